Background: an optimization exercise with open tools, aiming at a short achievable clock period and few clock cycles per item. Do not read the settings as production practice. The RTL was checked by simulation tests, not by an equivalence proof against the original design. Runs are listed by start time; runs that overlapped did not see each other's results, and the first one shown may already differ from the original design. Not every run is shown, and edits may drop behaviour that the tests do not exercise.

===== flow/config.mk =====
export PLATFORM = sky130hd
export DESIGN_NAME = chk_unit
export DESIGN_NICKNAME = chk_unit
export VERILOG_FILES = /design/flow/design.v
export SDC_FILE = /design/flow/constraint.sdc
export NUM_CORES = 4
export LEC_CHECK = 0
export CAP_MARGIN = 40
export CORE_MARGIN = 2
export CORE_UTILIZATION = 30
export SLEW_MARGIN = 30

===== flow/constraint.sdc =====
create_clock -name core_clock -period 28.0 [get_ports {clk}]
set_input_delay 5.6000 -clock core_clock [delete_from_list [all_inputs] [get_ports {clk}]]
set_output_delay 5.6000 -clock core_clock [all_outputs]
set_load 0.01 [all_outputs]

===== flow/design.v =====
module chk_unit (
    input  wire        clk,
    input  wire        rst,
    input  wire        req_valid,
    input  wire        req_write,
    input  wire [8:0]  req_addr,
    input  wire [31:0] req_wdata,
    output wire        req_ready,
    output reg         resp_valid,
    output reg  [1:0]  resp_status,
    output reg  [31:0] resp_rdata
);
    localparam [8:0] A_STATUS = 9'h00C, A_EVENT  = 9'h010,
                     A_CFG    = 9'h100,
                     A_POLY_L = 9'h104, A_POLY_H = 9'h108,
                     A_INIT_L = 9'h10C, A_INIT_H = 9'h110,
                     A_XOR_L  = 9'h114, A_XOR_H  = 9'h118,
                     A_FOLD_L = 9'h11C, A_FOLD_H = 9'h120,
                     A_CMD    = 9'h124, A_DATA   = 9'h128,
                     A_RES_L  = 9'h12C, A_RES_H  = 9'h130,
                     A_LEN    = 9'h134, A_STREAM = 9'h138,
                     A_PASS   = 9'h13C, A_FAIL   = 9'h140,
                     A_BYT_L  = 9'h144, A_BYT_H  = 9'h148;
    localparam [1:0] ST_OK = 2'd0, ST_INVALID = 2'd1, ST_DENIED = 2'd2;
    localparam [2:0] S_IDLE  = 3'd0,   
                     S_PRE   = 3'd1,   
                     S_WORD  = 3'd2,   
                     S_FLUSH = 3'd3,   
                     S_SUF   = 3'd4,   
                     S_OUT1  = 3'd5,   
                     S_OUT2  = 3'd6;   
    reg  [6:0]  cfg_width;
    reg         cfg_refin, cfg_refout, cfg_chk_lsb, cfg_fold64;
    reg  [1:0]  cfg_fold, cfg_mode;
    reg  [63:0] poly, init, xorout, fold;
    reg  [31:0] stg_poly, stg_init, stg_xor, stg_fold;
    reg         stg_poly_v, stg_init_v, stg_xor_v, stg_fold_v;
    reg  [31:0] lat_poly, lat_init, lat_xor, lat_fold, lat_res, lat_byt;
    reg         lat_poly_v, lat_init_v, lat_xor_v, lat_fold_v, lat_res_v, lat_byt_v;
    reg         busy, result_valid, pass;
    reg  [1:0]  event_bits;
    reg  [63:0] result;
    reg  [31:0] len_res;
    reg  [31:0] pass_cnt, fail_cnt;
    reg  [63:0] bytes_cnt;
    reg  [2:0]  state;
    reg  [63:0] crc;           
    reg  [31:0] pend;          
    reg         pend_v;
    reg  [31:0] cur;           
    reg  [2:0]  wcnt;          
    reg  [2:0]  wpos;          
    reg         fin_pend;      
    reg  [2:0]  fin_last;      
    reg  [3:0]  fcnt;          
    reg  [63:0] hold;          
    reg  [3:0]  hcnt;          
    reg  [31:0] len;           
    reg  [63:0] fin_val;       
    wire [6:0]  shamt   = 7'd64 - cfg_width;
    wire [63:0] poly_a  = poly << shamt;
    wire [63:0] init_a  = init << shamt;
    wire [63:0] wmask   = ~64'd0 >> shamt;
    wire [6:0]  wplus7  = cfg_width + 7'd7;
    wire [3:0]  nb      = wplus7[6:3];                
    wire        chkmode = cfg_mode[1];
    wire [3:0]  foldlen = cfg_fold64 ? 4'd8 : 4'd4;
    function [7:0] rev8(input [7:0] b);
        integer i;
        begin
            for (i = 0; i < 8; i = i + 1) rev8[i] = b[7 - i];
        end
    endfunction
    function [63:0] rev64(input [63:0] v);
        integer i;
        begin
            for (i = 0; i < 64; i = i + 1) rev64[i] = v[63 - i];
        end
    endfunction
    function [63:0] crc_byte(input [63:0] r, input [7:0] b, input [63:0] p);
        integer i;
        reg [63:0] t;
        begin
            t = r ^ {b, 56'd0};
            for (i = 0; i < 8; i = i + 1)
                t = t[63] ? ((t << 1) ^ p) : (t << 1);
            crc_byte = t;
        end
    endfunction
    wire [3:0]  fidx     = foldlen - fcnt;
    wire [63:0] fold_sh  = cfg_fold64 ? fold : {fold[31:0], 32'd0};
    wire [7:0]  fold_b   = fold_sh[63 - 8 * fidx -: 8];
    wire [7:0]  cur_b    = cur[31 - 8 * wpos -: 8];
    wire [7:0]  hold_old = hold[8 * hcnt - 1 -: 8];   
    wire [7:0]  hold_nb  = hold[8 * nb - 1 -: 8];     
    reg         feed;
    reg  [7:0]  feed_b;
    always @(*) begin
        feed   = 1'b0;
        feed_b = 8'd0;
        case (state)
            S_PRE, S_SUF: begin
                feed   = 1'b1;
                feed_b = fold_b;
            end
            S_WORD: begin
                if (!chkmode) begin
                    feed   = 1'b1;
                    feed_b = cur_b;
                end else if (hcnt == nb) begin
                    feed   = 1'b1;
                    feed_b = hold_nb;
                end
            end
            S_FLUSH: begin
                feed   = 1'b1;
                feed_b = hold_old;
            end
            default: ;
        endcase
    end
    wire [63:0] crc_next = crc_byte(crc, cfg_refin ? rev8(feed_b) : feed_b, poly_a);
    wire [63:0] res_swap  = rev64_bytes(fin_val) >> (8 * (4'd8 - nb));
    wire [63:0] chk_exp   = cfg_chk_lsb ? res_swap : fin_val;
    wire [63:0] nbmask    = ~64'd0 >> (8 * (4'd8 - nb));
    wire        verdict   = (len > {28'd0, nb}) && ((hold & nbmask) == chk_exp);
    function [63:0] rev64_bytes(input [63:0] v);
        integer i;
        begin
            for (i = 0; i < 8; i = i + 1) rev64_bytes[8 * i +: 8] = v[8 * (7 - i) +: 8];
        end
    endfunction
    assign req_ready = (state == S_IDLE) && !fin_pend;
    wire        acc  = req_valid && req_ready;
    wire        wr   = acc && req_write;
    wire        rd   = acc && !req_write;
    wire [8:0]  addr = {req_addr[8:2], 2'b00};
    wire [31:0] wd   = req_wdata;
    wire [31:0] cfg_word = {1'b0, cfg_width, 3'b000, cfg_refin, cfg_refout, cfg_chk_lsb,
                            cfg_fold, cfg_fold64, 13'd0, cfg_mode};
    wire        cfg_ok   = (wd[30:24] >= 7'd8) && (wd[30:24] <= 7'd64) && (wd[17:16] != 2'd3);
    wire [63:0] poly_new = {wd, stg_poly_v ? stg_poly : poly[31:0]};
    wire        poly_ok  = poly_new[0] && ((poly_new >> cfg_width) == 64'd0);
    wire [31:0] status_word = {28'd0, 1'b0, pass, result_valid, busy};
    reg  [31:0] rdata;
    always @(*) begin
        case (addr)
            A_STATUS: rdata = status_word;
            A_EVENT:  rdata = {30'd0, event_bits};
            A_CFG:    rdata = cfg_word;
            A_POLY_L: rdata = poly[31:0];
            A_POLY_H: rdata = lat_poly_v ? lat_poly : poly[63:32];
            A_INIT_L: rdata = init[31:0];
            A_INIT_H: rdata = lat_init_v ? lat_init : init[63:32];
            A_XOR_L:  rdata = xorout[31:0];
            A_XOR_H:  rdata = lat_xor_v ? lat_xor : xorout[63:32];
            A_FOLD_L: rdata = fold[31:0];
            A_FOLD_H: rdata = lat_fold_v ? lat_fold : fold[63:32];
            A_RES_L:  rdata = result[31:0];
            A_RES_H:  rdata = lat_res_v ? lat_res : result[63:32];
            A_LEN:    rdata = len_res;
            A_PASS:   rdata = pass_cnt;
            A_FAIL:   rdata = fail_cnt;
            A_BYT_L:  rdata = bytes_cnt[31:0];
            A_BYT_H:  rdata = lat_byt_v ? lat_byt : bytes_cnt[63:32];
            default:  rdata = 32'd0;
        endcase
    end
    reg [1:0] wstatus;
    always @(*) begin
        wstatus = ST_OK;
        case (addr)
            A_CFG:    if (busy || !cfg_ok) wstatus = ST_INVALID;
            A_POLY_L, A_INIT_L, A_XOR_L, A_FOLD_L,
            A_INIT_H, A_XOR_H, A_FOLD_H:
                      if (busy) wstatus = ST_INVALID;
            A_POLY_H: if (busy || !poly_ok) wstatus = ST_INVALID;
            A_STREAM: wstatus = ST_DENIED;
            default:  ;
        endcase
    end
    always @(posedge clk) begin
        if (rst) begin
            cfg_width    <= 7'd32;
            cfg_refin    <= 1'b1;
            cfg_refout   <= 1'b1;
            cfg_chk_lsb  <= 1'b0;
            cfg_fold     <= 2'd0;
            cfg_fold64   <= 1'b0;
            cfg_mode     <= 2'd0;
            poly         <= 64'h0000_0000_1EDC_6F41;
            init         <= 64'h0000_0000_FFFF_FFFF;
            xorout       <= 64'h0000_0000_FFFF_FFFF;
            fold         <= 64'd0;
            stg_poly     <= 32'd0;
            stg_init     <= 32'd0;
            stg_xor      <= 32'd0;
            stg_fold     <= 32'd0;
            stg_poly_v   <= 1'b0;
            stg_init_v   <= 1'b0;
            stg_xor_v    <= 1'b0;
            stg_fold_v   <= 1'b0;
            lat_poly     <= 32'd0;
            lat_init     <= 32'd0;
            lat_xor      <= 32'd0;
            lat_fold     <= 32'd0;
            lat_res      <= 32'd0;
            lat_byt      <= 32'd0;
            lat_poly_v   <= 1'b0;
            lat_init_v   <= 1'b0;
            lat_xor_v    <= 1'b0;
            lat_fold_v   <= 1'b0;
            lat_res_v    <= 1'b0;
            lat_byt_v    <= 1'b0;
            busy         <= 1'b0;
            result_valid <= 1'b0;
            pass         <= 1'b0;
            event_bits   <= 2'd0;
            result       <= 64'd0;
            len_res      <= 32'd0;
            pass_cnt     <= 32'd0;
            fail_cnt     <= 32'd0;
            bytes_cnt    <= 64'd0;
            state        <= S_IDLE;
            crc          <= 64'd0;
            pend         <= 32'd0;
            pend_v       <= 1'b0;
            cur          <= 32'd0;
            wcnt         <= 3'd0;
            wpos         <= 3'd0;
            fin_pend     <= 1'b0;
            fin_last     <= 3'd0;
            fcnt         <= 4'd0;
            hold         <= 64'd0;
            hcnt         <= 4'd0;
            len          <= 32'd0;
            fin_val      <= 64'd0;
            resp_valid   <= 1'b0;
            resp_status  <= 2'd0;
            resp_rdata   <= 32'd0;
        end else begin
            resp_valid  <= acc;
            resp_status <= wr ? wstatus : ST_OK;
            resp_rdata  <= rd ? rdata : 32'd0;
            if (rd) begin
                case (addr)
                    A_POLY_L: begin lat_poly <= poly[63:32];      lat_poly_v <= 1'b1; end
                    A_INIT_L: begin lat_init <= init[63:32];      lat_init_v <= 1'b1; end
                    A_XOR_L:  begin lat_xor  <= xorout[63:32];    lat_xor_v  <= 1'b1; end
                    A_FOLD_L: begin lat_fold <= fold[63:32];      lat_fold_v <= 1'b1; end
                    A_RES_L:  begin lat_res  <= result[63:32];    lat_res_v  <= 1'b1; end
                    A_BYT_L:  begin lat_byt  <= bytes_cnt[63:32]; lat_byt_v  <= 1'b1; end
                    A_POLY_H: lat_poly_v <= 1'b0;
                    A_INIT_H: lat_init_v <= 1'b0;
                    A_XOR_H:  lat_xor_v  <= 1'b0;
                    A_FOLD_H: lat_fold_v <= 1'b0;
                    A_RES_H:  lat_res_v  <= 1'b0;
                    A_BYT_H:  lat_byt_v  <= 1'b0;
                    default: ;
                endcase
            end
            if (wr) begin
                case (addr)
                    A_EVENT: event_bits <= event_bits & ~wd[1:0];
                    A_CFG: if (!busy && cfg_ok) begin
                        cfg_width   <= wd[30:24];
                        cfg_refin   <= wd[20];
                        cfg_refout  <= wd[19];
                        cfg_chk_lsb <= wd[18];
                        cfg_fold    <= wd[17:16];
                        cfg_fold64  <= wd[15];
                        cfg_mode    <= wd[1:0];
                    end
                    A_POLY_L: if (!busy) begin stg_poly <= wd; stg_poly_v <= 1'b1; end
                    A_INIT_L: if (!busy) begin stg_init <= wd; stg_init_v <= 1'b1; end
                    A_XOR_L:  if (!busy) begin stg_xor  <= wd; stg_xor_v  <= 1'b1; end
                    A_FOLD_L: if (!busy) begin stg_fold <= wd; stg_fold_v <= 1'b1; end
                    A_POLY_H: if (!busy) begin
                        stg_poly_v <= 1'b0;
                        if (poly_ok) poly <= poly_new;
                    end
                    A_INIT_H: if (!busy) begin
                        stg_init_v <= 1'b0;
                        init <= {wd, stg_init_v ? stg_init : init[31:0]};
                    end
                    A_XOR_H: if (!busy) begin
                        stg_xor_v <= 1'b0;
                        xorout <= {wd, stg_xor_v ? stg_xor : xorout[31:0]};
                    end
                    A_FOLD_H: if (!busy) begin
                        stg_fold_v <= 1'b0;
                        fold <= {wd, stg_fold_v ? stg_fold : fold[31:0]};
                    end
                    A_DATA: begin
                        if (!busy) begin
                            event_bits[1] <= 1'b1;
                        end else begin
                            if (pend_v) begin
                                cur   <= pend;
                                wcnt  <= 3'd4;
                                wpos  <= 3'd0;
                                state <= S_WORD;
                            end
                            pend   <= wd;
                            pend_v <= 1'b1;
                        end
                    end
                    A_CMD: begin
                        if (wd[31]) begin
                            busy         <= 1'b1;
                            result_valid <= 1'b0;
                            crc          <= init_a;
                            pend_v       <= 1'b0;
                            hold         <= 64'd0;
                            hcnt         <= 4'd0;
                            len          <= 32'd0;
                            if (cfg_fold == 2'd1) begin
                                fcnt  <= foldlen;
                                state <= S_PRE;
                            end
                        end
                        if (wd[30]) begin
                            if (!busy && !wd[31]) begin
                                event_bits[1] <= 1'b1;
                            end else begin
                                fin_pend <= 1'b1;
                                fin_last <= (wd[1:0] == 2'd0) ? 3'd4 : {1'b0, wd[1:0]};
                            end
                        end
                    end
                    default: ;
                endcase
            end
            if (feed)
                crc <= crc_next;
            case (state)
                S_IDLE: begin
                    if (fin_pend) begin
                        if (pend_v) begin
                            pend_v <= 1'b0;
                            cur    <= pend;
                            wcnt   <= fin_last;
                            wpos   <= 3'd0;
                            state  <= S_WORD;
                        end else begin
                            fin_pend <= 1'b0;
                            if (chkmode && len <= {28'd0, nb} && hcnt != 4'd0) begin
                                state <= S_FLUSH;
                            end else if (cfg_fold == 2'd2) begin
                                fcnt  <= foldlen;
                                state <= S_SUF;
                            end else begin
                                state <= S_OUT1;
                            end
                        end
                    end
                end
                S_PRE: begin
                    fcnt <= fcnt - 4'd1;
                    if (fcnt == 4'd1)
                        state <= S_IDLE;
                end
                S_WORD: begin
                    len  <= len + 32'd1;
                    wpos <= wpos + 3'd1;
                    wcnt <= wcnt - 3'd1;
                    if (chkmode) begin
                        hold <= {hold[55:0], cur_b};
                        if (hcnt != nb)
                            hcnt <= hcnt + 4'd1;
                    end
                    if (wcnt == 3'd1)
                        state <= S_IDLE;
                end
                S_FLUSH: begin
                    hcnt <= hcnt - 4'd1;
                    if (hcnt == 4'd1) begin
                        if (cfg_fold == 2'd2) begin
                            fcnt  <= foldlen;
                            state <= S_SUF;
                        end else begin
                            state <= S_OUT1;
                        end
                    end
                end
                S_SUF: begin
                    fcnt <= fcnt - 4'd1;
                    if (fcnt == 4'd1)
                        state <= S_OUT1;
                end
                S_OUT1: begin
                    fin_val <= ((cfg_refout ? rev64(crc) : (crc >> shamt)) ^ xorout) & wmask;
                    state   <= S_OUT2;
                end
                S_OUT2: begin
                    result       <= fin_val;
                    len_res      <= len;
                    bytes_cnt    <= bytes_cnt + {32'd0, len};
                    result_valid <= 1'b1;
                    busy         <= 1'b0;
                    if (chkmode) begin
                        pass <= verdict;
                        if (verdict) begin
                            pass_cnt <= pass_cnt + 32'd1;
                        end else begin
                            fail_cnt      <= fail_cnt + 32'd1;
                            event_bits[0] <= 1'b1;
                        end
                        if (len <= {28'd0, nb})
                            event_bits[1] <= 1'b1;
                    end
                    state <= S_IDLE;
                end
                default: state <= S_IDLE;
            endcase
        end
    end
endmodule

===== flow/run.sh =====
#!/bin/bash
# synth_recipe.tcl (not shown) runs the flow's synth.tcl, then flattens the netlist and writes it again
# the make line also repeats each setting of config.mk as NAME=value (left out here)
make -C /OpenROAD-flow-scripts/flow DESIGN_CONFIG=/design/flow/config.mk WORK_HOME=/design/flow/orfs CLKGATE_MAP_FILE= SYNTH_SCRIPT=/design/flow/synth_recipe.tcl finish

==> results of run 1 <==
-- through the flow --
step                util, %  cells  setup slack (ns)  instance area (um2)  hold WS [ns]
floorplan                 -  10260             18.58                77560        0.4298
global placement      31.73  13120             17.43                81520        0.4375
detailed placement    31.89  13150             17.42                81930        0.4411
CTS                   33.72  13390             17.37                86640        0.4292
global route          33.84  13420             16.86                86940        0.4583
finish                33.85  13430             17.33                86970        0.4480
-- metal layers --
layer  wire, um  vias up
met4      28260       14
met5         88        -
li1           -    35350
met3      47820     1059
met2     152300     5124
met1     148400    38520
-- worst register-to-register path, delay by kind of cell (launching register included) --
family | cells | cell delay, ns
AO/OA/AOI/OAI | 8 | 2.61
XOR/XNOR | 4 | 1.32
adder cells (fa/ha/maj) | 2 | 0.97
buffers and inverters | 4 | 1.81
flip-flops | 1 | 0.37
multiplexers | 1 | 0.57
AND/OR/NAND/NOR | 10 | 2.93
-- Yosys cell counts, types with 71 or more instances --
| cell type | instances |
|---|---|
| nand3_1 | 219 |
| clkbuf_1 | 683 |
| a21oi_1 | 1195 |
| o22ai_1 | 116 |
| xnor2_1 | 565 |
| mux4_2 | 181 |
| buf_1 | 90 |
| nor3_1 | 147 |
| dfxtp_1 | 1175 |
| a211oi_1 | 90 |
| mux2i_1 | 487 |
| nand2_1 | 2260 |
| xor2_1 | 139 |
| nor2_1 | 880 |
| mux2_2 | 127 |
| a22oi_1 | 135 |
| o21ai_0 | 351 |
| a211o_1 | 81 |
| o211ai_1 | 76 |
| inv_1 | 97 |
| and3_1 | 128 |
| a221oi_1 | 71 |
-- logic make-up after synthesis --
group	Yosys count	synth area share [%]
simple gates	4018	22.08
buf+inv	957	4.841
flops	1175	30.33
xor+xnor	713	8.173
compound gates	2543	20.23
mux	795	13.39
fa+ha+maj	59	0.9615
-- final cells by class --
cell class	count	area [um2]	area share (%)
clock buffers	191	3900	4.484
inverters	105	401.6	0.4618
diodes	16	40.04	0.04604
flip-flops and latches	1175	23540	27.07
clock inverters	53	814.5	0.9365
multi-input cells	8128	50730	58.33
well taps	3384	4234	4.868
repair buffers	378	3308	3.804
-- flip-flops by register name (all words and copies together), names as in the netlist, 64 cells and up --
name / cells
fold: 64
init: 64
hold: 64
result: 64
bytes_cnt: 64
xorout: 64
crc: 64
fin_val: 64
poly: 64
-- worst min path at each step --
stage | from | endpoint | slack, ns
after floorplan | cfg_mode[0]$_SDFFE_PP0P_ | cfg_mode[0]$_SDFFE_PP0P_ | 0.43
final | stg_fold[27]$_SDFFE_PP0P_ | fold[27]$_SDFFE_PP0P_ | 0.45
after CTS | pend[13]$_SDFFE_PP0P_ | cur[13]$_SDFF_PP0_ | 0.43
after global routing | stg_fold[30]$_SDFFE_PP0P_ | fold[30]$_SDFFE_PP0P_ | 0.46
after detailed placement | stg_fold[19]$_SDFFE_PP0P_ | fold[19]$_SDFFE_PP0P_ | 0.44
after global placement | stg_xor[16]$_SDFFE_PP0P_ | stg_xor[16]$_SDFFE_PP0P_ | 0.44
==> results.cfg, run 1 <==
[grt]
top_usage_layer = met2
grt_pass1_vias = 70520
grt_util_met3_pct = 7.203
use_met2_pct = 38.67
grt_overflow = 0
grtUsageTotal_pct = 27.37
met1_usage_pct = 36.67
grt_pass1_wl_mm = 529.5
grt_start_max_net_pins = 191
antenna_found_initial = 24

[hold_path]
hp-class = flip-flop to flip-flop
hold_path_depth = 2

[worst_setup_path]
rr_endpoint = crc[16]$_SDFFE_PP0P_
crit_type = flip-flop to flip-flop
crit_family = simple AND/OR/NAND/NOR gates
rr_worst_depth = 29
max_stage_delay_ns = 0.68
critPathLaunch = cfg_width[0]$_SDFFE_PP0P_
cp_data_required_time_ns = 28.73
critPathLaunchType = flip-flop
r2r_slack_ns = 17.33
crit_path_end = crc[16]$_SDFFE_PP0P_
crit_arrival_ns = 11.40
critPathBufInv = 4
cpMaxStageDelayCell = nor2_8
reg2reg_from = cfg_width[0]$_SDFFE_PP0P_
worstPathMaxFanout = 53
cp-end-kind = flip-flop
cp.depth = 29

[outcome]
outcome = no timing/DRC/antenna violations

[die]
fp.dieW_um = 512.5
start_util_pct = 30.19
floorplan.die_area_mm2 = 0.2626
ios = 81
fp-row-count = 186
die_h_um = 512.5
core_area_mm2 = 0.2569

[cells_and_area]
n_fill_cell = 27350
nNetsFinal = 10030
final_cell_mix = nand2_1, a21oi_1, dfxtp_1, nor2_1, xnor2_1
syn_to_final_growth_pct = 12.14
mostFrequentLayoutCell = nand2_1
layout-drive-gt1-share_pct = 10.06

[synth]
synth_top_area_share_pct = 30.33
synth_nets = 10360
synthFlopType = dfxtp_1
seq_area_frac_synth_pct = 30.33
syn_avg_cell_area_um2 = 7.559
synth_warnings = 1
ys_ff_latch = 1175
ys_types = 110
ys_async_sr_fraction_pct = 0
synth_cells = 10260
yosys-top-cells-area = dfxtp_1, nand2_1, a21oi_1, xnor2_1, mux2i_1
syn_area_mm2 = 0.07756
yosysTopAreaCell = dfxtp_1
synth_enable_flop_cells = 0

[clocking]
cts_made_buffers = 135
cts.sinks = 1175
cts_tree = built
cts_buffer_depth = 3
clock-root-buffer = clkbuf_16
cts_max_level = 4
ctsResizeCount = 0
post_cts_buffers = 0
path_clk_slew_ns = 0.06
insertion_delay_ns = 0.85
ctsHoldBuffers = 0

[routing]
drc = 0
drtAntennaViolNets = 0
via_count = 80070
drt_pass1_iterations = 9
wire_per_inst_um = 28.06
drtIter0Drc = 13140
drt_wl_total_mm = 376.9
vias_per_cell = 5.962

[sta]
drv_slew = 0
hold_viol = 0
fmax_mhz = 93.73
post-route-period-util_pct = 38.10
tns_ns = 0
slew_headroom_pct = 30.83
rsz0062_at_grt = false
worst_slew_pin_slew_ns = 1.038
post-route-min-period_ns = 10.67
worst_clock_skew_ns = 0.08575
setup_viol = 0

[flow_run]
maxCapViolCount = 0

[placed_design]
port_buffers = 78
hpwl_mm = 273.7
gp_congestion = 1.060
Testbench counts, summed over its fixed seeds: cycles 30,380, bytes 20,988.
Power of run 1 is not shown: the default activity estimate is doubtful for this run.
==> run 2, diff against run 1 <==
==> flow/design.v (replaced) <==
module chk_unit (
    input  wire        clk,
    input  wire        rst,
    input  wire        req_valid,
    input  wire        req_write,
    input  wire [8:0]  req_addr,
    input  wire [31:0] req_wdata,
    output wire        req_ready,
    output reg         resp_valid,
    output reg  [1:0]  resp_status,
    output reg  [31:0] resp_rdata
);
    localparam [8:0] A_STATUS = 9'h00C, A_EVENT  = 9'h010,
                     A_CFG    = 9'h100,
                     A_POLY_L = 9'h104, A_POLY_H = 9'h108,
                     A_INIT_L = 9'h10C, A_INIT_H = 9'h110,
                     A_XOR_L  = 9'h114, A_XOR_H  = 9'h118,
                     A_FOLD_L = 9'h11C, A_FOLD_H = 9'h120,
                     A_CMD    = 9'h124, A_DATA   = 9'h128,
                     A_RES_L  = 9'h12C, A_RES_H  = 9'h130,
                     A_LEN    = 9'h134, A_STREAM = 9'h138,
                     A_PASS   = 9'h13C, A_FAIL   = 9'h140,
                     A_BYT_L  = 9'h144, A_BYT_H  = 9'h148;
    localparam [1:0] ST_OK = 2'd0, ST_INVALID = 2'd1, ST_DENIED = 2'd2;
    localparam [2:0] CWAIT = 3'd5;
    reg  [6:0]  cfg_width;
    reg         cfg_refin, cfg_refout, cfg_chk_lsb, cfg_fold64;
    reg  [1:0]  cfg_fold, cfg_mode;
    reg  [63:0] poly, init, xorout, fold;
    reg  [31:0] stg_poly, stg_init, stg_xor, stg_fold;
    reg         stg_poly_v, stg_init_v, stg_xor_v, stg_fold_v;
    reg  [31:0] lat_poly, lat_init, lat_xor, lat_fold, lat_res, lat_byt;
    reg         lat_poly_v, lat_init_v, lat_xor_v, lat_fold_v, lat_res_v, lat_byt_v;
    reg         busy, result_valid, pass;
    reg  [1:0]  event_bits;
    reg  [63:0] result;
    reg  [31:0] len_res;
    reg  [31:0] pass_cnt, fail_cnt;
    reg  [63:0] bytes_cnt;
    reg  [2:0]  cwait;
    reg  [6:0]  shamt;         
    reg  [63:0] pa;            
    reg  [63:0] ia;            
    reg  [63:0] wmask;         
    reg  [3:0]  nb;            
    reg  [1:0]  hold_n;        
    reg  [63:0] mu_s1, mu_s2, mu_s3;    
    reg  [15:0] mu_q1;
    reg  [31:0] mu_q2;
    reg  [47:0] mu_q3;
    reg  [63:0] mu;            
    reg         rdy;           
    reg         pre;           
    reg         fin;           
    reg         f1done;        
    reg  [2:0]  fin_k;         
    reg  [31:0] din;           
    reg         din_v;
    reg  [31:0] q0, q1, q2;    
    reg  [1:0]  qn;
    reg  [1:0]  nws;           
    reg  [31:0] lenw;          
    reg  [63:0] crc;
    reg  [31:0] n_q;           
    reg         short_q;       
    reg         hiok_q;        
    reg  [63:0] exp_q;         
    function [7:0] rev8(input [7:0] b);
        integer i;
        begin
            for (i = 0; i < 8; i = i + 1) rev8[i] = b[7 - i];
        end
    endfunction
    function [63:0] rev64(input [63:0] v);
        integer i;
        begin
            for (i = 0; i < 64; i = i + 1) rev64[i] = v[63 - i];
        end
    endfunction
    function [63:0] rev64_bytes(input [63:0] v);
        integer i;
        begin
            for (i = 0; i < 8; i = i + 1) rev64_bytes[8 * i +: 8] = v[8 * (7 - i) +: 8];
        end
    endfunction
    function [63:0] refl_bytes(input [63:0] v);
        integer i;
        begin
            for (i = 0; i < 8; i = i + 1) refl_bytes[8 * i +: 8] = rev8(v[8 * i +: 8]);
        end
    endfunction
    function [63:0] clmul_hi(input [63:0] a, input [63:0] b);
        integer i, j;
        reg x;
        begin
            for (i = 64; i < 127; i = i + 1) begin
                x = 1'b0;
                for (j = i - 63; j < 64; j = j + 1) x = x ^ (a[j] & b[i - j]);
                clmul_hi[i - 64] = x;
            end
            clmul_hi[63] = 1'b0;
        end
    endfunction
    function [63:0] clmul_lo(input [63:0] a, input [63:0] b);
        integer i, j;
        reg x;
        begin
            for (i = 0; i < 64; i = i + 1) begin
                x = 1'b0;
                for (j = 0; j <= i; j = j + 1) x = x ^ (a[j] & b[i - j]);
                clmul_lo[i] = x;
            end
        end
    endfunction
    function [63:0] bred(input [63:0] h, input [63:0] m, input [63:0] p);
        begin
            bred = clmul_lo(h ^ clmul_hi(h, m), p);
        end
    endfunction
    function [63:0] bred32(input [31:0] h, input [63:0] m, input [63:0] p);
        reg [63:0] hm;
        begin
            hm     = clmul_hi({32'd0, h}, m);
            bred32 = clmul_lo({32'd0, h ^ hm[31:0]}, p);
        end
    endfunction
    assign req_ready = rdy;
    wire        acc  = req_valid && rdy;
    wire        wr   = acc && req_write;
    wire        rd   = acc && !req_write;
    wire [8:0]  addr = {req_addr[8:2], 2'b00};
    wire [31:0] wd   = req_wdata;
    wire [31:0] cfg_word = {1'b0, cfg_width, 3'b000, cfg_refin, cfg_refout, cfg_chk_lsb,
                            cfg_fold, cfg_fold64, 13'd0, cfg_mode};
    wire        cfg_ok   = (wd[30:24] >= 7'd8) && (wd[30:24] <= 7'd64) && (wd[17:16] != 2'd3);
    wire [63:0] poly_new = {wd, stg_poly_v ? stg_poly : poly[31:0]};
    wire        poly_ok  = poly_new[0] && ((poly_new >> cfg_width) == 64'd0);
    wire [31:0] status_word = {28'd0, 1'b0, pass, result_valid, busy};
    reg  [31:0] rdata;
    always @(*) begin
        case (addr)
            A_STATUS: rdata = status_word;
            A_EVENT:  rdata = {30'd0, event_bits};
            A_CFG:    rdata = cfg_word;
            A_POLY_L: rdata = poly[31:0];
            A_POLY_H: rdata = lat_poly_v ? lat_poly : poly[63:32];
            A_INIT_L: rdata = init[31:0];
            A_INIT_H: rdata = lat_init_v ? lat_init : init[63:32];
            A_XOR_L:  rdata = xorout[31:0];
            A_XOR_H:  rdata = lat_xor_v ? lat_xor : xorout[63:32];
            A_FOLD_L: rdata = fold[31:0];
            A_FOLD_H: rdata = lat_fold_v ? lat_fold : fold[63:32];
            A_RES_L:  rdata = result[31:0];
            A_RES_H:  rdata = lat_res_v ? lat_res : result[63:32];
            A_LEN:    rdata = len_res;
            A_PASS:   rdata = pass_cnt;
            A_FAIL:   rdata = fail_cnt;
            A_BYT_L:  rdata = bytes_cnt[31:0];
            A_BYT_H:  rdata = lat_byt_v ? lat_byt : bytes_cnt[63:32];
            default:  rdata = 32'd0;
        endcase
    end
    reg [1:0] wstatus;
    always @(*) begin
        wstatus = ST_OK;
        case (addr)
            A_CFG:    if (busy || !cfg_ok) wstatus = ST_INVALID;
            A_POLY_L, A_INIT_L, A_XOR_L, A_FOLD_L,
            A_INIT_H, A_XOR_H, A_FOLD_H:
                      if (busy) wstatus = ST_INVALID;
            A_POLY_H: if (busy || !poly_ok) wstatus = ST_INVALID;
            A_STREAM: wstatus = ST_DENIED;
            default:  ;
        endcase
    end
    wire start_acc  = wr && (addr == A_CMD) && wd[31];
    wire finish_acc = wr && (addr == A_CMD) && wd[30] && (busy || wd[31]);
    wire data_acc   = wr && (addr == A_DATA) && busy;
    wire set_acc    = wr && !busy && ((addr == A_CFG && cfg_ok) || addr == A_POLY_H ||
                                      addr == A_INIT_H);
    wire        chkmode = cfg_mode[1];
    wire [3:0]  flen    = cfg_fold64 ? 4'd8 : 4'd4;
    wire [63:0] fold_sh = cfg_fold64 ? fold : {fold[31:0], 32'd0};
    wire [63:0] fold_al = cfg_refin ? refl_bytes(fold_sh) : fold_sh;
    wire        cvalid  = (cwait == 3'd0);
    wire        hold_full = (qn == hold_n);
    wire        push      = din_v && (!hold_full || !pre);
    wire        absorb    = din_v && hold_full && !pre;
    wire [63:0] q0_rf     = refl_bytes({32'd0, q0});
    wire [31:0] q0_in     = cfg_refin ? q0_rf[31:0] : q0;
    wire [63:0] s_t       = crc ^ {q0_in, 32'd0};
    wire [63:0] s_next    = {s_t[31:0], 32'd0} ^ bred32(s_t[63:32], mu, pa);
    wire        do_pre = pre && cvalid;
    wire        do_f1  = fin && !f1done && !pre && !din_v;
    wire        do_f2  = fin && f1done;
    wire [95:0] held   = {q0, q1, q2};
    wire [3:0]  j_b    = (nws == 2'd0) ? 4'd0 : {qn - 2'd1, 2'b00} + {1'b0, fin_k};
    wire        is_short = chkmode && ((nws == 2'd0) ||
                                       (nws == 2'd1 && {1'b0, fin_k} <= nb) ||
                                       (nws == 2'd2 && ({1'b0, fin_k} + 4'd4) <= nb));
    wire [3:0]  p_b    = (chkmode && !is_short) ? j_b - nb : j_b;
    wire [63:0] pmask  = ~(~64'd0 >> {p_b, 3'b000});
    wire [63:0] hp_raw = held[95:32] & pmask;
    wire [63:0] hp     = cfg_refin ? refl_bytes(hp_raw) : hp_raw;
    wire [31:0] n_b    = (nws == 2'd0) ? 32'd0 : lenw - 32'd4 + {29'd0, fin_k};
    wire [95:0] chk_sh = held >> (8 * (4'd12 - j_b));
    wire [63:0] nbmask = ~64'd0 >> (8 * (4'd8 - nb));
    wire [63:0] chk_be = chk_sh[63:0] & nbmask;
    wire [63:0] chk_v  = cfg_chk_lsb ? (rev64_bytes(chk_be) >> (8 * (4'd8 - nb))) : chk_be;
    wire [63:0] chk_x  = (chk_v ^ xorout) & wmask;
    wire [63:0] exp_b  = cfg_refout ? rev64(chk_x) : (chk_x << shamt);
    wire        hiok_b = ((chk_v & ~wmask) == 64'd0);
    reg  [63:0] t_in;
    reg  [3:0]  t_m;
    always @(*) begin
        if (do_f1) begin
            t_in = crc ^ hp;
            t_m  = p_b;
        end else if (do_f2) begin
            t_in = crc ^ ((cfg_fold == 2'd2) ? fold_al : 64'd0);
            t_m  = (cfg_fold == 2'd2) ? flen : 4'd0;
        end else begin
            t_in = ia ^ ((cfg_fold == 2'd1) ? fold_al : 64'd0);
            t_m  = (cfg_fold == 2'd1) ? flen : 4'd0;
        end
    end
    wire [63:0] t_hi   = (t_m == 4'd0) ? 64'd0 : (t_in >> (8 * (4'd8 - t_m)));
    wire [63:0] t_lo   = (t_m == 4'd8) ? 64'd0 : (t_in << {t_m, 3'b000});
    wire [63:0] t_next = t_lo ^ bred(t_hi, mu, pa);
    wire [63:0] res_b   = ((cfg_refout ? rev64(t_next) : (t_next >> shamt)) ^ xorout) & wmask;
    wire        verdict = !short_q && hiok_q && (t_next == exp_q);
    function [79:0] divstep16(input [63:0] s, input [63:0] p);
        integer i;
        reg [63:0] t;
        reg [15:0] q;
        begin
            t = s;
            for (i = 15; i >= 0; i = i - 1) begin
                q[i] = t[63];
                t = t[63] ? ((t << 1) ^ p) : (t << 1);
            end
            divstep16 = {q, t};
        end
    endfunction
    wire [79:0] dv0 = divstep16(pa, pa);
    wire [79:0] dv1 = divstep16(mu_s1, pa);
    wire [79:0] dv2 = divstep16(mu_s2, pa);
    wire [79:0] dv3 = divstep16(mu_s3, pa);
    wire [6:0]  sh_n   = 7'd64 - cfg_width;
    wire [6:0]  wp7    = cfg_width + 7'd7;
    wire [3:0]  nb_n   = wp7[6:3];
    reg        fin_n, pre_n;
    reg [2:0]  cwait_n;
    always @(*) begin
        fin_n   = (fin && !do_f2) || finish_acc;
        pre_n   = (pre && !do_pre) || start_acc;
        cwait_n = set_acc ? CWAIT : (cwait != 3'd0 ? cwait - 3'd1 : 3'd0);
    end
    always @(posedge clk) begin
        shamt  <= sh_n;
        pa     <= poly << sh_n;
        ia     <= init << sh_n;
        wmask  <= ~64'd0 >> sh_n;
        nb     <= nb_n;
        hold_n <= !cfg_mode[1] || nb_n <= 4'd1 ? 2'd1 : (nb_n <= 4'd5 ? 2'd2 : 2'd3);
        mu_s1  <= dv0[63:0];
        mu_q1  <= dv0[79:64];
        mu_s2  <= dv1[63:0];
        mu_q2  <= {mu_q1, dv1[79:64]};
        mu_s3  <= dv2[63:0];
        mu_q3  <= {mu_q2, dv2[79:64]};
        mu     <= {mu_q3, dv3[79:64]};
        if (data_acc) din <= wd;
        if (push) begin
            if (absorb) begin
                case (hold_n)
                    2'd1: q0 <= din;
                    2'd2: begin q0 <= q1; q1 <= din; end
                    default: begin q0 <= q1; q1 <= q2; q2 <= din; end
                endcase
            end else begin
                case (qn)
                    2'd0: q0 <= din;
                    2'd1: q1 <= din;
                    default: q2 <= din;
                endcase
            end
        end
        if (absorb)
            crc <= s_next;
        else if (do_pre || do_f1)
            crc <= t_next;
        if (do_f1) begin
            n_q     <= n_b;
            short_q <= is_short;
            hiok_q  <= hiok_b;
            exp_q   <= exp_b;
        end
        if (rst) begin
            cfg_width    <= 7'd32;
            cfg_refin    <= 1'b1;
            cfg_refout   <= 1'b1;
            cfg_chk_lsb  <= 1'b0;
            cfg_fold     <= 2'd0;
            cfg_fold64   <= 1'b0;
            cfg_mode     <= 2'd0;
            poly         <= 64'h0000_0000_1EDC_6F41;
            init         <= 64'h0000_0000_FFFF_FFFF;
            xorout       <= 64'h0000_0000_FFFF_FFFF;
            fold         <= 64'd0;
            stg_poly     <= 32'd0;
            stg_init     <= 32'd0;
            stg_xor      <= 32'd0;
            stg_fold     <= 32'd0;
            stg_poly_v   <= 1'b0;
            stg_init_v   <= 1'b0;
            stg_xor_v    <= 1'b0;
            stg_fold_v   <= 1'b0;
            lat_poly     <= 32'd0;
            lat_init     <= 32'd0;
            lat_xor      <= 32'd0;
            lat_fold     <= 32'd0;
            lat_res      <= 32'd0;
            lat_byt      <= 32'd0;
            lat_poly_v   <= 1'b0;
            lat_init_v   <= 1'b0;
            lat_xor_v    <= 1'b0;
            lat_fold_v   <= 1'b0;
            lat_res_v    <= 1'b0;
            lat_byt_v    <= 1'b0;
            busy         <= 1'b0;
            result_valid <= 1'b0;
            pass         <= 1'b0;
            event_bits   <= 2'd0;
            result       <= 64'd0;
            len_res      <= 32'd0;
            pass_cnt     <= 32'd0;
            fail_cnt     <= 32'd0;
            bytes_cnt    <= 64'd0;
            cwait        <= CWAIT;
            rdy          <= 1'b1;
            pre          <= 1'b0;
            fin          <= 1'b0;
            f1done       <= 1'b0;
            fin_k        <= 3'd4;
            din_v        <= 1'b0;
            qn           <= 2'd0;
            nws          <= 2'd0;
            lenw         <= 32'd0;
            resp_valid   <= 1'b0;
            resp_status  <= 2'd0;
            resp_rdata   <= 32'd0;
        end else begin
            resp_valid  <= acc;
            resp_status <= wr ? wstatus : ST_OK;
            resp_rdata  <= rd ? rdata : 32'd0;
            cwait <= cwait_n;
            fin   <= fin_n;
            pre   <= pre_n;
            rdy   <= !fin_n && !(pre_n && cwait_n != 3'd0);
            if (rd) begin
                case (addr)
                    A_POLY_L: begin lat_poly <= poly[63:32];      lat_poly_v <= 1'b1; end
                    A_INIT_L: begin lat_init <= init[63:32];      lat_init_v <= 1'b1; end
                    A_XOR_L:  begin lat_xor  <= xorout[63:32];    lat_xor_v  <= 1'b1; end
                    A_FOLD_L: begin lat_fold <= fold[63:32];      lat_fold_v <= 1'b1; end
                    A_RES_L:  begin lat_res  <= result[63:32];    lat_res_v  <= 1'b1; end
                    A_BYT_L:  begin lat_byt  <= bytes_cnt[63:32]; lat_byt_v  <= 1'b1; end
                    A_POLY_H: lat_poly_v <= 1'b0;
                    A_INIT_H: lat_init_v <= 1'b0;
                    A_XOR_H:  lat_xor_v  <= 1'b0;
                    A_FOLD_H: lat_fold_v <= 1'b0;
                    A_RES_H:  lat_res_v  <= 1'b0;
                    A_BYT_H:  lat_byt_v  <= 1'b0;
                    default: ;
                endcase
            end
            if (push) begin
                din_v <= 1'b0;
                if (!absorb) qn <= qn + 2'd1;
            end
            if (do_f1)
                f1done <= 1'b1;
            if (do_f2) begin
                f1done       <= 1'b0;
                result       <= res_b;
                len_res      <= n_q;
                bytes_cnt    <= bytes_cnt + {32'd0, n_q};
                result_valid <= 1'b1;
                busy         <= 1'b0;
                if (chkmode) begin
                    pass <= verdict;
                    if (verdict) begin
                        pass_cnt <= pass_cnt + 32'd1;
                    end else begin
                        fail_cnt      <= fail_cnt + 32'd1;
                        event_bits[0] <= 1'b1;
                    end
                    if (short_q)
                        event_bits[1] <= 1'b1;
                end
            end
            if (wr) begin
                case (addr)
                    A_EVENT: event_bits <= event_bits & ~wd[1:0];
                    A_CFG: if (!busy && cfg_ok) begin
                        cfg_width   <= wd[30:24];
                        cfg_refin   <= wd[20];
                        cfg_refout  <= wd[19];
                        cfg_chk_lsb <= wd[18];
                        cfg_fold    <= wd[17:16];
                        cfg_fold64  <= wd[15];
                        cfg_mode    <= wd[1:0];
                    end
                    A_POLY_L: if (!busy) begin stg_poly <= wd; stg_poly_v <= 1'b1; end
                    A_INIT_L: if (!busy) begin stg_init <= wd; stg_init_v <= 1'b1; end
                    A_XOR_L:  if (!busy) begin stg_xor  <= wd; stg_xor_v  <= 1'b1; end
                    A_FOLD_L: if (!busy) begin stg_fold <= wd; stg_fold_v <= 1'b1; end
                    A_POLY_H: if (!busy) begin
                        stg_poly_v <= 1'b0;
                        if (poly_ok) poly <= poly_new;
                    end
                    A_INIT_H: if (!busy) begin
                        stg_init_v <= 1'b0;
                        init <= {wd, stg_init_v ? stg_init : init[31:0]};
                    end
                    A_XOR_H: if (!busy) begin
                        stg_xor_v <= 1'b0;
                        xorout <= {wd, stg_xor_v ? stg_xor : xorout[31:0]};
                    end
                    A_FOLD_H: if (!busy) begin
                        stg_fold_v <= 1'b0;
                        fold <= {wd, stg_fold_v ? stg_fold : fold[31:0]};
                    end
                    A_DATA: begin
                        if (!busy) begin
                            event_bits[1] <= 1'b1;
                        end else begin
                            din_v <= 1'b1;
                            lenw  <= lenw + 32'd4;
                            if (nws != 2'd3) nws <= nws + 2'd1;
                        end
                    end
                    A_CMD: begin
                        if (wd[31]) begin
                            busy         <= 1'b1;
                            result_valid <= 1'b0;
                            din_v        <= 1'b0;
                            qn           <= 2'd0;
                            nws          <= 2'd0;
                            lenw         <= 32'd0;
                        end
                        if (wd[30]) begin
                            if (!busy && !wd[31]) begin
                                event_bits[1] <= 1'b1;
                            end else begin
                                fin_k <= (wd[1:0] == 2'd0) ? 3'd4 : {1'b0, wd[1:0]};
                            end
                        end
                    end
                    default: ;
                endcase
            end
        end
    end
endmodule
==> run 2 against run 1 <==
  * Critical path type unchanged
  * Largest cell class unchanged
  * Critical endpoint is now pass_cnt[20]$_SDFFE_PP0P_
  * Area after synthesis rose to 2.8 times the previous value
  * Global-route usage grew 6.8 points
  * Clock skew grew 0.096 ns
==> results.cfg, run 2 <==
[outcome]
outcome = no timing/DRC/antenna violations

[worst_setup_path]
worstPathMaxFanout = 49
critPathLaunchType = flip-flop
crit_arrival_ns = 18.39
rr_worst_depth = 46
cpMostUsedCell = buf_4
cp-end-kind = flip-flop
crit_type = flip-flop to flip-flop
max_stage_delay_ns = 0.83
cp_data_required_time_ns = 28.98
cpMaxStageDelayCell = xnor3_4

[clocking]
cts_max_level = 4
cts.sinks = 1657
post_cts_buffers = 0
cts_buffer_depth = 4
clock-root-buffer = clkbuf_16
path_clk_slew_ns = 0.08
cts_made_buffers = 198
insertion_delay_ns = 1.06
ctsResizeCount = 0
cts_tree = built
ctsHoldBuffers = 0

[synth]
synth_most_common_cell = nand2_1
yosysTopAreaCell = xnor2_1
synth_warnings = 1
ys_async_sr_fraction_pct = 0
ys_ff_latch = 1657
synth_top_area_share_pct = 22.23
syn_avg_cell_area_um2 = 7.221
synthFlopType = dfxtp_1
yosys-top-cells-area = xnor2_1, nand2_1, dfxtp_1, xnor3_1, xor2_1
synth_nets = 30040
ys_types = 121
synth_enable_flop_cells = 290
seq_area_frac_synth_pct = 16.72
ys_top_cells_by_count = nand2_1, xnor2_1, clkbuf_1
synth_cells = 29880
syn_area_mm2 = 0.2158

[placed_design]
hpwl_mm = 895.3
gp_congestion = 1.093
port_buffers = 78

[cells_and_area]
final_cell_mix = nand2_1, xnor2_1, nor2_1, a21oi_1, xor2_1
mostFrequentLayoutCell = nand2_1
nNetsFinal = 28860
n_fill_cell = 75800
layout-drive-gt1-share_pct = 9.053
syn_to_final_growth_pct = 10.09

[grt]
grtUsageTotal_pct = 34.17
grt_overflow = 0
grt_pass1_vias = 206000
use_met2_pct = 47.80
grt_start_max_net_pins = 124
antenna_found_initial = 126
grt_pass1_wl_mm = 1762
grt_util_met3_pct = 12.79
top_usage_layer = met2
met1_usage_pct = 41.46

[die]
fp.dieW_um = 852.1
ios = 81
floorplan.die_area_mm2 = 0.7260
fp-row-count = 311
core_area_mm2 = 0.7168
start_util_pct = 30.10
die_h_um = 852.1

[routing]
drtIter0Drc = 39600
drtAntennaViolNets = 0
drt_wl_total_mm = 1309
via_count = 229300
drc = 0
drt_pass1_iterations = 9
wire_per_inst_um = 34.00
vias_per_cell = 5.955

[sta]
post-route-min-period_ns = 17.41
worst_clock_skew_ns = 0.1818
rsz0062_at_grt = false
setup_viol = 0
worst_slew_pin_slew_ns = 1.090
tns_ns = 0
slew_headroom_pct = 27.35
drv_slew = 0
fmax_mhz = 57.45
hold_viol = 0
post-route-period-util_pct = 62.17

[hold_path]
hp-class = flip-flop to flip-flop
hold_path_depth = 0

[flow_run]
maxCapViolCount = 0
==> run 2: final timing paths <==
kind	startpoint	endpoint	slack, ns
setup / recovery	nb[1]$_DFF_P_	pass_cnt[20]$_SDFFE_PP0P_	10.59
hold / removal	mu_q3[34]$_DFF_P_	mu[50]$_DFF_P_	0.29
setup reg to reg	nb[1]$_DFF_P_	pass_cnt[20]$_SDFFE_PP0P_	10.59
hold reg to reg	mu_q3[34]$_DFF_P_	mu[50]$_DFF_P_	0.29
==> run 2: layer usage <==
metal	routed length, um	up-vias
met5	770	-
met4	136900	84
met3	183100	5138
met2	512900	18780
met1	475300	109900
li1	-	95360
==> run 2: critical path: cells and delay by family, from the launching register on <==
| kind | cells | cell delay, ns |
|---|---|---|
| AOI/OAI and AO/OA | 4 | 0.64 |
| and+or+nand+nor | 17 | 5.39 |
| DFF | 1 | 0.51 |
| xor gates and xnor gates | 9 | 4.45 |
| adders and majority gates | 2 | 0.73 |
| buffers and inverters | 14 | 5.25 |
==> run 2: layout make-up <==
cell class	instances	area, um2	share of cell area [%]
inverters	293	1124	0.4730
repair buffers	1363	11590	4.881
diodes	92	230.2	0.09692
clock inverters	91	1245	0.5241
multi-input cells	25190	169300	71.27
flip-flops and latches	1657	36410	15.33
clock buffers	274	5699	2.399
well taps	9546	11940	5.028
==> run 2: cells by family after synthesis <==
logic type      Yosys count  share of synthesized area [%]
compound gates         3822                          11.14
xor+xnor               7552                          35.61
fa+ha+maj               120                         0.7028
buf+inv                3037                          5.713
flops                  1657                          16.72
mux                    1214                          6.803
other cells               1                       0.001738
simple gates          12480                          23.31
==> run 2: stage by stage <==
stage               hold WS, ns  cells  cell area (um2)  utilization [%]  worst slack [ns]
global route             0.2885  38420           237300            33.11             10.93
finish                   0.2861  38500           237500            33.14             10.59
CTS                      0.2935  38330           236300            32.97             11.95
detailed placement       0.3120  37970           229400            32.00             11.93
global placement         0.3116  37820           227400            31.73             11.93
floorplan                0.3096  29880           215800                -             16.00
Testbench counts for the RTL of run 2, summed over its fixed seeds: cycles 8,478, bytes 20,988.
Power of run 2 is not shown: the default activity estimate is doubtful for this run.
==> run 3, diff against run 2 <==
--- a/flow/design.v
+++ b/flow/design.v
@@ -34,6 +34,10 @@
     reg         busy, result_valid, pass;
     reg  [1:0]  event_bits;
     reg  [63:0] result;
+    reg  [63:0] rraw;          
+    reg         rpend;         
+    reg  [31:0] pass_inc, fail_inc;    
+    reg  [63:0] bsum_q;        
     reg  [31:0] len_res;
     reg  [31:0] pass_cnt, fail_cnt;
     reg  [63:0] bytes_cnt;
@@ -44,15 +48,25 @@
     reg  [63:0] wmask;         
     reg  [3:0]  nb;            
     reg  [1:0]  hold_n;        
-    reg  [63:0] mu_s1, mu_s2, mu_s3;    
-    reg  [15:0] mu_q1;
-    reg  [31:0] mu_q2;
-    reg  [47:0] mu_q3;
-    reg  [63:0] mu;            
+    reg  [2047:0] gm;          
     reg         rdy;           
+    reg         rst_q;         
     reg         pre;           
     reg         fin;           
     reg         f1done;        
+    reg         do_pre;        
+    reg         do_f1;         
+    reg         do_f2;         
+    reg  [4:0]  msel;          
+    reg  [4:0]  msel2;         
+    reg         two;           
+    reg         sec;           
+    reg  [10:0] fcode;         
+    reg  [7:0]  ptherm;        
+    reg         fadd;          
+    reg         sel_ia, sel_hp, sel_fold;    
+    reg         cpend;         
+    reg         vq;
     reg  [2:0]  fin_k;         
     reg  [31:0] din;           
     reg         din_v;
@@ -60,6 +74,7 @@
     reg  [1:0]  qn;
     reg  [1:0]  nws;           
     reg  [31:0] lenw;          
+    reg         dnew;          
     reg  [63:0] crc;
     reg  [31:0] n_q;           
     reg         short_q;       
@@ -89,39 +104,25 @@
             for (i = 0; i < 8; i = i + 1) refl_bytes[8 * i +: 8] = rev8(v[8 * i +: 8]);
         end
     endfunction
-    function [63:0] clmul_hi(input [63:0] a, input [63:0] b);
-        integer i, j;
-        reg x;
-        begin
-            for (i = 64; i < 127; i = i + 1) begin
-                x = 1'b0;
-                for (j = i - 63; j < 64; j = j + 1) x = x ^ (a[j] & b[i - j]);
-                clmul_hi[i - 64] = x;
-            end
-            clmul_hi[63] = 1'b0;
-        end
-    endfunction
-    function [63:0] clmul_lo(input [63:0] a, input [63:0] b);
-        integer i, j;
-        reg x;
+    function [63:0] gsum(input [31:0] h, input [2047:0] g);
+        integer i;
         begin
-            for (i = 0; i < 64; i = i + 1) begin
-                x = 1'b0;
-                for (j = 0; j <= i; j = j + 1) x = x ^ (a[j] & b[i - j]);
-                clmul_lo[i] = x;
-            end
+            gsum = 64'd0;
+            for (i = 0; i < 32; i = i + 1)
+                if (h[i]) gsum = gsum ^ g[64 * i +: 64];
         end
     endfunction
-    function [63:0] bred(input [63:0] h, input [63:0] m, input [63:0] p);
+    function [63:0] mulx1(input [63:0] v, input [63:0] p);
         begin
-            bred = clmul_lo(h ^ clmul_hi(h, m), p);
+            mulx1 = v[63] ? ((v << 1) ^ p) : (v << 1);
         end
     endfunction
-    function [63:0] bred32(input [31:0] h, input [63:0] m, input [63:0] p);
-        reg [63:0] hm;
+    function [10:0] mcode(input [3:0] m);
         begin
-            hm     = clmul_hi({32'd0, h}, m);
-            bred32 = clmul_lo({32'd0, h ^ hm[31:0]}, p);
+            if (m > 4'd4)
+                mcode = {1'b1, 5'd1 << (m - 4'd4), 5'b10000};
+            else
+                mcode = {1'b0, 5'd1, 5'd1 << m};
         end
     endfunction
     assign req_ready = rdy;
@@ -134,13 +135,20 @@
                             cfg_fold, cfg_fold64, 13'd0, cfg_mode};
     wire        cfg_ok   = (wd[30:24] >= 7'd8) && (wd[30:24] <= 7'd64) && (wd[17:16] != 2'd3);
     wire [63:0] poly_new = {wd, stg_poly_v ? stg_poly : poly[31:0]};
-    wire        poly_ok  = poly_new[0] && ((poly_new >> cfg_width) == 64'd0);
-    wire [31:0] status_word = {28'd0, 1'b0, pass, result_valid, busy};
+    wire [63:0] hmask    = ~64'd0 << cfg_width;      
+    wire        poly_ok  = poly_new[0] && ((poly_new & hmask) == 64'd0);
+    wire        pass_eff  = cpend ? vq : pass;
+    wire [1:0]  event_eff = event_bits | {1'b0, cpend && !vq};
+    wire [31:0] pass_eff_cnt = (cpend && vq) ? pass_inc : pass_cnt;
+    wire [31:0] fail_eff_cnt = (cpend && !vq) ? fail_inc : fail_cnt;
+    wire [31:0] status_word = {28'd0, 1'b0, pass_eff, result_valid, busy};
+    wire [63:0] res_x  = ((cfg_refout ? rev64(rraw) : (rraw >> shamt)) ^ xorout) & wmask;
+    wire [63:0] res_rd = rpend ? res_x : result;
     reg  [31:0] rdata;
     always @(*) begin
         case (addr)
             A_STATUS: rdata = status_word;
-            A_EVENT:  rdata = {30'd0, event_bits};
+            A_EVENT:  rdata = {30'd0, event_eff};
             A_CFG:    rdata = cfg_word;
             A_POLY_L: rdata = poly[31:0];
             A_POLY_H: rdata = lat_poly_v ? lat_poly : poly[63:32];
@@ -150,11 +158,11 @@
             A_XOR_H:  rdata = lat_xor_v ? lat_xor : xorout[63:32];
             A_FOLD_L: rdata = fold[31:0];
             A_FOLD_H: rdata = lat_fold_v ? lat_fold : fold[63:32];
-            A_RES_L:  rdata = result[31:0];
-            A_RES_H:  rdata = lat_res_v ? lat_res : result[63:32];
+            A_RES_L:  rdata = res_rd[31:0];
+            A_RES_H:  rdata = lat_res_v ? lat_res : res_rd[63:32];
             A_LEN:    rdata = len_res;
-            A_PASS:   rdata = pass_cnt;
-            A_FAIL:   rdata = fail_cnt;
+            A_PASS:   rdata = pass_eff_cnt;
+            A_FAIL:   rdata = fail_eff_cnt;
             A_BYT_L:  rdata = bytes_cnt[31:0];
             A_BYT_H:  rdata = lat_byt_v ? lat_byt : bytes_cnt[63:32];
             default:  rdata = 32'd0;
@@ -189,17 +197,14 @@
     wire [63:0] q0_rf     = refl_bytes({32'd0, q0});
     wire [31:0] q0_in     = cfg_refin ? q0_rf[31:0] : q0;
     wire [63:0] s_t       = crc ^ {q0_in, 32'd0};
-    wire [63:0] s_next    = {s_t[31:0], 32'd0} ^ bred32(s_t[63:32], mu, pa);
-    wire        do_pre = pre && cvalid;
-    wire        do_f1  = fin && !f1done && !pre && !din_v;
-    wire        do_f2  = fin && f1done;
+    wire [63:0] s_next    = {s_t[31:0], 32'd0} ^ gsum(s_t[63:32], gm);
     wire [95:0] held   = {q0, q1, q2};
     wire [3:0]  j_b    = (nws == 2'd0) ? 4'd0 : {qn - 2'd1, 2'b00} + {1'b0, fin_k};
     wire        is_short = chkmode && ((nws == 2'd0) ||
                                        (nws == 2'd1 && {1'b0, fin_k} <= nb) ||
                                        (nws == 2'd2 && ({1'b0, fin_k} + 4'd4) <= nb));
-    wire [3:0]  p_b    = (chkmode && !is_short) ? j_b - nb : j_b;
-    wire [63:0] pmask  = ~(~64'd0 >> {p_b, 3'b000});
+    wire [63:0] pmask  = {{8{ptherm[7]}}, {8{ptherm[6]}}, {8{ptherm[5]}}, {8{ptherm[4]}},
+                          {8{ptherm[3]}}, {8{ptherm[2]}}, {8{ptherm[1]}}, {8{ptherm[0]}}};
     wire [63:0] hp_raw = held[95:32] & pmask;
     wire [63:0] hp     = cfg_refin ? refl_bytes(hp_raw) : hp_raw;
     wire [31:0] n_b    = (nws == 2'd0) ? 32'd0 : lenw - 32'd4 + {29'd0, fin_k};
@@ -210,51 +215,78 @@
     wire [63:0] chk_x  = (chk_v ^ xorout) & wmask;
     wire [63:0] exp_b  = cfg_refout ? rev64(chk_x) : (chk_x << shamt);
     wire        hiok_b = ((chk_v & ~wmask) == 64'd0);
-    reg  [63:0] t_in;
-    reg  [3:0]  t_m;
+    wire [1:0]  qn_n    = qn + {1'b0, push && !absorb};
+    wire [1:0]  nws_n   = (dnew && nws != 2'd3) ? nws + 2'd1 : nws;
+    reg  [43:0] cand_oh;       
+    reg  [31:0] cand_th;       
+    integer     ck;
+    reg  [3:0]  kv, cj, cp;
+    reg         cs;
     always @(*) begin
-        if (do_f1) begin
-            t_in = crc ^ hp;
-            t_m  = p_b;
-        end else if (do_f2) begin
-            t_in = crc ^ ((cfg_fold == 2'd2) ? fold_al : 64'd0);
-            t_m  = (cfg_fold == 2'd2) ? flen : 4'd0;
-        end else begin
-            t_in = ia ^ ((cfg_fold == 2'd1) ? fold_al : 64'd0);
-            t_m  = (cfg_fold == 2'd1) ? flen : 4'd0;
+        for (ck = 0; ck < 4; ck = ck + 1) begin
+            kv = ck + 1;
+            cj = (nws_n == 2'd0) ? 4'd0 : {qn_n - 2'd1, 2'b00} + kv;
+            cs = (nws_n == 2'd0) || (nws_n == 2'd1 && kv <= nb) ||
+                 (nws_n == 2'd2 && kv + 4'd4 <= nb);
+            cp = (chkmode && !cs) ? cj - nb : cj;
+            cand_oh[11 * ck +: 11] = mcode(cp);
+            cand_th[8 * ck +: 8] = ~(8'hFF >> cp);
         end
     end
-    wire [63:0] t_hi   = (t_m == 4'd0) ? 64'd0 : (t_in >> (8 * (4'd8 - t_m)));
-    wire [63:0] t_lo   = (t_m == 4'd8) ? 64'd0 : (t_in << {t_m, 3'b000});
-    wire [63:0] t_next = t_lo ^ bred(t_hi, mu, pa);
-    wire [63:0] res_b   = ((cfg_refout ? rev64(t_next) : (t_next >> shamt)) ^ xorout) & wmask;
-    wire        verdict = !short_q && hiok_q && (t_next == exp_q);
-    function [79:0] divstep16(input [63:0] s, input [63:0] p);
-        integer i;
-        reg [63:0] t;
-        reg [15:0] q;
-        begin
-            t = s;
-            for (i = 15; i >= 0; i = i - 1) begin
-                q[i] = t[63];
-                t = t[63] ? ((t << 1) ^ p) : (t << 1);
+    wire [1:0]  k_ix = wd[1:0] - 2'd1;
+    wire [63:0] t_in = (sel_ia ? ia : crc) ^ (sel_hp ? hp : 64'd0) ^
+                       (sel_fold ? fold_al : 64'd0);
+    reg  [31:0] t_hi;
+    reg  [63:0] t_lo;
+    integer     tm;
+    always @(*) begin
+        t_hi = 32'd0;
+        t_lo = msel[0] ? t_in : 64'd0;
+        for (tm = 1; tm <= 4; tm = tm + 1)
+            if (msel[tm]) begin
+                t_hi = t_hi | (t_in >> (64 - 8 * tm));
+                t_lo = t_lo | (t_in << (8 * tm));
             end
-            divstep16 = {q, t};
-        end
-    endfunction
-    wire [79:0] dv0 = divstep16(pa, pa);
-    wire [79:0] dv1 = divstep16(mu_s1, pa);
-    wire [79:0] dv2 = divstep16(mu_s2, pa);
-    wire [79:0] dv3 = divstep16(mu_s3, pa);
+    end
+    wire [63:0] t_next = t_lo ^ gsum(t_hi, gm);
+    wire        t_last = !two;
+    wire        nosuf   = (cfg_fold != 2'd2);
+    wire        commit  = t_last && (do_f2 || (do_f1 && nosuf));
+    wire [63:0] c_exp   = do_f2 ? exp_q : exp_b;
+    wire        c_short = do_f2 ? short_q : is_short;
+    wire        c_hiok  = do_f2 ? hiok_q : hiok_b;
+    wire [31:0] c_n     = do_f2 ? n_q : n_b;
+    wire [63:0] c_bsum  = do_f2 ? bsum_q : bytes_cnt + {32'd0, n_b};
+    wire [63:0] t_diff  = t_lo ^ c_exp ^ gsum(t_hi, gm);
+    wire        verdict = !c_short && c_hiok && (t_diff == 64'd0);
+    reg  [2047:0] g_n;
+    integer       gi;
+    always @(*) begin
+        g_n[63:0] = pa;
+        for (gi = 1; gi < 32; gi = gi + 1)
+            g_n[64 * gi +: 64] = mulx1((gi % 8 == 0) ? gm[64 * (gi - 1) +: 64]
+                                                     : g_n[64 * (gi - 1) +: 64], pa);
+    end
     wire [6:0]  sh_n   = 7'd64 - cfg_width;
     wire [6:0]  wp7    = cfg_width + 7'd7;
     wire [3:0]  nb_n   = wp7[6:3];
-    reg        fin_n, pre_n;
+    reg        fin_n, pre_n, f1done_n, din_v_n;
     reg [2:0]  cwait_n;
     always @(*) begin
-        fin_n   = (fin && !do_f2) || finish_acc;
-        pre_n   = (pre && !do_pre) || start_acc;
-        cwait_n = set_acc ? CWAIT : (cwait != 3'd0 ? cwait - 3'd1 : 3'd0);
+        fin_n    = (fin && !commit) || finish_acc;
+        pre_n    = (pre && !(do_pre && t_last)) || start_acc;
+        f1done_n = (f1done || (do_f1 && t_last)) && !commit;
+        din_v_n  = data_acc || (din_v && !push && !start_acc);
+        cwait_n  = set_acc ? CWAIT : (cwait != 3'd0 ? cwait - 3'd1 : 3'd0);
+    end
+    wire sec_n  = (do_pre || do_f1 || do_f2) && !t_last && !start_acc;
+    wire fadd_n = start_acc ? (cfg_fold == 2'd1) :
+                  ((do_f1 && t_last) ? (cfg_fold == 2'd2) : fadd);
+    wire dpre_n = pre_n && (cwait_n == 3'd0);
+    wire df1_n  = fin_n && !f1done_n && !pre_n && !din_v_n;
+    always @(posedge clk) begin
+        rst_q <= rst;
+        rdy   <= !rst && !rst_q && !fin_n && !(pre_n && cwait_n != 3'd0);
     end
     always @(posedge clk) begin
         shamt  <= sh_n;
@@ -263,14 +295,8 @@
         wmask  <= ~64'd0 >> sh_n;
         nb     <= nb_n;
         hold_n <= !cfg_mode[1] || nb_n <= 4'd1 ? 2'd1 : (nb_n <= 4'd5 ? 2'd2 : 2'd3);
-        mu_s1  <= dv0[63:0];
-        mu_q1  <= dv0[79:64];
-        mu_s2  <= dv1[63:0];
-        mu_q2  <= {mu_q1, dv1[79:64]};
-        mu_s3  <= dv2[63:0];
-        mu_q3  <= {mu_q2, dv2[79:64]};
-        mu     <= {mu_q3, dv3[79:64]};
-        if (data_acc) din <= wd;
+        gm     <= g_n;
+        if (!din_v || push) din <= wd;
         if (push) begin
             if (absorb) begin
                 case (hold_n)
@@ -288,15 +314,20 @@
         end
         if (absorb)
             crc <= s_next;
-        else if (do_pre || do_f1)
+        else if (do_pre || do_f1 || (do_f2 && !t_last))
             crc <= t_next;
         if (do_f1) begin
             n_q     <= n_b;
             short_q <= is_short;
             hiok_q  <= hiok_b;
             exp_q   <= exp_b;
+            bsum_q  <= bytes_cnt + {32'd0, n_b};
         end
-        if (rst) begin
+        pass_inc <= pass_cnt + 32'd1;
+        fail_inc <= fail_cnt + 32'd1;
+        if (commit)
+            rraw <= t_next;
+        if (rst_q) begin
             cfg_width    <= 7'd32;
             cfg_refin    <= 1'b1;
             cfg_refout   <= 1'b1;
@@ -333,38 +364,81 @@
             pass         <= 1'b0;
             event_bits   <= 2'd0;
             result       <= 64'd0;
+            rraw         <= 64'd0;
+            rpend        <= 1'b0;
             len_res      <= 32'd0;
             pass_cnt     <= 32'd0;
             fail_cnt     <= 32'd0;
             bytes_cnt    <= 64'd0;
             cwait        <= CWAIT;
-            rdy          <= 1'b1;
             pre          <= 1'b0;
             fin          <= 1'b0;
             f1done       <= 1'b0;
+            do_pre       <= 1'b0;
+            do_f1        <= 1'b0;
+            do_f2        <= 1'b0;
+            msel         <= 5'd1;
+            msel2        <= 5'd1;
+            two          <= 1'b0;
+            sec          <= 1'b0;
+            ptherm       <= 8'd0;
+            fcode        <= 11'd0;
+            fadd         <= 1'b0;
+            sel_ia       <= 1'b0;
+            sel_hp       <= 1'b0;
+            sel_fold     <= 1'b0;
+            cpend        <= 1'b0;
+            vq           <= 1'b0;
             fin_k        <= 3'd4;
             din_v        <= 1'b0;
             qn           <= 2'd0;
             nws          <= 2'd0;
             lenw         <= 32'd0;
+            dnew         <= 1'b0;
             resp_valid   <= 1'b0;
             resp_status  <= 2'd0;
             resp_rdata   <= 32'd0;
         end else begin
             resp_valid  <= acc;
-            resp_status <= wr ? wstatus : ST_OK;
-            resp_rdata  <= rd ? rdata : 32'd0;
-            cwait <= cwait_n;
-            fin   <= fin_n;
-            pre   <= pre_n;
-            rdy   <= !fin_n && !(pre_n && cwait_n != 3'd0);
+            resp_status <= req_write ? wstatus : ST_OK;
+            resp_rdata  <= rdata;
+            cwait  <= cwait_n;
+            fin    <= fin_n;
+            pre    <= pre_n;
+            f1done <= f1done_n;
+            din_v  <= din_v_n;
+            do_pre <= dpre_n;
+            do_f1  <= df1_n;
+            do_f2  <= fin_n && f1done_n;
+            sel_ia   <= dpre_n && !sec_n;
+            sel_hp   <= df1_n && !sec_n;
+            sel_fold <= !sec_n && !df1_n && fadd_n;
+            sec <= sec_n;
+            if (finish_acc) begin
+                fcode  <= wd[31] ? mcode(4'd0) : cand_oh[11 * k_ix +: 11];
+                ptherm <= wd[31] ? 8'd0 : cand_th[8 * k_ix +: 8];
+            end
+            if (start_acc) begin
+                {two, msel2, msel} <= mcode((cfg_fold == 2'd1) ? flen : 4'd0);
+                fadd   <= (cfg_fold == 2'd1);
+            end else if ((do_pre || do_f1 || do_f2) && !t_last) begin
+                msel   <= msel2;
+                two    <= 1'b0;
+            end else if (finish_acc) begin
+                {two, msel2, msel} <= cand_oh[11 * k_ix +: 11];
+            end else if (do_pre) begin
+                {two, msel2, msel} <= fcode;
+            end else if (do_f1) begin
+                {two, msel2, msel} <= mcode((cfg_fold == 2'd2) ? flen : 4'd0);
+                fadd   <= (cfg_fold == 2'd2);
+            end
             if (rd) begin
                 case (addr)
                     A_POLY_L: begin lat_poly <= poly[63:32];      lat_poly_v <= 1'b1; end
                     A_INIT_L: begin lat_init <= init[63:32];      lat_init_v <= 1'b1; end
                     A_XOR_L:  begin lat_xor  <= xorout[63:32];    lat_xor_v  <= 1'b1; end
                     A_FOLD_L: begin lat_fold <= fold[63:32];      lat_fold_v <= 1'b1; end
-                    A_RES_L:  begin lat_res  <= result[63:32];    lat_res_v  <= 1'b1; end
+                    A_RES_L:  begin lat_res  <= res_rd[63:32];    lat_res_v  <= 1'b1; end
                     A_BYT_L:  begin lat_byt  <= bytes_cnt[63:32]; lat_byt_v  <= 1'b1; end
                     A_POLY_H: lat_poly_v <= 1'b0;
                     A_INIT_H: lat_init_v <= 1'b0;
@@ -375,34 +449,43 @@
                     default: ;
                 endcase
             end
-            if (push) begin
-                din_v <= 1'b0;
-                if (!absorb) qn <= qn + 2'd1;
+            if (push && !absorb)
+                qn <= qn + 2'd1;
+            dnew <= data_acc;
+            if (dnew) begin
+                lenw <= lenw + 32'd4;
+                nws  <= nws_n;
+            end
+            if (rpend) begin
+                result <= res_x;
+                rpend  <= 1'b0;
             end
-            if (do_f1)
-                f1done <= 1'b1;
-            if (do_f2) begin
-                f1done       <= 1'b0;
-                result       <= res_b;
-                len_res      <= n_q;
-                bytes_cnt    <= bytes_cnt + {32'd0, n_q};
+            if (cpend) begin
+                cpend <= 1'b0;
+                pass  <= vq;
+                if (vq)
+                    pass_cnt <= pass_inc;
+                else begin
+                    fail_cnt      <= fail_inc;
+                    event_bits[0] <= 1'b1;
+                end
+            end
+            if (commit) begin
+                rpend        <= 1'b1;
+                len_res      <= c_n;
+                bytes_cnt    <= c_bsum;
                 result_valid <= 1'b1;
                 busy         <= 1'b0;
                 if (chkmode) begin
-                    pass <= verdict;
-                    if (verdict) begin
-                        pass_cnt <= pass_cnt + 32'd1;
-                    end else begin
-                        fail_cnt      <= fail_cnt + 32'd1;
-                        event_bits[0] <= 1'b1;
-                    end
-                    if (short_q)
+                    cpend <= 1'b1;
+                    vq    <= verdict;
+                    if (c_short)
                         event_bits[1] <= 1'b1;
                 end
             end
             if (wr) begin
                 case (addr)
-                    A_EVENT: event_bits <= event_bits & ~wd[1:0];
+                    A_EVENT: event_bits <= event_eff & ~wd[1:0];
                     A_CFG: if (!busy && cfg_ok) begin
                         cfg_width   <= wd[30:24];
                         cfg_refin   <= wd[20];
@@ -436,19 +519,16 @@
                         if (!busy) begin
                             event_bits[1] <= 1'b1;
                         end else begin
-                            din_v <= 1'b1;
-                            lenw  <= lenw + 32'd4;
-                            if (nws != 2'd3) nws <= nws + 2'd1;
                         end
                     end
                     A_CMD: begin
                         if (wd[31]) begin
                             busy         <= 1'b1;
                             result_valid <= 1'b0;
-                            din_v        <= 1'b0;
                             qn           <= 2'd0;
                             nws          <= 2'd0;
                             lenw         <= 32'd0;
+                            dnew         <= 1'b0;
                         end
                         if (wd[30]) begin
                             if (!busy && !wd[31]) begin
==> run 3 against run 2 <==
  * Clock skew down 0.012 ns
  * Fmax rose by 56%
  * Routed wire length grew 7.4%
  * Utilization increased by 1.3 points
  * Count of clock-buffer cells in the layout grew 323
  * Non-clock buffer count fell by 225
  * Via count decreased by 6.1%
  * Critical path type unchanged
==> results.cfg, run 3 <==
[outcome]
outcome = no timing/DRC/antenna violations

[clocking]
cts_made_buffers = 431
ctsHoldBuffers = 0
insertion_delay_ns = 1.18
path_clk_slew_ns = 0.07
cts_buffer_depth = 4
cts_max_level = 5
cts.sinks = 3686
ctsResizeCount = 0
clock-root-buffer = clkbuf_16
cts_tree = built
post_cts_buffers = 0

[placed_design]
hpwl_mm = 1012
port_buffers = 78
placedInstanceArea_mm2 = 0.2411
gp_congestion = 1.050

[routing]
drtIter0Drc = 34600
vias_per_cell = 5.735
drt_wl_total_mm = 1406
via_count = 215300
wire_per_inst_um = 37.44
drt_pass1_iterations = 10
drtAntennaViolNets = 0
drc = 0

[sta]
drv_slew = 0
tns_ns = 0
post-route-min-period_ns = 11.15
hold_slack_ns = 0.4018
worst_clock_skew_ns = 0.1702
post-route-period-util_pct = 39.82
setup_viol = 0
slew_headroom_pct = 19.09
hold_viol = 0
rsz0062_at_grt = false
worst_slew_pin_slew_ns = 1.214
fmax_mhz = 89.69

[die]
floorplan.die_area_mm2 = 0.7561
ios = 81
start_util_pct = 30.14
fp.dieW_um = 869.5
fp-row-count = 317
die_h_um = 869.5
core_area_mm2 = 0.7457

[worst_setup_path]
reg2reg_from = nws[0]$_SDFF_PP0_
critPathLaunchType = flip-flop
cp-end-kind = flip-flop
rr_endpoint = vq$_SDFFE_PP0P_
r2r_slack_ns = 16.85
worstPathMaxFanout = 63
crit_arrival_ns = 12.13
crit_type = flip-flop to flip-flop
rr_worst_depth = 26
cp_data_required_time_ns = 28.98

[cells_and_area]
nNetsFinal = 27310
layout-drive-gt1-share_pct = 9.380
largest_register = gm
largest_reg_flops = 2048
post-route-util_pct = 34.48
final_cell_area_mm2 = 0.2571
final_cell_mix = nand2_1, xnor2_1, dfxtp_1, nor2_1, xor2_1
mostFrequentLayoutCell = nand2_1
syn_to_final_growth_pct = 14.39

[grt]
grt_pass1_wl_mm = 1837
grt_overflow = 0
grt_start_max_net_pins = 173
grtUsageTotal_pct = 35.32
grt_pass1_vias = 198300
antenna_found_initial = 191

[synth]
ys_async_sr_fraction_pct = 0
ys_top_cells_by_count = nand2_1, xnor2_1, dfxtp_1
seq_area_frac_synth_pct = 34.41
synthFlopType = dfxtp_1
synth_cells = 27380
synth_warnings = 1
syn_area_mm2 = 0.2247
yosysTopAreaCell = dfxtp_1
yosys-top-cells-area = dfxtp_1, xnor2_1, nand2_1, edfxtp_1, xor2_1
synth_enable_flop_cells = 354
ys_ff_latch = 3686
ys_types = 127
synth_nets = 27560
syn_avg_cell_area_um2 = 8.208
synth_most_common_cell = nand2_1
synth_top_area_share_pct = 29.68

[hold_path]
hold_path_depth = 2
min_to = fold[6]$_SDFFE_PP0P_
hp-start = stg_fold[6]$_SDFFE_PP0P_
hp-class = flip-flop to flip-flop

[flow_run]
maxCapViolCount = 0
run 3: area by class of cell:
| class | instances | area (um2) |
|---|---|---|
| multi-input cells | 21700 | 141300 |
| well taps | 9889 | 12370 |
| inverters | 178 | 679.4 |
| repair buffers | 1138 | 10070 |
| clock buffers | 597 | 12410 |
| fillers | 77760 | 488600 |
| diodes | 165 | 412.9 |
| flip-flops and latches | 3686 | 77420 |
| clock inverters | 199 | 2440 |
run 3: worst max path at each step:
stage                                  from                        to  slack, ns  depth (start not counted)
after floorplan               req_wdata[19]     poly[33]$_SDFFE_PP0P_      19.62                         11
after global placement          req_addr[7]  resp_rdata[4]$_SDFF_PP0_      17.08                         12
after detailed placement  nws[0]$_SDFF_PP0_           vq$_SDFFE_PP0P_      17.20                         25
after CTS                 nws[0]$_SDFF_PP0_           vq$_SDFFE_PP0P_      17.13                         25
after global routing      nws[0]$_SDFF_PP0_           vq$_SDFFE_PP0P_      16.74                         26
final                     nws[0]$_SDFF_PP0_           vq$_SDFFE_PP0P_      16.85                         26
run 3: logic make-up (layout without fill, tap and decap cells):
kind of cell	count (synthesis)	in the layout	share of synthesized area (%)
compound gates	3364	3364	9.974
buf+inv	1999	2112	3.575
fa+ha+maj	137	137	0.7727
mux	1185	1185	6.373
flops	3686	3686	34.41
simple gates	10690	10690	19.25
xor+xnor	6323	6323	25.64
other cells	1	166	0.001669
run 3: worst max-delay path, cell delays in order, from the launching register on:
cell,delay (ns)
dfxtp_1,0.33
inv_1,0.16
ha_4,0.54
buf_4,0.62
nor2b_4,0.17
inv_4,0.58
ha_4,0.32
nand3b_1,0.51
nand3_2,0.39
buf_4,0.69
mux2i_1,0.17
a21oi_1,0.79
o211ai_1,0.23
o211ai_1,0.71
a211oi_1,0.15
buf_2,0.21
o211a_1,0.23
o2bb2ai_1,0.74
a222oi_1,0.36
a222oi_1,0.93
o22ai_1,0.45
xor2_1,0.26
a2111oi_0,0.50
a31oi_1,0.10
nor4bb_1,0.31
nand4_1,0.28
o21ai_1,0.20
run 3: layer usage:
layer  part of all wire (%)  up-vias  global-route usage, %
li1                       -    89760                      -
met1                     38   105800                  44.10
met2                     41    15520                  50.90
met3                     11     4222                  9.302
met4                    9.9       70                  29.12
met5                  0.033        -                      0
run 3: per-stage QoR:
step	setup slack, ns	std cells
CTS	17.13	37310
global route	16.74	37470
floorplan	19.62	27380
finish	16.85	37550
global placement	17.08	36370
detailed placement	17.20	36520
Testbench counts for the RTL of run 3, summed over its fixed seeds: cycles 8,400, bytes 20,988.
Power of run 3 is not shown: the default activity estimate is doubtful for this run.
==> run 4, diff against run 3 <==
--- a/flow/design.v
+++ b/flow/design.v
@@ -250,13 +250,12 @@
     end
     wire [63:0] t_next = t_lo ^ gsum(t_hi, gm);
     wire        t_last = !two;
-    wire        nosuf   = (cfg_fold != 2'd2);
-    wire        commit  = t_last && (do_f2 || (do_f1 && nosuf));
-    wire [63:0] c_exp   = do_f2 ? exp_q : exp_b;
-    wire        c_short = do_f2 ? short_q : is_short;
-    wire        c_hiok  = do_f2 ? hiok_q : hiok_b;
-    wire [31:0] c_n     = do_f2 ? n_q : n_b;
-    wire [63:0] c_bsum  = do_f2 ? bsum_q : bytes_cnt + {32'd0, n_b};
+    wire        commit  = t_last && do_f2;
+    wire [63:0] c_exp   = exp_q;
+    wire        c_short = short_q;
+    wire        c_hiok  = hiok_q;
+    wire [31:0] c_n     = n_q;
+    wire [63:0] c_bsum  = bsum_q;
     wire [63:0] t_diff  = t_lo ^ c_exp ^ gsum(t_hi, gm);
     wire        verdict = !c_short && c_hiok && (t_diff == 64'd0);
     reg  [2047:0] g_n;
--- a/flow/config.mk
+++ b/flow/config.mk
@@ -7,5 +7,5 @@
 export LEC_CHECK = 0
 export CAP_MARGIN = 40
 export CORE_MARGIN = 2
-export CORE_UTILIZATION = 30
+export CORE_UTILIZATION = 35
 export SLEW_MARGIN = 30
==> run 4 against run 3 <==
  * Synthesized cell count down 3.9%
  * Routed wire length is 9.8% lower
  * Clock skew shrank 0.0062 ns
  * Largest cell class unchanged
  * Final cell count shrank 7.3%
  * Design area down 3.5%
  * Still clean
  * Fmax rose by 21%
  * Area after synthesis fell by 2.5%
==> results.cfg, run 4 <==
[grt]
grt_pass1_wl_mm = 1675
grt_overflow = 0
grt_pass1_vias = 188700
grt_start_max_net_pins = 103
antenna_found_initial = 131
grtUsageTotal_pct = 38.33

[sta]
post-route-period-util_pct = 33.03
drv_slew = 0
worst_clock_skew_ns = 0.1640
worst_slew_pin_slew_ns = 1.150
setup_viol = 0
fmax_mhz = 108.1
post-route-min-period_ns = 9.248
tns_ns = 0
slew_headroom_pct = 23.32
hold_viol = 0
fin_ws_ns = 18.75
rsz0062_at_grt = false

[worst_setup_path]
critPathLaunchType = primary input
crit_arrival_ns = 10.18
cp-end-kind = flip-flop
crit_type = primary input to flip-flop
rr_worst_depth = 20
r2r_slack_ns = 18.85
worstPathMaxFanout = 27
cp_data_required_time_ns = 28.93

[hold_path]
hold_path_depth = 2
hp-class = flip-flop to flip-flop

[synth]
yosysTopAreaCell = dfxtp_1
ys_top_cells_by_count = nand2_1, xnor2_1, dfxtp_1
ys_async_sr_fraction_pct = 0
seq_area_frac_synth_pct = 35.29
synth_cells = 26320
ys_types = 110
syn_avg_cell_area_um2 = 8.325
synthFlopType = dfxtp_1
synth_nets = 26510
synth_warnings = 1
syn_area_mm2 = 0.2191
yosys-top-cells-area = dfxtp_1, xnor2_1, nand2_1, edfxtp_1, xor2_1
synth_top_area_share_pct = 30.44
ys_ff_latch = 3686
synth_enable_flop_cells = 354
synth_most_common_cell = nand2_1

[clocking]
cts_tree = built
ctsHoldBuffers = 0
cts_buffer_depth = 4
ctsResizeCount = 0
cts_max_level = 5
cts_made_buffers = 419
path_clk_slew_ns = 0.07
insertion_delay_ns = 1.18
post_cts_buffers = 0
cts.sinks = 3686
clock-root-buffer = clkbuf_16

[die]
fp.dieW_um = 795.3
fp-row-count = 290
ios = 81
die_h_um = 795.3
core_area_mm2 = 0.6237
floorplan.die_area_mm2 = 0.6325
start_util_pct = 35.13

[cells_and_area]
largest_register = gm
final_cell_mix = nand2_1, xnor2_1, dfxtp_1, nor2_1, xor2_1
final_cells = 34800
post-route-util_pct = 39.76
layout-drive-gt1-share_pct = 8.750
n_fill_cell = 62990
largest_reg_flops = 2048
syn_to_final_growth_pct = 13.17
nNetsFinal = 26170
mostFrequentLayoutCell = nand2_1

[routing]
drc = 0
via_count = 205200
drtAntennaViolNets = 0
drt_pass1_iterations = 10
drtIter0Drc = 33030
drt_wl_total_mm = 1268
vias_per_cell = 5.897
wire_per_inst_um = 36.44

[flow_run]
maxCapViolCount = 0

[placed_design]
placed_cells_incl_taps = 33850
gp_congestion = 1.081
port_buffers = 78
dp_slack_ns = 17.87
hpwl_mm = 890.1

[outcome]
outcome = no timing/DRC/antenna violations
## run 4: cell count changes in the layout (fill, tap and decap cells not counted), moves of 34 or more
cell,delta
xnor2_1,-153
nor2_1,-150
buf_4,-117
mux2i_1,-94
mux4_2,+74
xnor3_1,+68
nor3_1,-56
o22ai_1,-56
mux2_2,-41
a211oi_1,-40
diode_2,-40
o21ai_0,-40
nand3_1,-36
a21boi_0,-34
## run 4: layer usage
metal  track usage (%)  routed length (um)  vias to the layer above
li1                  -                   -                    85350
met1             46.51              457400                    99330
met2             54.94              515200                    15850
met3             10.50              152900                     4618
met4             35.16              142300                       62
met5                 0                 427                        -
## run 4: kinds of logic after synthesis
family | count (synthesis) | synth area share [%]
simple gates | 10310 | 18.79
other cells | 1 | 0.001711
mux | 1109 | 6.588
fa+ha+maj | 138 | 0.7970
buf+inv | 1901 | 3.492
flops | 3686 | 35.29
compound gates | 2914 | 8.479
xor+xnor | 6268 | 26.56
## run 4: per-stage QoR
step	hold WS (ns)	instance area, um2
after floorplan	0.3290	219100
after global placement	0.4213	230800
after detailed placement	0.4318	232400
after CTS	0.4219	247100
after global routing	0.4462	247800
final	0.4214	248000
## run 4: area by class of cell
| class | count | area, um2 | share of cell area, % |
|---|---|---|---|
| tap | 8322 | 10410 | 4.198 |
| antenna | 125 | 312.8 | 0.1261 |
| inverter | 177 | 670.6 | 0.2704 |
| clock buffer | 579 | 12020 | 4.847 |
| clock inverter | 204 | 2715 | 1.095 |
| sequential | 3686 | 77410 | 31.21 |
| timing repair buffer | 971 | 8760 | 3.532 |
| multi-input combinational | 20740 | 135700 | 54.72 |
## run 4: final timing paths
kind / startpoint / to
setup reg to reg: cfg_fold64$_SDFFE_PP0P_ / vq$_SDFFE_PP0P_
hold / removal: stg_fold[18]$_SDFFE_PP0P_ / fold[18]$_SDFFE_PP0P_
hold reg to reg: stg_fold[18]$_SDFFE_PP0P_ / fold[18]$_SDFFE_PP0P_
setup / recovery: req_addr[2] / resp_rdata[30]$_SDFF_PP0_
## run 4: critical path, cell delays in order
cell and delay, ns:
clkdlybuf4s50_1 0.85, nand2b_1 0.41, nor2_1 0.21, nand2_1 0.33
buf_4 0.48, o22ai_1 0.29, a2111oi_0 0.62, nand4_1 0.70
a211oi_1 0.56, nor2_1 0.08
Testbench counts for the RTL of run 4, summed over its fixed seeds: cycles 8,509, bytes 20,988.
Power of run 4 is not shown: the default activity estimate is doubtful for this run.
==> run 5, diff against run 4 <==
--- a/flow/design.v
+++ b/flow/design.v
@@ -63,6 +63,7 @@
     reg         sec;           
     reg  [10:0] fcode;         
     reg  [7:0]  ptherm;        
+    reg  [12:0] jsel;          
     reg         fadd;          
     reg         sel_ia, sel_hp, sel_fold;    
     reg         cpend;         
@@ -199,7 +200,6 @@
     wire [63:0] s_t       = crc ^ {q0_in, 32'd0};
     wire [63:0] s_next    = {s_t[31:0], 32'd0} ^ gsum(s_t[63:32], gm);
     wire [95:0] held   = {q0, q1, q2};
-    wire [3:0]  j_b    = (nws == 2'd0) ? 4'd0 : {qn - 2'd1, 2'b00} + {1'b0, fin_k};
     wire        is_short = chkmode && ((nws == 2'd0) ||
                                        (nws == 2'd1 && {1'b0, fin_k} <= nb) ||
                                        (nws == 2'd2 && ({1'b0, fin_k} + 4'd4) <= nb));
@@ -208,7 +208,13 @@
     wire [63:0] hp_raw = held[95:32] & pmask;
     wire [63:0] hp     = cfg_refin ? refl_bytes(hp_raw) : hp_raw;
     wire [31:0] n_b    = (nws == 2'd0) ? 32'd0 : lenw - 32'd4 + {29'd0, fin_k};
-    wire [95:0] chk_sh = held >> (8 * (4'd12 - j_b));
+    reg  [95:0] chk_sh;
+    integer     jx;
+    always @(*) begin
+        chk_sh = 96'd0;
+        for (jx = 1; jx <= 12; jx = jx + 1)
+            if (jsel[jx]) chk_sh = chk_sh | (held >> (8 * (12 - jx)));
+    end
     wire [63:0] nbmask = ~64'd0 >> (8 * (4'd8 - nb));
     wire [63:0] chk_be = chk_sh[63:0] & nbmask;
     wire [63:0] chk_v  = cfg_chk_lsb ? (rev64_bytes(chk_be) >> (8 * (4'd8 - nb))) : chk_be;
@@ -219,6 +225,7 @@
     wire [1:0]  nws_n   = (dnew && nws != 2'd3) ? nws + 2'd1 : nws;
     reg  [43:0] cand_oh;       
     reg  [31:0] cand_th;       
+    reg  [51:0] cand_j;        
     integer     ck;
     reg  [3:0]  kv, cj, cp;
     reg         cs;
@@ -231,6 +238,7 @@
             cp = (chkmode && !cs) ? cj - nb : cj;
             cand_oh[11 * ck +: 11] = mcode(cp);
             cand_th[8 * ck +: 8] = ~(8'hFF >> cp);
+            cand_j[13 * ck +: 13] = 13'd1 << cj;
         end
     end
     wire [1:0]  k_ix = wd[1:0] - 2'd1;
@@ -381,6 +389,7 @@
             two          <= 1'b0;
             sec          <= 1'b0;
             ptherm       <= 8'd0;
+            jsel         <= 13'd1;
             fcode        <= 11'd0;
             fadd         <= 1'b0;
             sel_ia       <= 1'b0;
@@ -416,6 +425,7 @@
             if (finish_acc) begin
                 fcode  <= wd[31] ? mcode(4'd0) : cand_oh[11 * k_ix +: 11];
                 ptherm <= wd[31] ? 8'd0 : cand_th[8 * k_ix +: 8];
+                jsel   <= wd[31] ? 13'd1 : cand_j[13 * k_ix +: 13];
             end
             if (start_acc) begin
                 {two, msel2, msel} <= mcode((cfg_fold == 2'd1) ? flen : 4'd0);
--- a/flow/config.mk
+++ b/flow/config.mk
@@ -7,5 +7,5 @@
 export LEC_CHECK = 0
 export CAP_MARGIN = 40
 export CORE_MARGIN = 2
-export CORE_UTILIZATION = 35
+export CORE_UTILIZATION = 30
 export SLEW_MARGIN = 30
==> run 5 against run 4 <==
  * Area after synthesis down 0.84%
  * Non-clock buffer count fell by 86
  * Synthesized cell count increased by 0.44%
  * Final cell count grew 3.3%
  * Sequential share of layout area grew 0.35 points
  * Critical path depth stayed put
  * Highest routed layer unchanged
==> results.cfg, run 5 <==
[clocking]
cts_tree = built
path_clk_slew_ns = 0.06
insertion_delay_ns = 1.12
cts_max_level = 5
ctsHoldBuffers = 0
clock-root-buffer = clkbuf_16
cts.sinks = 3698
ctsResizeCount = 0
cts_buffer_depth = 4
post_cts_buffers = 0
cts_made_buffers = 408

[grt]
grt_pass1_vias = 185400
antenna_found_initial = 127
grt_overflow = 0
grt_pass1_wl_mm = 1568
grtUsageTotal_pct = 30.65
grt_start_max_net_pins = 185

[sta]
worst_clock_skew_ns = 0.1314
tns_ns = 0
post-route-min-period_ns = 9.197
setup_viol = 0
fmax_mhz = 108.7
worst_slew_pin_slew_ns = 1.183
rsz0062_at_grt = false
slew_headroom_pct = 21.16
post-route-period-util_pct = 32.85
hold_viol = 0
drv_slew = 0

[worst_setup_path]
crit_arrival_ns = 10.21
cpMostUsedCell = nor2b_1
critPathBufInv = 2
r2r_slack_ns = 18.99
critPathLaunchType = primary input
crit_type = primary input to flip-flop
cp_data_required_time_ns = 29.02
crit_family = simple AND/OR/NAND/NOR gates
crit_chain = clkdlybuf4s50_1 -> nor2b_1 -> nor2b_1 -> nand2_1 -> or4_2 -> buf_4 -> a221oi_1 -> a2bb2oi_1 -> o221ai_1 -> a21oi_1
cpMaxStageDelayCell = or4_2
max_stage_delay_ns = 1.11
worstPathMaxFanout = 36
cp-end-kind = flip-flop

[die]
core_area_mm2 = 0.7218
start_util_pct = 30.11
fp-row-count = 312
ios = 81
floorplan.die_area_mm2 = 0.7312
fp.dieW_um = 855.1
die_h_um = 855.1

[outcome]
outcome = no timing/DRC/antenna violations

[cells_and_area]
largest_reg_flops = 2048
syn_to_final_growth_pct = 13.23
final_cell_area_mm2 = 0.2460
post-route-util_pct = 34.09
mostFrequentLayoutCell = nand2_1
final_cells = 35940
final_cell_mix = nand2_1, xnor2_1, dfxtp_1, nor2_1, xor2_1
nNetsFinal = 26120
layout-drive-gt1-share_pct = 7.883
largest_register = gm

[routing]
via_count = 202900
wire_per_inst_um = 32.75
drt_wl_total_mm = 1177
vias_per_cell = 5.646
drtAntennaViolNets = 0
drt_pass1_iterations = 10
drc = 0
drtIter0Drc = 35290

[synth]
yosysTopAreaCell = dfxtp_1
syn_area_mm2 = 0.2173
synth_nets = 26620
synth_warnings = 1
synth_enable_flop_cells = 354
synthFlopType = dfxtp_1
ys_ff_latch = 3698
ys_types = 94
synth_most_common_cell = nand2_1
synth_cells = 26440
yosys-top-cells-area = dfxtp_1, xnor2_1, nand2_1, edfxtp_1, xor2_1
seq_area_frac_synth_pct = 35.70
syn_avg_cell_area_um2 = 8.219
synth_top_area_share_pct = 30.81
ys_async_sr_fraction_pct = 0
ys_top_cells_by_count = nand2_1, xnor2_1, dfxtp_1

[placed_design]
hpwl_mm = 829.2
placedInstanceArea_mm2 = 0.2312
gp_congestion = 1.034
port_buffers = 78
placed_cells_incl_taps = 35080

[flow_run]
maxCapViolCount = 0

[hold_path]
hp-class = flip-flop to flip-flop
==> run 5: changes by cell type after synthesis, sizes merged, moves of 41 or more <==
cell and delta:
o211ai -41, nand3 +123, clkbuf +93, xor2 -58, mux4 -61, and3 -61
nor3 +41, a22oi +122, a211o -83, xnor3 -59, xnor2 +138, nand2 +47
==> run 5: worst register-to-register path, cell delays in order, from the launching register on <==
cell and delay, ns:
dfxtp_4 0.43, buf_4 0.67, buf_4 0.77, mux2i_1 0.68, or3_1 0.23, a21o_1 0.25
nand3_1 0.54, buf_4 0.48, nand2_4 0.36, buf_4 0.58, buf_4 0.52, nand2_1 0.13
xor2_1 0.20, xnor3_1 0.34, xnor3_1 0.43, xnor3_1 0.23, buf_4 0.23, xnor2_1 0.15
or4_1 0.52, nor4_1 0.40, nand4_1 0.34, o41ai_2 0.34
==> run 5: kinds of logic (layout without fill, tap and decap cells) <==
logic type               count (synthesis)  after routing  share of synthesized area (%)
AND/OR/NAND/NOR                      10390          10390                          19.05
other                                    1             77                       0.001726
adder cells (fa/ha/maj)                136            136                         0.7923
XOR/XNOR                              6286           6286                          26.44
buffers and inverters                 1952           1796                          3.491
AO/OA/AOI/OAI                         2971           2971                          8.756
flip-flops                            3698           3698                          35.70
multiplexers                          1002           1002                          5.779
==> run 5: worst paths after layout <==
kind | start | end | depth (start not counted)
setup / recovery | req_addr[8] | msel[3]$_SDFFE_PP0P_ | 10
hold / removal | stg_xor[9]$_SDFFE_PP0P_ | xorout[9]$_SDFFE_PP1P_ | 2
setup reg to reg | cfg_refin$_SDFFE_PP1P_ | vq$_SDFFE_PP0P_ | 21
hold reg to reg | stg_xor[9]$_SDFFE_PP0P_ | xorout[9]$_SDFFE_PP1P_ | 2
==> run 5: final cells by class <==
class | count | area [um2]
fillers | 74790 | 475800
multi-input cells | 20790 | 133500
flip-flops and latches | 3698 | 77650
well taps | 9577 | 11980
clock buffers | 576 | 11910
repair buffers | 885 | 7871
clock inverters | 177 | 2331
inverters | 158 | 604.3
diodes | 76 | 190.2
==> run 5: per-layer routing <==
metal	vias to the layer above	wire, um	GRT usage (%)
li1	85140	-	-
met3	3714	163900	9.233
met2	15740	462400	42.80
met4	78	111600	23.26
met5	-	528	0
met1	98230	438600	39.40
==> run 5: stage by stage <==
step           worst slack (ns)  hold WS (ns)
6_report                  18.80        0.3955
5_1_grt                   18.75        0.4448
4_1_cts                   19.08        0.4009
3_5_place_dp              17.94        0.4151
3_3_place_gp              17.98        0.4092
2_1_floorplan             19.67        0.3290
Testbench counts for the RTL of run 5, summed over its fixed seeds: cycles 8,509, bytes 20,988.
Power of run 5 is not shown: the default activity estimate is doubtful for this run.

==> re-timing with driven ports <==
The flow's constraints put no driver on any port. The routed layouts listed below were extracted and timed again, unchanged, in two steps. Step 1, drivers: a clkbuf_16 drives clk and a buf_2 each remaining input, both assumed. Step 2 moves the port delays by t, midway between the first and last clock arrival at a register: inputs arrive t later, outputs are due t later. That takes back most of the time a late clock gives input paths. Slacks: ideal / step 1 / step 2; pairs: ideal / step 1.
run	shift t [ns]	slack for setup (ns)	worst setup path after step 2
run 1	0.897	17.331 / 17.331 / 17.331	register to register
run 2	1.111	10.593 / 10.593 / 10.593	register to register
run 3	1.226	16.850 / 16.850 / 16.758	input to register
run 4	1.222	18.752 / 18.853 / 17.636	input to register
run 5	1.194	18.803 / 18.829 / 17.634	input to register
After both steps setup and hold are still met in every run listed. For run 5, which loses most, drivers alone change the setup slack by +0.026 ns; drivers and shift together by -1.169 ns.
